Context: an optimization exercise on an open-source flow, tuned for small area. The choices shown serve that exercise and are no tape-out recipe. At most, simulation tests tie the RTL to the original design; equivalence was not proved. The runs stand in the order in which they began. Some may have run side by side, so a run need not build on the results above it, and the first need not be the original design. Some runs may be left out. An edit can pass the tests and still lose a function that they never use. No functional check of the RTL was part of runs 7 to 9. Power and IR drop assume default switching activity.

### config.mk
export PLATFORM = sky130hd
export DESIGN_NAME = le_law
export DESIGN_NICKNAME = le_law
export VERILOG_FILES = /design/flow/design.v
export SDC_FILE = /design/flow/constraint.sdc
export NUM_CORES = 4
export LEC_CHECK = 0
export ABC_CLOCK_PERIOD_IN_PS = 16000
export CAP_MARGIN = 20
export CORE_MARGIN = 2
export CORE_UTILIZATION = 25
export SLEW_MARGIN = 20
### constraint.sdc
create_clock -name core_clock -period 20.0 [get_ports {clk}]
set_input_delay 4.0000 -clock core_clock [delete_from_list [all_inputs] [get_ports {clk}]]
set_output_delay 4.0000 -clock core_clock [all_outputs]
set_load 0.01 [all_outputs]
### design.v
module le_core (
    input  wire        clk,
    input  wire        rst,
    input  wire        issue,
    input  wire        deliver,
    input  wire [2:0]  op,
    input  wire [31:0] a,
    input  wire [31:0] b,
    input  wire        gt,
    input  wire        eq,
    output wire        busy,
    output wire        done,
    output reg  [31:0] res
);
    localparam O_ADD = 3'd1, O_MUL = 3'd2, O_DIV = 3'd3, O_SELLT = 3'd4,
               O_SELGT = 3'd5, O_PASS = 3'd6;
    localparam C_IDLE = 4'd0, C_NIN = 4'd1, C_ALIGN = 4'd2, C_ADDS = 4'd3,
               C_MUL = 4'd4, C_DIV = 4'd5, C_MOVE = 4'd6, C_NORM = 4'd7,
               C_ROUND = 4'd8, C_DONE = 4'd9;
    localparam SP_NONE = 2'd0, SP_NAN = 2'd1, SP_INF = 2'd2, SP_ZERO = 2'd3;
    reg [3:0]  cs;
    reg [27:0] P, Q;
    reg [23:0] M;
    reg signed [9:0] E;
    reg [4:0]  cnt;
    reg        S, ZS, SUB, ST, RND, ISDIV;
    reg [1:0]  SPEC;
    assign busy = (cs != C_IDLE) && (cs != C_DONE);
    assign done = (cs == C_DONE);
    wire [7:0]  ea = a[30:23], eb = b[30:23];
    wire [22:0] fa = a[22:0],  fb = b[22:0];
    wire        sa = a[31],    sb = b[31];
    wire a_ez = (ea == 8'd0), b_ez = (eb == 8'd0);
    wire a_em = (ea == 8'hFF), b_em = (eb == 8'hFF);
    wire a_fz = (fa == 23'd0), b_fz = (fb == 23'd0);
    wire a_nan = a_em & ~a_fz, b_nan = b_em & ~b_fz;
    wire a_inf = a_em & a_fz,  b_inf = b_em & b_fz;
    wire a_zero = a_ez & a_fz, b_zero = b_ez & b_fz;
    wire a_sub = a_ez & ~a_fz, b_sub = b_ez & ~b_fz;
    wire [7:0]  ea1 = {ea[7:1], ea[0] | a_ez};
    wire [7:0]  eb1 = {eb[7:1], eb[0] | b_ez};
    wire [23:0] ma = {~a_ez, fa};
    wire [23:0] mb = {~b_ez, fb};
    wire nn = ~a_nan & ~b_nan & ~(a_zero & b_zero);
    wire ge = gt | eq;
    wire flt_ab = nn & ((sa != sb) ? sa : (sa ? gt : ~ge));
    wire flt_ba = nn & ((sa != sb) ? sb : (sa ? ~ge : gt));
    reg        selx;
    always @* begin
        case (op)
            O_ADD:   selx = ge;
            O_SELLT: selx = ~flt_ab;
            O_SELGT: selx = ~flt_ba;
            default: selx = 1'b1;
        endcase
    end
    wire [23:0] mx  = selx ? ma : mb;
    wire [23:0] mz  = selx ? mb : ma;
    wire [7:0]  ex1 = selx ? ea1 : eb1;
    wire [7:0]  ez1 = selx ? eb1 : ea1;
    wire        sx  = selx ? sa : sb;
    wire        x_nan = selx ? a_nan : b_nan;
    wire        x_inf = selx ? a_inf : b_inf;
    wire [7:0]  dexp = ex1 - ez1;
    wire [4:0]  dcap = (dexp > 8'd27) ? 5'd27 : dexp[4:0];
    reg  [27:0] yop;
    reg         yneg;
    always @* begin
        yop  = 28'd0;
        yneg = 1'b0;
        case (cs)
            C_MUL:   yop = Q[0] ? {1'b0, M, 3'b000} : 28'd0;
            C_DIV:   begin yop = {1'b0, M, 3'b000}; yneg = 1'b1; end
            C_ADDS:  begin yop = {Q[27:1], Q[0] | ST}; yneg = SUB; end
            C_ROUND: yop = {24'd0, P[2] & (P[1] | P[0] | ST | P[3]), 3'b000};
            default: ;
        endcase
    end
    wire [28:0] sum = {1'b0, P} + {1'b0, yop ^ {28{yneg}}} + {28'd0, yneg};
    wire        dge = sum[28];           
    wire pz = (P == 28'd0);
    always @(posedge clk) begin
        if (rst) begin
            cs <= C_IDLE;
        end else if (issue) begin
            ST  <= 1'b0;
            RND <= 1'b0;
            ISDIV <= (op == O_DIV);
            case (op)
                O_MUL: begin
                    P <= 28'd0;
                    Q <= {4'd0, mb};
                    M <= ma;
                    E <= $signed({2'b00, ea1}) + $signed({2'b00, eb1}) - 10'sd127;
                    S <= sa ^ sb;
                    ZS <= sa ^ sb;
                    SUB <= 1'b0;
                    cnt <= 5'd23;
                    if (a_nan | b_nan | (a_inf & b_zero) | (b_inf & a_zero)) SPEC <= SP_NAN;
                    else if (a_inf | b_inf) SPEC <= SP_INF;
                    else if (a_zero | b_zero | (a_sub & b_sub)) SPEC <= SP_ZERO;
                    else SPEC <= SP_NONE;
                    if (a_nan | b_nan | a_inf | b_inf | a_zero | b_zero | (a_sub & b_sub))
                        cs <= C_DONE;
                    else
                        cs <= C_NIN;
                end
                O_DIV: begin
                    P <= {1'b0, ma, 3'b000};
                    Q <= 28'd0;
                    M <= mb;
                    E <= $signed({2'b00, ea1}) - $signed({2'b00, eb1}) + 10'sd126;
                    S <= sa ^ sb;
                    ZS <= sa ^ sb;
                    SUB <= 1'b0;
                    cnt <= 5'd27;
                    if (a_nan | b_nan | (a_zero & b_zero) | (a_inf & b_inf)) SPEC <= SP_NAN;
                    else if (a_inf | b_zero) SPEC <= SP_INF;
                    else if (a_zero | b_inf) SPEC <= SP_ZERO;
                    else SPEC <= SP_NONE;
                    if (a_nan | b_nan | a_inf | b_inf | a_zero | b_zero)
                        cs <= C_DONE;
                    else
                        cs <= C_NIN;
                end
                default: begin   
                    P <= {1'b0, mx, 3'b000};
                    Q <= (op == O_ADD) ? {1'b0, mz, 3'b000} : 28'd0;
                    E <= $signed({2'b00, ex1});
                    S <= sx;
                    ZS <= (op == O_ADD) ? (sa & sb) : sx;
                    SUB <= (op == O_ADD) & (sa ^ sb);
                    cnt <= (op == O_ADD) ? dcap : 5'd0;
                    if (op == O_ADD) begin
                        if (a_nan | b_nan | (a_inf & b_inf & (sa ^ sb))) SPEC <= SP_NAN;
                        else if (a_inf | b_inf) SPEC <= SP_INF;
                        else SPEC <= SP_NONE;
                        cs <= (a_nan | b_nan | a_inf | b_inf) ? C_DONE : C_ALIGN;
                    end else begin
                        if (x_nan) SPEC <= SP_NAN;
                        else if (x_inf) SPEC <= SP_INF;
                        else SPEC <= SP_NONE;
                        cs <= (x_nan | x_inf) ? C_DONE : C_ALIGN;
                    end
                end
            endcase
        end else begin
            case (cs)
                C_NIN: begin
                    if (!M[23]) begin
                        M <= {M[22:0], 1'b0};
                        E <= ISDIV ? E + 10'sd1 : E - 10'sd1;
                    end else if (ISDIV ? !P[26] : !Q[23]) begin
                        if (ISDIV) P <= {P[26:0], 1'b0};
                        else       Q <= {Q[26:0], 1'b0};
                        E <= E - 10'sd1;
                    end else
                        cs <= ISDIV ? C_DIV : C_MUL;
                end
                C_ALIGN: begin
                    if (cnt == 5'd27) begin
                        ST  <= |Q;
                        Q   <= 28'd0;
                        cnt <= 5'd0;
                        cs  <= C_ADDS;
                    end else if (cnt != 5'd0) begin
                        ST  <= ST | Q[0];
                        Q   <= {1'b0, Q[27:1]};
                        cnt <= cnt - 5'd1;
                    end else
                        cs <= C_ADDS;
                end
                C_ADDS: begin
                    P  <= sum[27:0];
                    ST <= 1'b0;
                    Q  <= 28'd0;
                    cs <= C_NORM;
                end
                C_MUL: begin
                    Q <= {1'b0, Q[27:1]};
                    if (cnt != 5'd0) begin
                        P   <= {1'b0, sum[27:1]};
                        ST  <= ST | sum[0];
                        cnt <= cnt - 5'd1;
                    end else begin
                        P  <= sum[27:0];
                        cs <= C_NORM;
                    end
                end
                C_DIV: begin
                    P   <= {(dge ? sum[26:0] : P[26:0]), 1'b0};
                    Q   <= {Q[26:0], dge};
                    cnt <= cnt - 5'd1;
                    if (cnt == 5'd0) cs <= C_MOVE;
                end
                C_MOVE: begin
                    P  <= Q;
                    ST <= ~pz;
                    Q  <= 28'd0;
                    cs <= C_NORM;
                end
                C_NORM: begin
                    if (P[27]) begin
                        P  <= {1'b0, P[27:1]};
                        ST <= ST | P[0];
                        E  <= E + 10'sd1;
                    end else if (!P[26] && (E > 10'sd1) && !pz) begin
                        P  <= {P[26:0], 1'b0};
                        E  <= E - 10'sd1;
                    end else if ((E < 10'sd1) && !pz) begin
                        P  <= {1'b0, P[27:1]};
                        ST <= ST | P[0];
                        E  <= E + 10'sd1;
                    end else
                        cs <= RND ? C_DONE : C_ROUND;
                end
                C_ROUND: begin
                    P   <= sum[27:0];
                    RND <= 1'b1;
                    cs  <= C_NORM;
                end
                C_DONE: if (deliver) cs <= C_IDLE;
                default: cs <= C_IDLE;
            endcase
        end
    end
    always @* begin
        if (SPEC == SP_NAN)
            res = 32'h7FC00000;
        else if (SPEC == SP_INF)
            res = {S, 8'hFF, 23'd0};
        else if (SPEC == SP_ZERO)
            res = {S, 31'd0};
        else if (pz)
            res = {ZS, 31'd0};
        else if (E > 10'sd254)
            res = {S, 8'hFF, 23'd0};
        else
            res = {S, P[26] ? E[7:0] : 8'd0, P[25:3]};
    end
endmodule
module le_law (
    input  wire        clk,
    input  wire        rst,
    input  wire        cfg_we,
    input  wire [3:0]  cfg_addr,
    input  wire [31:0] cfg_wdata,
    input  wire        in_valid,
    output wire        in_ready,
    input  wire [31:0] in_y,
    input  wire [31:0] in_sp,
    input  wire [31:0] in_ff,
    output reg         out_valid,
    output reg         out_fail,
    output wire [31:0] out_us,
    output wire [31:0] out_r,
    output wire [31:0] out_e,
    output wire [31:0] out_u
);
    localparam W_KP = 0, W_KI = 1, W_KD = 2, W_TF = 3, W_KFF = 4, W_KAW = 5,
               W_UMIN = 6, W_UMAX = 7, W_RATE = 8, W_TS = 9, W_IINIT = 10,
               W_I = 11, W_D = 12, W_XP = 13, W_R = 14, W_T = 15,
               W_1 = 16, W_2 = 17, W_WR = 18, W_WE = 19, W_WDN = 20, W_WU = 21,
               W_WUS = 22;
    localparam NW = 23;
    localparam NCFG = 11;
    localparam O_NONE = 3'd0, O_ADD = 3'd1, O_MUL = 3'd2, O_DIV = 3'd3,
               O_SELLT = 3'd4, O_SELGT = 3'd5, O_PASS = 3'd6;
    reg  [3:0] ph;
    wire       last = (ph == 4'd15);
    reg        run;           
    reg  [5:0] slot;
    reg        rep;           
    reg        first, cond, rz, fail;
    reg        dsrc;
    reg  [1:0] ffsrc;
    reg  [NCFG-1:0] cvalid;   
    reg        cw0;           
    wire core_busy, core_done;
    wire [31:0] core_res;
    wire act = run & ~rep;    
    reg  [16*NW-1:0] wl, wh;       
    reg  [NW-1:0]    wen;
    reg  [NW-1:0]    dl, dh;
    wire [NW-1:0]    tl, th;       
    genvar gi;
    generate
        for (gi = 0; gi < NW; gi = gi + 1) begin : g_w
            assign tl[gi] = wl[16*gi];
            assign th[gi] = wh[16*gi];
            always @(posedge clk) begin
                wl[16*gi +: 16] <= {wen[gi] ? dl[gi] : tl[gi], wl[16*gi+1 +: 15]};
                wh[16*gi +: 16] <= {wen[gi] ? dh[gi] : th[gi], wh[16*gi+1 +: 15]};
            end
        end
    endgenerate
    function [1:0] rd(input integer k);
        if (k < NCFG)
            rd = {th[k] & cvalid[k], tl[k] & cvalid[k]};
        else
            rd = {th[k], tl[k]};
    endfunction
    wire [4:0] b0 = {ph, 1'b0};
    wire [4:0] b1 = {ph, 1'b1};
    wire [1:0] s_cfg = {cfg_wdata[b1], cfg_wdata[b0]};
    wire [1:0] s_y   = {in_y[b1],  in_y[b0]};
    wire [1:0] s_sp  = {in_sp[b1], in_sp[b0]};
    wire [1:0] s_ff  = {in_ff[b1], in_ff[b0]};
    reg  [15:0] xal, xah, xbl, xbh;
    wire [1:0]  s_acc = {xah[0], xal[0]};
    reg  [1:0]  bus_a, bus_b;
    reg         neg_a, neg_b;
    wire [1:0]  in_a = rep ? s_acc : {bus_a[1] ^ (neg_a & last), bus_a[0]};
    wire [1:0]  in_b = rep ? {xbh[0], xbl[0]} : {bus_b[1] ^ (neg_b & last), bus_b[0]};
    wire [15:0] nal = {in_a[0], xal[15:1]}, nah = {in_a[1], xah[15:1]};
    wire [15:0] nbl = {in_b[0], xbl[15:1]}, nbh = {in_b[1], xbh[15:1]};
    reg  [31:0] a_next, b_next;
    integer     i;
    always @* begin
        for (i = 0; i < 16; i = i + 1) begin
            a_next[2*i] = nal[i]; a_next[2*i+1] = nah[i];
            b_next[2*i] = nbl[i]; b_next[2*i+1] = nbh[i];
        end
    end
    reg  cgt, ceq;
    wire [1:0] ma2 = {in_a[1] & ~last, in_a[0]};
    wire [1:0] mb2 = {in_b[1] & ~last, in_b[0]};
    wire       pgt = (ph == 4'd0) ? 1'b0 : cgt;
    wire       peq = (ph == 4'd0) ? 1'b1 : ceq;
    wire       ngt = (ma2 != mb2) ? (ma2 > mb2) : pgt;
    wire       neq = peq & (ma2 == mb2);
    reg  spd;
    wire nspd = ((ph == 4'd0) ? 1'b0 : spd) | (s_sp != rd(W_T));
    wire [1:0] s_tp  = cond ? s_sp : rd(W_T);
    wire [1:0] s_r0  = cond ? s_y  : rd(W_R);
    wire [1:0] s_ip  = first ? rd(W_IINIT) : rd(W_I);
    wire [1:0] s_dp  = first ? 2'b00 : rd(W_D);
    wire [1:0] s_ny  = {s_y[1] ^ last, s_y[0]};
    wire [1:0] s_ffv = (ffsrc == 2'd1) ? s_ff : (ffsrc == 2'd2) ? rd(W_WR) : 2'b00;
    reg  [2:0] op;
    reg        chk;
    reg  [4:0] cap;       
    localparam CAP_NONE = 5'd31;
    always @* begin
        bus_a = 2'b00; bus_b = 2'b00; neg_a = 1'b0; neg_b = 1'b0;
        op = O_NONE; chk = 1'b0; cap = CAP_NONE;
        case (slot)
            6'd0:  begin bus_a = rd(W_RATE); bus_b = rd(W_TS); op = O_MUL; end      
            6'd1:  begin bus_a = rd(W_TF);   bus_b = rd(W_TS); op = O_ADD; end      
            6'd2:  begin bus_a = s_tp; bus_b = s_r0; neg_b = 1'b1; op = O_ADD;      
                         cap = W_1; end                                             
            6'd3:  begin bus_a = rd(W_TF); bus_b = s_acc; op = O_DIV;               
                         cap = W_2; end                                             
            6'd4:  begin bus_a = s_acc; bus_b = rd(W_1); neg_b = 1'b1; op = O_SELLT; end  
            6'd5:  begin bus_a = rd(W_KD); bus_b = rd(W_2); op = O_DIV;             
                         cap = W_2; end                                             
            6'd6:  begin bus_a = s_acc; bus_b = rd(W_1); op = O_SELGT; end          
            6'd7:  begin bus_a = rd(W_2); bus_b = s_dp; op = O_MUL;                 
                         cap = W_1; end                                             
            6'd8:  begin bus_a = rz ? s_tp : s_r0; bus_b = s_acc;                   
                         op = rz ? O_PASS : O_ADD; chk = 1'b1; end
            6'd9:  begin cap = W_2; end                                             
            6'd10: begin bus_a = s_acc; bus_b = s_y; neg_b = 1'b1; op = O_ADD;      
                         chk = 1'b1; cap = W_WR; end                                
            6'd11: begin bus_a = rd(W_KFF); bus_b = s_ffv; op = O_MUL; end          
            6'd12: begin bus_a = dsrc ? s_acc : s_ny;                               
                         bus_b = first ? (dsrc ? s_acc : s_ny) : rd(W_XP);
                         neg_b = 1'b1; op = O_ADD; cap = W_WE; end                  
            6'd13: begin bus_a = rd(W_KP); bus_b = rd(W_WE); op = O_MUL;            
                         cap = W_WUS; end                                           
            6'd14: begin bus_a = rd(W_1); bus_b = s_acc; op = O_MUL; end            
            6'd15: begin bus_a = s_acc; bus_b = s_ip; op = O_ADD; end               
            6'd16: begin bus_a = rd(W_2); bus_b = s_acc; op = O_ADD; end            
            6'd17: begin bus_a = rd(W_KI); bus_b = rd(W_TS); op = O_MUL;            
                         cap = W_1; end                                             
            6'd18: begin bus_a = rd(W_1); bus_b = s_acc; op = O_ADD;                
                         cap = W_WDN; end                                           
            6'd19: begin bus_a = s_acc; bus_b = rd(W_WE); op = O_MUL; end           
            6'd20: begin bus_a = s_acc; bus_b = rd(W_WUS); op = O_ADD; chk = 1'b1; end  
            6'd21: begin bus_a = s_ip; bus_b = s_acc; op = O_ADD; end               
            6'd22: begin bus_a = s_acc; bus_b = rd(W_UMIN); op = O_SELLT;           
                         cap = W_WU; end                                            
            6'd23: begin bus_a = rd(W_KAW); bus_b = rd(W_TS); op = O_MUL;           
                         cap = W_1; end                                             
            6'd24: begin bus_a = s_acc; bus_b = rd(W_UMAX); op = O_SELGT; chk = 1'b1; end  
            6'd25: begin cap = W_2; end                                             
            6'd26: begin bus_a = s_acc; bus_b = rd(W_WU); neg_b = 1'b1; op = O_ADD;  
                         cap = W_WUS; end                                           
            6'd28: begin bus_a = rd(W_2); bus_b = s_acc; op = O_MUL; end            
            6'd30: begin bus_a = rd(W_1); bus_b = s_acc; op = O_ADD; end            
            default: ;
        endcase
    end
    wire commit_s = act & (slot == 6'd26) & ~fail;    
    wire commit_i = act & (slot == 6'd32) & ~fail;    
    wire [1:0] s_x = dsrc ? rd(W_WE) : s_ny;
    wire cfg_wr = ~run & cfg_we;
    wire take_cfg = cfg_wr & cw0 & last;
    wire take_smp = act & (slot == 6'd26) & last;
    assign in_ready = take_cfg | take_smp;
    integer k;
    always @* begin
        wen = {NW{1'b0}};
        dl  = {NW{1'b0}};
        dh  = {NW{1'b0}};
        for (k = 0; k < NCFG; k = k + 1) begin
            wen[k] = cfg_wr & (cfg_addr == k);
            dl[k] = s_cfg[0]; dh[k] = s_cfg[1];
        end
        wen[W_I]  = commit_i;           dl[W_I]  = s_acc[0];    dh[W_I]  = s_acc[1];
        wen[W_D]  = commit_s;           dl[W_D]  = tl[W_WDN];   dh[W_D]  = th[W_WDN];
        wen[W_XP] = commit_s;           dl[W_XP] = s_x[0];      dh[W_XP] = s_x[1];
        wen[W_R]  = commit_s;           dl[W_R]  = tl[W_WR];    dh[W_R]  = th[W_WR];
        wen[W_T]  = commit_s & cond;    dl[W_T]  = s_sp[0];     dh[W_T]  = s_sp[1];
        for (k = W_1; k < NW; k = k + 1) begin
            wen[k] = act & (cap == k);
            dl[k] = s_acc[0]; dh[k] = s_acc[1];
        end
    end
    wire bnd   = last & run;
    wire adv   = bnd & ~core_busy;
    wire issue = adv & (op != O_NONE);
    reg  ck;     
    le_core u_core (.clk(clk), .rst(rst), .issue(issue), .deliver(adv), .op(op),
                    .a(a_next), .b(b_next), .gt(ngt), .eq(neq),
                    .busy(core_busy), .done(core_done), .res(core_res));
    wire pnan_y  = (in_y[30:23] == 8'hFF) && (in_y[22:0] != 0);
    wire pnan_sp = (in_sp[30:23] == 8'hFF) && (in_sp[22:0] != 0);
    wire pnan_ff = (in_ff[30:23] == 8'hFF) && (in_ff[22:0] != 0);
    wire pnan = pnan_y | pnan_sp | ((ffsrc == 2'd1) & pnan_ff);
    integer j;
    always @(posedge clk) begin
        if (adv & core_done) begin
            for (j = 0; j < 16; j = j + 1) begin
                xal[j] <= core_res[2*j];
                xah[j] <= core_res[2*j+1];
            end
        end else begin
            xal <= nal; xah <= nah;
        end
        xbl <= nbl; xbh <= nbh;
        cgt <= ngt; ceq <= neq;
        spd <= nspd;
        out_valid <= 1'b0;
        if (rst) begin
            ph <= 4'd0;
            run <= 1'b0;
            slot <= 6'd0;
            rep <= 1'b0;
            first <= 1'b1;
            fail <= 1'b0;
            cvalid <= {NCFG{1'b0}};
            dsrc <= 1'b0;
            ffsrc <= 2'd0;
            cw0 <= 1'b0;
            out_fail <= 1'b0;
        end else begin
            ph <= ph + 4'd1;
            if (ph == 4'd0) cw0 <= cfg_wr;
            if (take_cfg) begin
                if (cfg_addr < NCFG) cvalid[cfg_addr] <= 1'b1;
                if (cfg_addr == 4'd11) begin dsrc <= cfg_wdata[0]; ffsrc <= cfg_wdata[2:1]; end
                if (cfg_addr == 4'd12) first <= 1'b1;
            end
            if (~run) begin
                if (last & in_valid) begin
                    run  <= 1'b1;
                    slot <= 6'd0;
                    rep  <= 1'b0;
                    fail <= 1'b0;
                end
            end else if (last) begin
                if (core_busy) begin
                    rep <= 1'b1;
                end else begin
                    rep <= 1'b0;
                    if (core_done & ck & (&core_res[30:23])) fail <= 1'b1;
                    if (slot <= 6'd25 && pnan) fail <= 1'b1;
                    if (issue) ck <= chk;
                    if (slot == 6'd0) begin
                        cond <= first | nspd;
                        rz <= (a_next[30:0] == 31'd0);
                    end
                    if (slot == 6'd32) begin
                        run <= 1'b0;
                        out_valid <= 1'b1;
                        out_fail <= fail;
                        if (~fail) first <= 1'b0;
                    end else
                        slot <= slot + 6'd1;
                end
            end
        end
    end
    genvar go;
    generate
        for (go = 0; go < 16; go = go + 1) begin : g_o
            assign out_us[2*go] = wl[16*W_WUS + go]; assign out_us[2*go+1] = wh[16*W_WUS + go];
            assign out_r[2*go]  = wl[16*W_R + go];   assign out_r[2*go+1]  = wh[16*W_R + go];
            assign out_e[2*go]  = wl[16*W_WE + go];  assign out_e[2*go+1]  = wh[16*W_WE + go];
            assign out_u[2*go]  = wl[16*W_WU + go];  assign out_u[2*go+1]  = wh[16*W_WU + go];
        end
    endgenerate
endmodule
### run.sh
#!/bin/bash
# synth_recipe.tcl (not shown) runs the flow's synth.tcl, then flattens the netlist and writes it again
# the make line also repeats each setting of config.mk as NAME=value (left out here)
make -C /OpenROAD-flow-scripts/flow DESIGN_CONFIG=/design/flow/config.mk WORK_HOME=/design/flow/orfs CLKGATE_MAP_FILE= SYNTH_SCRIPT=/design/flow/synth_recipe.tcl finish
==> impl_metrics.tcl, run 1 <==
set metrics [dict create \
    core-area_mm2 0.139 \
    worst_pin_slew_ns 1.14 \
    whs_path_depth 0 \
    status "no timing/DRC/antenna violations" \
    yosysSeqAreaShare_pct 57.2 \
    p_per_area_mw_per_mm2 113 \
    final.setup.worst_slack_ns 9.24 \
    period_needed_ns 10.76 \
    drtIter0Drc 2265 \
    synth_area_mm2 0.0349 \
    nets 3509 \
    synth_compound_area_share_pct 13.5 \
    path_class "in -> out" \
    row_count 137 \
    fmaxAchievable_mhz 92.9 \
    synth_cells 3195 \
    htree_levels 3 \
    syn_avg_cell_area_um2 10.9 \
    wl_per_cell_um 18.8 \
    hpwl_mm 69.1 \
    final_layout_size_suffix_gt1_share_pct 9.74 \
    finalSetupTns_ns 0 \
    cts_buffer_depth 3 \
    pre_cts_ws_ns 8.64 \
    dp_cells 5084 \
    cpMaxStageDelayCell "nor2b_1" \
    finalPower_mw 4.77 \
    whs_ns 0.267 \
    p_leak_nw 15.1 \
    synthAdderAreaFrac_pct 2.61 \
    drc 0 \
    track_usage_pct 13.5 \
    worstHoldStart "wh[204]" \
    grt_pass1_vias 24200 \
    dieArea_mm2 0.142 \
    ant_nets 0 \
    root_buffer "clkbuf_16" \
    path_buf_inv 2 \
    diodes 0 \
    synth-xor-area-share_pct 2.39 \
    setup_viol 0 \
    crit_family "buffers and inverters" \
    min_to "wh[203]" \
    ir_drop_uv 106 \
    cap_violations 0 \
    synth_edf_count 106 \
    relSlewSlack_pct 24.0 \
    io_pins 267 \
    grt-ovfl-total 0 \
    hp-class "reg -> reg" \
    synth-simple-area-share_pct 12.0 \
    clkTransAtPathRegs_ns 0.06 \
    grt_max_degree 80 \
    grt_first_pass_wirelength_mm 149 \
    grt_setup_unrepaired "no" \
    cpPeakStageDelay_ns 0.71 \
    synth_nets 3402 \
    clock-skew-final_ns 0.0985 \
    crit_required_ns 16.00 \
    yosysWarnings 2 \
    initial_utilization_pct 25.1 \
    die_x_um 377 \
    firstDrtPassIters 7 \
    cts_resized 0 \
    ys_async_sr_fraction_pct 0 \
    worstReg2RegStart "slot[0]" \
    cp_common_cell "clkdlybuf4s50_1" \
    area_delta_synth_final_pct 20.6 \
    insertion_delay_ns 0.71 \
    crit_path_start_kind "input port" \
    nFillCells 14200 \
    hold_viol 0 \
    grt_antenna_before_repair 3 \
    cp.arrival_ns 6.76 \
    rr_worst_depth 30 \
    final_cell_count_no_fill 5255 \
    finalCritPeriodShare_pct 53.8 \
    crit_path_max_fanout 10 \
    cts_tree "built" \
    io_buffers 266 \
    ys.flop_type "dfxtp_1" \
    crit_chain "clkdlybuf4s50_1 > nor2b_1 > nand3_1 > o31ai_1 > clkdlybuf4s50_1" \
    cts_made_buffers 92 \
    vias 24900 \
    die_h_um 377 \
    r2r_end "u_core.cnt[0]" \
    ctsHoldBuffers 0 \
    gp_congestion 0.914 \
    clock-sinks 944 \
    rrSetupSlack_ns 11.93 \
    report.final.slew_viol_count 0 \
    totalWireLength_mm 98.7 \
    ys_types 92 \
    postCtsSetupRepairBufs 0 \
    synthMuxAreaShare_pct 6.83 \
    ys_ff_latch 944 \
    crit_path_end_kind "output pin" \
    viasPerCell 4.74 \
    synth_comb_area_leader "compound AO/OA/AOI/OAI gates" \
]
==> per-layer routing <==
| metal | wire length [um] | up-vias | global-route usage [%] |
|---|---|---|---|
| met1 | 44300 | 12000 | 18.1 |
| li1 | - | 11700 | - |
| met4 | 3230 | 2 | 5.24 |
| met3 | 6330 | 198 | 2.42 |
| met5 | 7 | - | 0 |
| met2 | 44800 | 984 | 21.4 |
==> area by class of cell <==
class / count / area (um2) / area share, %
multi-input cells: 1893 / 13100 / 31.2
repair buffers: 304 / 2940 / 7.00
inverters: 67 / 251 / 0.598
well taps: 1876 / 2350 / 5.58
flip-flops and latches: 944 / 20000 / 47.5
clock buffers: 120 / 2640 / 6.28
clock inverters: 51 / 769 / 1.83
==> placed cells by master (no fill, tap or decap), types with 34 or more instances in the layout <==
master           count
dfxtp_1            837
clkdlybuf4s50_1    265
nand2_1            215
a21oi_1            189
nor2_1             185
o21ai_0            143
mux2i_1            121
edfxtp_1           106
clkbuf_16           96
xnor2_1             73
ha_1                68
inv_1               63
nand3_1             62
nor4_1              59
nor3_1              58
mux2_2              54
buf_4               38
a22oi_1             36
nand4_1             36
nand2b_1            34
==> cell usage after synthesis, types with 63 or more instances <==
cell type,count,area share (%)
a21oi_1,194,2.8
buf_4,133,2.9
clkbuf_1,107,1.2
dfxtp_1,838,48
edfxtp_1,106,9.1
ha_1,68,2.4
inv_1,63,0.68
mux2i_1,121,3.5
nand2_1,215,2.3
nor2_1,190,2.0
o21ai_0,143,2.1
xnor2_1,73,1.8
==> worst reg2reg max path: cells and delay by family, from the launching register on <==
kind                       cells  cell delay (ns)
AOI/OAI and AO/OA             11             2.06
buffers and inverters          3             0.45
DFF                            1             0.36
adders and majority gates      4             1.45
and+or+nand+nor               12             3.46
==> state kept, by name (all words and copies together), names as in the netlist, 2 cells and up <==
signal / cells
wh: 368
wl: 368
u_core.P: 28
u_core.Q: 28
u_core.M: 24
xah: 16
xal: 16
xbh: 16
xbl: 16
cvalid: 11
u_core.E: 10
slot: 6
u_core.cnt: 5
ph: 4
u_core.cs: 4
ffsrc: 2
u_core.SPEC: 2
==> logic make-up (layout without fill, tap and decap cells) <==
| logic type | Yosys count | count (layout) |
|---|---|---|
| mux | 200 | 200 |
| simple gates | 827 | 827 |
| fa+ha+maj | 71 | 71 |
| flops | 944 | 944 |
| compound gates | 700 | 700 |
| buf+inv | 358 | 542 |
| xor+xnor | 95 | 95 |
==> how the worst max path moves through the flow <==
stage	start	to	slack (ns)	cells after the start
floorplan	in_ff[30]	u_core.cnt[2]	9.66	33
global placement	in_y[25]	u_core.cnt[0]	8.77	32
detailed placement	in_ff[8]	u_core.cnt[1]	8.64	29
CTS	cfg_we	in_ready	9.25	5
global route	in_y[9]	u_core.cnt[2]	8.64	32
finish	cfg_we	in_ready	9.24	5
==> stage by stage <==
step	instance area [um2]	utilization, %
global route	42100	30.3
CTS	42000	30.2
global placement	38600	27.8
detailed placement	38600	27.8
floorplan	34900	-
finish	42100	30.3
==> power breakdown <==
part           internal [mW]  leakage [nW]  total (mW)  switching [mW]
sequential              2.02          7.75        2.12          0.0943
clock                   1.10          1.67        1.87           0.779
combinational          0.310          5.68       0.780           0.470
total                   3.43          15.1        4.77            1.34
==> inputs of run 2 (changes only) <==
--- a/config.mk
+++ b/config.mk
@@ -10,3 +10,5 @@
 export CORE_MARGIN = 2
-export CORE_UTILIZATION = 25
+export CORE_UTILIZATION = 50
+export CTS_BUF_LIST = sky130_fd_sc_hd__clkbuf_4
+export CTS_CLUSTER_SIZE = 30
 export SLEW_MARGIN = 20
==> impl_metrics.tcl, run 2 <==
set metrics [dict create \
    status "no timing/DRC/antenna violations" \
    cpPeakStageDelay_ns 0.59 \
    synth_nets 3402 \
    grt_first_pass_wirelength_mm 154 \
    relSlewSlack_pct 17.8 \
    io_buffers 266 \
    final_core_util_pct 58.9 \
    power.internal_mw 3.17 \
    crit_path_end_kind "flop" \
    drc 0 \
    yosysWarnings 2 \
    grt_antenna_before_repair 4 \
    yosys.area.top_type_share_pct 48.1 \
    io_pins 267 \
    htree_levels 4 \
    clkTransAtPathRegs_ns 0.07 \
    layout_commonest_cell "dfxtp_1" \
    yosysSeqAreaShare_pct 57.2 \
    final_cell_count_no_fill 4559 \
    rr_worst_depth 31 \
    synth_area_leaders "dfxtp_1, edfxtp_1, mux2i_1, buf_4, a21oi_1" \
    ctsHoldBuffers 0 \
    root_buffer "clkbuf_4" \
    ys_types 92 \
    worst_pin_slew_ns 1.23 \
    dp_cells 4144 \
    synth_cells 3195 \
    cts_resized 0 \
    grt-ovfl-total 0 \
    path_buf_inv 3 \
    postCtsSetupRepairBufs 0 \
    cts_tree "built" \
    reg.largest.list "wh: 368 flops, wl: 368 flops" \
    hold_viol 0 \
    final_layout_size_suffix_gt1_share_pct 14.9 \
    cpMaxStageDelayCell "or4_1" \
    p_per_area_mw_per_mm2 111 \
    grt_setup_unrepaired "no" \
    totalWireLength_mm 101 \
    yosysMostFrequentCell "dfxtp_1" \
    cts_buffer_depth 3 \
    gp_congestion 0.955 \
    crit_path_max_fanout 43 \
    path_class "in -> reg" \
    p_sw_mw 1.35 \
    firstDrtPassIters 10 \
    cap_violations 0 \
    fmaxAchievable_mhz 94.7 \
    seq_power_share_pct 46.8 \
    insertion_delay_ns 1.09 \
    initial_utilization_pct 50.7 \
    clock-skew-final_ns 0.0887 \
    ys_ff_latch 944 \
    p_leak_nw 15.3 \
    ant_nets 0 \
    switching_share_pct 29.9 \
    crit_required_ns 20.74 \
    dieArea_mm2 0.0719 \
    crit_family "simple AND/OR/NAND/NOR gates" \
    vias 26000 \
    report.final.slew_viol_count 0 \
    grt_pass1_vias 26100 \
    wl_per_cell_um 22.3 \
    syn_avg_cell_area_um2 10.9 \
    synth_edf_count 106 \
    finalSetupTns_ns 0 \
    ir_drop_uv 71.1 \
    ys.flop_type "dfxtp_1" \
    area_delta_synth_final_pct 16.3 \
    cts_made_buffers 224 \
    track_usage_pct 28.2 \
    setup_viol 0 \
    synthTopCellsByCount "dfxtp_1, nand2_1, a21oi_1, nor2_1, o21ai_0" \
    clock-sinks 944 \
    comb_power_share_pct 17.7 \
    die_h_um 268 \
    hpwl_mm 71.3 \
    cp.depth 30 \
    core-area_mm2 0.0688 \
    finalCritPeriodShare_pct 52.8 \
    drtIter0Drc 2255 \
    die_x_um 268 \
    viasPerCell 5.70 \
    nets 3646 \
    grt_max_degree 80 \
    row_count 96 \
    p_clk_share_pct 35.5 \
    synth_area_mm2 0.0349 \
    period_needed_ns 10.55 \
    ys_async_sr_fraction_pct 0 \
    whs_ns 0.296 \
    whs_path_depth 0 \
    cp.arrival_ns 11.30 \
    hp-class "reg -> reg" \
    final_cell_mix "dfxtp_1, clkbuf_4, clkdlybuf4s50_1, nand2_1, a21oi_1" \
    synth_area_leader_cell "dfxtp_1" \
    crit_path_start_kind "input port" \
]
run 2: cell counts after synthesis:
Identical to the previous run, type by type.
run 2: kinds of logic after synthesis:
family / synth area share [%]
DFF: 57.2
and+or+nand+nor: 12.0
muxes: 6.83
AOI/OAI and AO/OA: 13.5
adders and majority gates: 2.61
buffers and inverters: 5.43
xor gates and xnor gates: 2.39
run 2: routing by layer:
layer  vias up  global-route usage (%)  part of all wire [%]
li1      12100                       -                     -
met5         -                       0                 0.013
met4         2                    14.3                   4.5
met1     12500                    34.7                    41
met3       270                    6.05                   6.2
met2      1099                    46.7                    48
run 2: path summary, 6_finish.rpt:
path         startpoint             to  slack, ns
max reg2reg     slot[0]  u_core.cnt[0]      11.79
max            in_y[28]  u_core.cnt[0]       9.45
min reg2reg      wl[98]         wl[97]       0.30
min              wl[98]         wl[97]       0.30
run 2: power by group through the flow:
stage	clock network (mW)	logic, mW	registers (mW)
after floorplan	0	0.563	2.11
after global placement	0	0.764	2.15
after detailed placement	0	0.778	2.15
after CTS	1.66	0.783	2.11
after global routing	1.76	0.865	2.12
final	1.60	0.800	2.12
run 2: area by class of cell:
cell class              instances  area, um2
flip-flops and latches        944      20000
well taps                     931       1160
fillers                      5825      28300
inverters                      67        251
multi-input cells            1893      13100
diodes                          6       15.0
clock inverters                68        499
repair buffers                309       2980
clock buffers                 341       2560
run 2: stage by stage:
step / setup slack [ns] / total power [mW] / cell area [um2]
after global routing: 9.00 / 4.74 / 40600
final: 9.45 / 4.52 / 40600
after detailed placement: 8.52 / 2.93 / 37500
after floorplan: 9.66 / 2.67 / 34900
after CTS: 9.65 / 4.55 / 40500
after global placement: 8.64 / 2.92 / 37500
==> inputs of run 3 (changes only) <==
--- a/design.v
+++ b/design.v
@@ -53,2 +53,3 @@
             O_SELGT: selx = ~flt_ba;
+            O_MUL:   selx = 1'b0;
             default: selx = 1'b1;
@@ -63,4 +64,5 @@
     wire        x_inf = selx ? a_inf : b_inf;
-    wire [7:0]  dexp = ex1 - ez1;
-    wire [4:0]  dcap = (dexp > 8'd27) ? 5'd27 : dexp[4:0];
+    wire        opmul = (op == O_MUL);
+    wire signed [9:0] texp = $signed({2'b00, ex1}) + (opmul ? $signed({2'b00, ez1}) : -$signed({2'b00, ez1}));
+    wire [4:0]  dcap = (texp > 10'sd27) ? 5'd27 : texp[4:0];
     reg  [27:0] yop;
@@ -71,3 +73,3 @@
         case (cs)
-            C_MUL:   yop = Q[0] ? {1'b0, M, 3'b000} : 28'd0;
+            C_MUL:   yop = Q[3] ? {1'b0, M, 3'b000} : 28'd0;
             C_DIV:   begin yop = {1'b0, M, 3'b000}; yneg = 1'b1; end
@@ -81,2 +83,52 @@
     wire pz = (P == 28'd0);
+    wire [27:0] pre = (cs == C_DIV && !dge) ? P : sum;    
+    reg p_sr, p_sl, p_q, q_sr, q_sl, q_clr, m_sl, e_inc, e_dec, c_dec, st_in;
+    reg [3:0] cs_n;
+    always @* begin
+        p_sr = 1'b0; p_sl = 1'b0; p_q = 1'b0; q_sr = 1'b0; q_sl = 1'b0; q_clr = 1'b0;
+        m_sl = 1'b0; e_inc = 1'b0; e_dec = 1'b0; c_dec = 1'b0; st_in = 1'b0;
+        cs_n = cs;
+        case (cs)
+            C_NIN: begin
+                if (!M[23]) begin
+                    m_sl = 1'b1; e_inc = ISDIV; e_dec = ~ISDIV;
+                end else if (ISDIV ? !P[26] : !Q[26]) begin
+                    p_sl = ISDIV; q_sl = ~ISDIV; e_dec = 1'b1;
+                end else
+                    cs_n = ISDIV ? C_DIV : C_MUL;
+            end
+            C_ALIGN: begin
+                if (cnt == 5'd27) begin
+                    q_clr = 1'b1; st_in = |Q; cs_n = C_ADDS;
+                end else if (cnt != 5'd0) begin
+                    q_sr = 1'b1; st_in = Q[0]; c_dec = 1'b1;
+                end else
+                    cs_n = C_ADDS;
+            end
+            C_ADDS: begin q_clr = 1'b1; cs_n = C_NORM; end
+            C_MUL: begin
+                q_sr = 1'b1;
+                if (cnt != 5'd0) begin p_sr = 1'b1; st_in = pre[0]; c_dec = 1'b1; end
+                else cs_n = C_NORM;
+            end
+            C_DIV: begin
+                p_sl = 1'b1; q_sl = 1'b1; c_dec = 1'b1;
+                if (cnt == 5'd0) cs_n = C_MOVE;
+            end
+            C_MOVE: begin p_q = 1'b1; q_clr = 1'b1; cs_n = C_NORM; end
+            C_NORM: begin
+                if (P[27]) begin
+                    p_sr = 1'b1; st_in = P[0]; e_inc = 1'b1;
+                end else if (!P[26] && (E > 10'sd1) && !pz) begin
+                    p_sl = 1'b1; e_dec = 1'b1;
+                end else if ((E < 10'sd1) && !pz) begin
+                    p_sr = 1'b1; st_in = P[0]; e_inc = 1'b1;
+                end else
+                    cs_n = RND ? C_DONE : C_ROUND;
+            end
+            C_ROUND: cs_n = C_NORM;
+            C_DONE: if (deliver) cs_n = C_IDLE;
+            default: cs_n = C_IDLE;
+        endcase
+    end
     always @(posedge clk) begin
@@ -88,8 +140,8 @@
             ISDIV <= (op == O_DIV);
+            M   <= mb;
             case (op)
-                O_MUL: begin
-                    P <= 28'd0;
-                    Q <= {4'd0, mb};
-                    M <= ma;
-                    E <= $signed({2'b00, ea1}) + $signed({2'b00, eb1}) - 10'sd127;
+                O_MUL, O_DIV: begin
+                    P <= opmul ? 28'd0 : {1'b0, mx, 3'b000};
+                    Q <= opmul ? {1'b0, mz, 3'b000} : 28'd0;
+                    E <= texp + (opmul ? -10'sd127 : 10'sd126);
                     S <= sa ^ sb;
@@ -97,26 +149,15 @@
                     SUB <= 1'b0;
-                    cnt <= 5'd23;
-                    if (a_nan | b_nan | (a_inf & b_zero) | (b_inf & a_zero)) SPEC <= SP_NAN;
-                    else if (a_inf | b_inf) SPEC <= SP_INF;
-                    else if (a_zero | b_zero | (a_sub & b_sub)) SPEC <= SP_ZERO;
-                    else SPEC <= SP_NONE;
-                    if (a_nan | b_nan | a_inf | b_inf | a_zero | b_zero | (a_sub & b_sub))
-                        cs <= C_DONE;
-                    else
-                        cs <= C_NIN;
-                end
-                O_DIV: begin
-                    P <= {1'b0, ma, 3'b000};
-                    Q <= 28'd0;
-                    M <= mb;
-                    E <= $signed({2'b00, ea1}) - $signed({2'b00, eb1}) + 10'sd126;
-                    S <= sa ^ sb;
-                    ZS <= sa ^ sb;
-                    SUB <= 1'b0;
-                    cnt <= 5'd27;
-                    if (a_nan | b_nan | (a_zero & b_zero) | (a_inf & b_inf)) SPEC <= SP_NAN;
-                    else if (a_inf | b_zero) SPEC <= SP_INF;
-                    else if (a_zero | b_inf) SPEC <= SP_ZERO;
-                    else SPEC <= SP_NONE;
-                    if (a_nan | b_nan | a_inf | b_inf | a_zero | b_zero)
+                    cnt <= opmul ? 5'd23 : 5'd27;
+                    if (opmul) begin
+                        if (a_nan | b_nan | (a_inf & b_zero) | (b_inf & a_zero)) SPEC <= SP_NAN;
+                        else if (a_inf | b_inf) SPEC <= SP_INF;
+                        else if (a_zero | b_zero | (a_sub & b_sub)) SPEC <= SP_ZERO;
+                        else SPEC <= SP_NONE;
+                    end else begin
+                        if (a_nan | b_nan | (a_zero & b_zero) | (a_inf & b_inf)) SPEC <= SP_NAN;
+                        else if (a_inf | b_zero) SPEC <= SP_INF;
+                        else if (a_zero | b_inf) SPEC <= SP_ZERO;
+                        else SPEC <= SP_NONE;
+                    end
+                    if (a_nan | b_nan | a_inf | b_inf | a_zero | b_zero | (opmul & a_sub & b_sub))
                         cs <= C_DONE;
@@ -147,79 +188,16 @@
         end else begin
-            case (cs)
-                C_NIN: begin
-                    if (!M[23]) begin
-                        M <= {M[22:0], 1'b0};
-                        E <= ISDIV ? E + 10'sd1 : E - 10'sd1;
-                    end else if (ISDIV ? !P[26] : !Q[23]) begin
-                        if (ISDIV) P <= {P[26:0], 1'b0};
-                        else       Q <= {Q[26:0], 1'b0};
-                        E <= E - 10'sd1;
-                    end else
-                        cs <= ISDIV ? C_DIV : C_MUL;
-                end
-                C_ALIGN: begin
-                    if (cnt == 5'd27) begin
-                        ST  <= |Q;
-                        Q   <= 28'd0;
-                        cnt <= 5'd0;
-                        cs  <= C_ADDS;
-                    end else if (cnt != 5'd0) begin
-                        ST  <= ST | Q[0];
-                        Q   <= {1'b0, Q[27:1]};
-                        cnt <= cnt - 5'd1;
-                    end else
-                        cs <= C_ADDS;
-                end
-                C_ADDS: begin
-                    P  <= sum[27:0];
-                    ST <= 1'b0;
-                    Q  <= 28'd0;
-                    cs <= C_NORM;
-                end
-                C_MUL: begin
-                    Q <= {1'b0, Q[27:1]};
-                    if (cnt != 5'd0) begin
-                        P   <= {1'b0, sum[27:1]};
-                        ST  <= ST | sum[0];
-                        cnt <= cnt - 5'd1;
-                    end else begin
-                        P  <= sum[27:0];
-                        cs <= C_NORM;
-                    end
-                end
-                C_DIV: begin
-                    P   <= {(dge ? sum[26:0] : P[26:0]), 1'b0};
-                    Q   <= {Q[26:0], dge};
-                    cnt <= cnt - 5'd1;
-                    if (cnt == 5'd0) cs <= C_MOVE;
-                end
-                C_MOVE: begin
-                    P  <= Q;
-                    ST <= ~pz;
-                    Q  <= 28'd0;
-                    cs <= C_NORM;
-                end
-                C_NORM: begin
-                    if (P[27]) begin
-                        P  <= {1'b0, P[27:1]};
-                        ST <= ST | P[0];
-                        E  <= E + 10'sd1;
-                    end else if (!P[26] && (E > 10'sd1) && !pz) begin
-                        P  <= {P[26:0], 1'b0};
-                        E  <= E - 10'sd1;
-                    end else if ((E < 10'sd1) && !pz) begin
-                        P  <= {1'b0, P[27:1]};
-                        ST <= ST | P[0];
-                        E  <= E + 10'sd1;
-                    end else
-                        cs <= RND ? C_DONE : C_ROUND;
-                end
-                C_ROUND: begin
-                    P   <= sum[27:0];
-                    RND <= 1'b1;
-                    cs  <= C_NORM;
-                end
-                C_DONE: if (deliver) cs <= C_IDLE;
-                default: cs <= C_IDLE;
-            endcase
+            cs <= cs_n;
+            if (cs == C_ROUND) RND <= 1'b1;
+            P <= p_q ? Q : p_sr ? {1'b0, pre[27:1]} : p_sl ? {pre[26:0], 1'b0} : pre;
+            if (q_clr)     Q <= 28'd0;
+            else if (q_sr) Q <= {1'b0, Q[27:1]};
+            else if (q_sl) Q <= {Q[26:0], dge};
+            if (m_sl) M <= {M[22:0], 1'b0};
+            if (e_inc)      E <= E + 10'sd1;
+            else if (e_dec) E <= E - 10'sd1;
+            if (c_dec) cnt <= cnt - 5'd1;
+            else if (cs == C_ALIGN && cnt == 5'd27) cnt <= 5'd0;
+            if (cs == C_ADDS) ST <= 1'b0;
+            else if (cs == C_MOVE) ST <= ~pz;
+            else ST <= ST | st_in;
         end
@@ -262,5 +240,4 @@
                W_I = 11, W_D = 12, W_XP = 13, W_R = 14, W_T = 15,
-               W_1 = 16, W_2 = 17, W_WR = 18, W_WE = 19, W_WDN = 20, W_WU = 21,
-               W_WUS = 22;
-    localparam NW = 23;
+               W_1 = 16, W_WE = 17, W_WU = 18, W_WUS = 19;
+    localparam NW = 20;
     localparam NCFG = 11;
@@ -338,3 +315,3 @@
     wire [1:0] s_ny  = {s_y[1] ^ last, s_y[0]};
-    wire [1:0] s_ffv = (ffsrc == 2'd1) ? s_ff : (ffsrc == 2'd2) ? rd(W_WR) : 2'b00;
+    wire [1:0] s_ffv = (ffsrc == 2'd1) ? s_ff : (ffsrc == 2'd2) ? rd(W_WU) : 2'b00;
     reg  [2:0] op;
@@ -348,44 +325,46 @@
             6'd0:  begin bus_a = rd(W_RATE); bus_b = rd(W_TS); op = O_MUL; end      
-            6'd1:  begin bus_a = rd(W_TF);   bus_b = rd(W_TS); op = O_ADD; end      
-            6'd2:  begin bus_a = s_tp; bus_b = s_r0; neg_b = 1'b1; op = O_ADD;      
-                         cap = W_1; end                                             
-            6'd3:  begin bus_a = rd(W_TF); bus_b = s_acc; op = O_DIV;               
-                         cap = W_2; end                                             
-            6'd4:  begin bus_a = s_acc; bus_b = rd(W_1); neg_b = 1'b1; op = O_SELLT; end  
-            6'd5:  begin bus_a = rd(W_KD); bus_b = rd(W_2); op = O_DIV;             
-                         cap = W_2; end                                             
-            6'd6:  begin bus_a = s_acc; bus_b = rd(W_1); op = O_SELGT; end          
-            6'd7:  begin bus_a = rd(W_2); bus_b = s_dp; op = O_MUL;                 
-                         cap = W_1; end                                             
-            6'd8:  begin bus_a = rz ? s_tp : s_r0; bus_b = s_acc;                   
+            6'd1:  begin bus_a = s_tp; bus_b = s_r0; neg_b = 1'b1; op = O_ADD; end  
+            6'd2:  begin bus_a = rd(W_TF); bus_b = rd(W_TS); op = O_ADD;            
+                         cap = W_WE; end                                            
+            6'd3:  begin bus_a = s_acc; bus_b = rd(W_WE); neg_b = 1'b1; op = O_SELLT; end  
+            6'd4:  begin bus_a = rd(W_TF); bus_b = s_acc; op = O_DIV;               
+                         cap = W_WU; end                                            
+            6'd5:  begin bus_a = s_acc; bus_b = rd(W_WE); op = O_SELGT; end         
+            6'd6:  begin bus_a = rd(W_KD); bus_b = rd(W_WU); op = O_DIV;            
+                         cap = W_WUS; end                                           
+            6'd7:  begin bus_a = rz ? s_tp : s_r0; bus_b = s_acc;                   
                          op = rz ? O_PASS : O_ADD; chk = 1'b1; end
-            6'd9:  begin cap = W_2; end                                             
-            6'd10: begin bus_a = s_acc; bus_b = s_y; neg_b = 1'b1; op = O_ADD;      
-                         chk = 1'b1; cap = W_WR; end                                
-            6'd11: begin bus_a = rd(W_KFF); bus_b = s_ffv; op = O_MUL; end          
-            6'd12: begin bus_a = dsrc ? s_acc : s_ny;                               
+            6'd8:  begin bus_a = rd(W_WUS); bus_b = s_dp; op = O_MUL;               
+                         cap = W_1; end                                             
+            6'd9:  begin bus_a = s_acc; bus_b = s_y; neg_b = 1'b1; op = O_ADD;      
+                         chk = 1'b1; cap = W_WU; end                                
+            6'd10: begin cap = W_WUS; end                                           
+            6'd11: begin bus_a = dsrc ? s_acc : s_ny;                               
                          bus_b = first ? (dsrc ? s_acc : s_ny) : rd(W_XP);
                          neg_b = 1'b1; op = O_ADD; cap = W_WE; end                  
-            6'd13: begin bus_a = rd(W_KP); bus_b = rd(W_WE); op = O_MUL;            
-                         cap = W_WUS; end                                           
-            6'd14: begin bus_a = rd(W_1); bus_b = s_acc; op = O_MUL; end            
-            6'd15: begin bus_a = s_acc; bus_b = s_ip; op = O_ADD; end               
-            6'd16: begin bus_a = rd(W_2); bus_b = s_acc; op = O_ADD; end            
-            6'd17: begin bus_a = rd(W_KI); bus_b = rd(W_TS); op = O_MUL;            
+            6'd12: begin bus_a = rd(W_KP); bus_b = rd(W_WE); op = O_MUL; end        
+            6'd13: begin bus_a = rd(W_1); bus_b = s_acc; op = O_MUL; end            
+            6'd14: begin bus_a = s_acc; bus_b = s_ip; op = O_ADD; end               
+            6'd15: begin bus_a = rd(W_WUS); bus_b = s_acc; op = O_ADD; end          
+            6'd16: begin bus_a = rd(W_KFF); bus_b = s_ffv; op = O_MUL;              
                          cap = W_1; end                                             
-            6'd18: begin bus_a = rd(W_1); bus_b = s_acc; op = O_ADD;                
-                         cap = W_WDN; end                                           
-            6'd19: begin bus_a = s_acc; bus_b = rd(W_WE); op = O_MUL; end           
-            6'd20: begin bus_a = s_acc; bus_b = rd(W_WUS); op = O_ADD; chk = 1'b1; end  
-            6'd21: begin bus_a = s_ip; bus_b = s_acc; op = O_ADD; end               
-            6'd22: begin bus_a = s_acc; bus_b = rd(W_UMIN); op = O_SELLT;           
-                         cap = W_WU; end                                            
-            6'd23: begin bus_a = rd(W_KAW); bus_b = rd(W_TS); op = O_MUL;           
+            6'd17: begin bus_a = rd(W_1); bus_b = s_acc; op = O_ADD;                
                          cap = W_1; end                                             
-            6'd24: begin bus_a = s_acc; bus_b = rd(W_UMAX); op = O_SELGT; chk = 1'b1; end  
-            6'd25: begin cap = W_2; end                                             
-            6'd26: begin bus_a = s_acc; bus_b = rd(W_WU); neg_b = 1'b1; op = O_ADD;  
+            6'd18: begin cap = W_WUS; end                                           
+            6'd19: begin bus_a = s_acc; bus_b = rd(W_WUS); op = O_ADD; chk = 1'b1; end  
+            6'd20: begin bus_a = rd(W_WU); op = O_PASS; end                         
+            6'd21: begin bus_a = s_acc; bus_b = rd(W_UMIN); op = O_SELLT;           
+                         cap = W_WU; end                                            
+            6'd22: begin cap = W_WUS; end                                           
+            6'd23: begin bus_a = s_acc; bus_b = rd(W_UMAX); op = O_SELGT; chk = 1'b1; end  
+            6'd25: begin bus_a = s_acc; bus_b = rd(W_WU); neg_b = 1'b1; op = O_ADD;  
                          cap = W_WUS; end                                           
-            6'd28: begin bus_a = rd(W_2); bus_b = s_acc; op = O_MUL; end            
-            6'd30: begin bus_a = rd(W_1); bus_b = s_acc; op = O_ADD; end            
+            6'd26: begin bus_a = rd(W_KAW); bus_b = rd(W_TS); op = O_MUL; end       
+            6'd27: begin bus_a = rd(W_KI); bus_b = rd(W_TS); op = O_MUL;            
+                         cap = W_1; end                                             
+            6'd28: begin bus_a = s_acc; bus_b = rd(W_1); op = O_MUL; end            
+            6'd29: begin bus_a = s_acc; bus_b = rd(W_WE); op = O_MUL; end           
+            6'd30: begin cap = W_1; end                                             
+            6'd31: begin bus_a = s_ip; bus_b = s_acc; op = O_ADD; end               
+            6'd33: begin bus_a = s_acc; bus_b = rd(W_1); op = O_ADD; end            
             default: ;
@@ -393,4 +372,4 @@
     end
-    wire commit_s = act & (slot == 6'd26) & ~fail;    
-    wire commit_i = act & (slot == 6'd32) & ~fail;    
+    wire commit_s = act & (slot == 6'd25) & ~fail;    
+    wire commit_i = act & (slot == 6'd35) & ~fail;    
     wire [1:0] s_x = dsrc ? rd(W_WE) : s_ny;
@@ -398,3 +377,3 @@
     wire take_cfg = cfg_wr & cw0 & last;
-    wire take_smp = act & (slot == 6'd26) & last;
+    wire take_smp = act & (slot == 6'd25) & last;
     assign in_ready = take_cfg | take_smp;
@@ -410,5 +389,5 @@
         wen[W_I]  = commit_i;           dl[W_I]  = s_acc[0];    dh[W_I]  = s_acc[1];
-        wen[W_D]  = commit_s;           dl[W_D]  = tl[W_WDN];   dh[W_D]  = th[W_WDN];
+        wen[W_D]  = commit_s;           dl[W_D]  = tl[W_1];     dh[W_D]  = th[W_1];
         wen[W_XP] = commit_s;           dl[W_XP] = s_x[0];      dh[W_XP] = s_x[1];
-        wen[W_R]  = commit_s;           dl[W_R]  = tl[W_WR];    dh[W_R]  = th[W_WR];
+        wen[W_R]  = commit_s;           dl[W_R]  = tl[W_WUS];   dh[W_R]  = th[W_WUS];
         wen[W_T]  = commit_s & cond;    dl[W_T]  = s_sp[0];     dh[W_T]  = s_sp[1];
@@ -477,3 +456,3 @@
                     if (core_done & ck & (&core_res[30:23])) fail <= 1'b1;
-                    if (slot <= 6'd25 && pnan) fail <= 1'b1;
+                    if (slot <= 6'd24 && pnan) fail <= 1'b1;
                     if (issue) ck <= chk;
@@ -483,3 +462,3 @@
                     end
-                    if (slot == 6'd32) begin
+                    if (slot == 6'd35) begin
                         run <= 1'b0;
--- a/config.mk
+++ b/config.mk
@@ -11,3 +11,3 @@
 export CORE_UTILIZATION = 50
-export CTS_BUF_LIST = sky130_fd_sc_hd__clkbuf_4
+export CTS_CLUSTER_DIAMETER = 60
 export CTS_CLUSTER_SIZE = 30
==> impl_metrics.tcl, run 3 <==
set metrics [dict create \
    final_layout_size_suffix_gt1_share_pct 7.23 \
    die_h_um 256 \
    path_class "in -> reg" \
    crit_required_ns 20.36 \
    synth_cells 2884 \
    final_core_util_pct 57.0 \
    hold_viol 0 \
    ant_nets 0 \
    ir_drop_uv 82.7 \
    cts_buffer_depth 3 \
    initial_utilization_pct 50.4 \
    cpMaxStageDelayCell "a311oi_2" \
    vias 22100 \
    track_usage_pct 25.1 \
    setup_viol 0 \
    grt-ovfl-total 0 \
    viasPerCell 5.75 \
    postCtsSetupRepairBufs 0 \
    area_delta_synth_final_pct 13.1 \
    ys_types 103 \
    p_leak_nw 13.8 \
    synth_nets 3088 \
    reg.largest.list "wh: 320 flops, wl: 320 flops" \
    nets 3172 \
    yosys.area.top_type_share_pct 46.9 \
    final_cell_count_no_fill 3848 \
    dp_cells 3761 \
    drtIter0Drc 1718 \
    synth_area_leaders "dfxtp_1, edfxtp_1, mux2i_1, buf_4, nand2_1" \
    hp-class "reg -> reg" \
    yosysSeqAreaShare_pct 56.9 \
    crit_path_end_kind "flop" \
    ys_ff_latch 848 \
    yosysWarnings 2 \
    insertion_delay_ns 0.65 \
    cts_resized 0 \
    totalWireLength_mm 84.2 \
    report.final.slew_viol_count 0 \
    firstDrtPassIters 5 \
    clock-skew-final_ns 0.0466 \
    root_buffer "clkbuf_16" \
    nFillCells 5404 \
    grt_first_pass_wirelength_mm 130 \
    cts_made_buffers 48 \
    worst_pin_slew_ns 1.12 \
    synth_area_leader_cell "dfxtp_1" \
    grt_pass1_vias 21700 \
    status "no timing/DRC/antenna violations" \
    io_pins 267 \
    die_x_um 256 \
    clock-sinks 848 \
    wl_per_cell_um 21.9 \
    crit_path_start_kind "input port" \
    syn_avg_cell_area_um2 11.0 \
    cap_violations 0 \
    critPathLaunch "in_y[15]" \
    drc 0 \
    clkTransAtPathRegs_ns 0.11 \
    ys.flop_type "dfxtp_1" \
    finalCritPeriodShare_pct 63.2 \
    period_needed_ns 12.63 \
    io_buffers 266 \
    htree_levels 2 \
    ctsHoldBuffers 0 \
    row_count 92 \
    synthTopCellsByCount "dfxtp_1, nand2_1, nor2_1, buf_4, o21ai_0" \
    gp_congestion 0.920 \
    synth_area_mm2 0.0317 \
    synth_edf_count 106 \
    final_cell_mix "dfxtp_1, clkdlybuf4s50_1, nand2_1, nor2_1, o21ai_0" \
    worstReg2RegStart "slot[5]" \
    fmaxAchievable_mhz 79.1 \
    finalSetupTns_ns 0 \
    layout_commonest_cell "dfxtp_1" \
    hpwl_mm 61.1 \
    p_per_area_mw_per_mm2 114 \
    cts_tree "built" \
    crit_family "compound AO/OA/AOI/OAI gates" \
    dieArea_mm2 0.0654 \
    crit_path_max_fanout 37 \
    ys_async_sr_fraction_pct 0 \
    grt_max_degree 68 \
    yosysMostFrequentCell "dfxtp_1" \
    relSlewSlack_pct 25.4 \
    cp.arrival_ns 12.99 \
    path_buf_inv 4 \
    grt_setup_unrepaired "no" \
    grt_antenna_before_repair 1 \
    worstHoldStart "wh[154]" \
    cpPeakStageDelay_ns 0.78 \
    cp_common_cell "ha_1" \
    core-area_mm2 0.0629 \
]
[run 3: cell count changes in the layout (fill, tap and decap cells not counted), moves of 22 or more]
cell,before,now
clkbuf_4,341,0
dfxtp_1,837,740
a21oi_1,189,111
clkbuf_16,0,49
o22ai_1,10,58
clkinv_1,45,4
nor2_1,186,153
o211ai_1,31,7
a221oi_1,32,9
nand3b_1,32,10
[run 3: layout make-up]
class / count / area (um2) / area share (%)
Clock inverter: 31 / 548 / 1.53
Multi-Input combinational cell: 1718 / 11800 / 33.0
Inverter: 58 / 218 / 0.608
Antenna cell: 1 / 2.50 / 0.00698
Sequential cell: 848 / 18000 / 50.3
Tap cell: 846 / 1060 / 2.95
Timing Repair Buffer: 294 / 2890 / 8.07
Clock buffer: 52 / 1240 / 3.45
[run 3: where the power goes]
part	internal [mW]	total, mW	switching [mW]
logic	0.400	0.939	0.539
registers	1.87	1.99	0.116
clock network	0.543	1.16	0.619
total	2.81	4.09	1.27
[run 3: final timing paths]
| kind | endpoint | cells after the start | slack [ns] |
|---|---|---|---|
| setup reg to reg | u_core.E[9] | 36 | 10.19 |
| setup / recovery | u_core.E[9] | 37 | 7.37 |
| hold reg to reg | wh[153] | 0 | 0.31 |
| hold / removal | wh[153] | 0 | 0.31 |
[run 3: metrics by stage]
stage               total power, mW  hold WS, ns  setup slack, ns  area (um2)
finish                         4.09        0.309             7.37       35800
global route                   4.27        0.313             6.69       35800
CTS                            4.09        0.311             7.45       35800
detailed placement             2.94        0.312             6.86       34000
global placement               2.92        0.310             7.11       34000
floorplan                      2.66        0.310             8.55       31700
[run 3: cell families after synthesis]
group | Yosys count | share of synthesized area, %
multiplexers | 177 | 6.66
buffers and inverters | 318 | 5.94
AO/OA/AOI/OAI | 606 | 12.9
adder cells (fa/ha/maj) | 68 | 2.76
AND/OR/NAND/NOR | 777 | 12.3
XOR/XNOR | 90 | 2.49
flip-flops | 848 | 56.9
[run 3: layer usage]
layer | global-route usage, % | vias to the layer above | part of all wire [%]
li1 | - | 10400 | -
met1 | 32.9 | 10700 | 43
met2 | 43.1 | 804 | 48
met3 | 3.37 | 147 | 5.5
met4 | 8.15 | 0 | 2.9
met5 | 0 | - | 0
==> inputs of run 4 (changes only) <==
--- a/config.mk
+++ b/config.mk
@@ -11,4 +11,4 @@
 export CORE_UTILIZATION = 50
-export CTS_CLUSTER_DIAMETER = 60
-export CTS_CLUSTER_SIZE = 30
+export CTS_CLUSTER_DIAMETER = 100
+export CTS_CLUSTER_SIZE = 25
 export SLEW_MARGIN = 20
==> impl_metrics.tcl, run 4 <==
set metrics [dict create \
    row_count 92 \
    track_usage_pct 25.1 \
    ys_ff_latch 848 \
    synth_nets 3088 \
    ys.flop_type "dfxtp_1" \
    synth_edf_count 106 \
    clock-skew-final_ns 0.0449 \
    io_pins 267 \
    synth_area_leaders "dfxtp_1, edfxtp_1, mux2i_1, buf_4, nand2_1" \
    cp.arrival_ns 13.00 \
    switching_share_pct 30.6 \
    insertion_delay_ns 0.63 \
    path_class "in -> reg" \
    period_needed_ns 12.63 \
    firstDrtPassIters 8 \
    vias 22000 \
    clock-sinks 848 \
    synthTopCellsByCount "dfxtp_1, nand2_1, nor2_1, buf_4, o21ai_0" \
    cpPeakStageDelay_ns 0.80 \
    final_cell_mix "dfxtp_1, clkdlybuf4s50_1, nand2_1, nor2_1, o21ai_0" \
    crit_required_ns 20.37 \
    reg.largest.list "wh: 320 flops, wl: 320 flops" \
    relSlewSlack_pct 24.4 \
    viasPerCell 5.77 \
    p_per_area_mw_per_mm2 110 \
    comb_power_share_pct 24.3 \
    power.internal_mw 2.68 \
    grt_antenna_before_repair 1 \
    core-area_mm2 0.0629 \
    cap_violations 0 \
    finalSetupTns_ns 0 \
    yosysMostFrequentCell "dfxtp_1" \
    gp_congestion 0.920 \
    ir_drop_uv 80.0 \
    crit_path_start_kind "input port" \
    drc 0 \
    nFillCells 5467 \
    ys_async_sr_fraction_pct 0 \
    finish.instance_area_mm2 0.0353 \
    cpMaxStageDelayCell "a311oi_2" \
    finalPower_mw 3.86 \
    ant_nets 0 \
    grt_setup_unrepaired "no" \
    grt_first_pass_wirelength_mm 129 \
    wl_per_cell_um 22.1 \
    fmaxAchievable_mhz 79.1 \
    finalCritPeriodShare_pct 63.2 \
    p_leak_nw 13.5 \
    totalWireLength_mm 84.3 \
    whs_ns 0.319 \
    hpwl_mm 61.1 \
    p_sw_mw 1.18 \
    yosysWarnings 2 \
    grt-ovfl-total 0 \
    die_x_um 256 \
    ys_types 103 \
    synth_area_mm2 0.0317 \
    setup_viol 0 \
    layout_commonest_cell "dfxtp_1" \
    dieArea_mm2 0.0654 \
    cts_buffer_depth 3 \
    clkTransAtPathRegs_ns 0.10 \
    drtIter0Drc 1781 \
    seq_power_share_pct 51.4 \
    htree_levels 2 \
    nets 3164 \
    yosys.area.top_type_share_pct 46.9 \
    root_buffer "clkbuf_16" \
    cts_made_buffers 41 \
    status "no timing/DRC/antenna violations" \
    postCtsSetupRepairBufs 0 \
    cts_tree "built" \
    io_buffers 266 \
    path_buf_inv 4 \
    die_h_um 256 \
    syn_avg_cell_area_um2 11.0 \
    synth_cells 2884 \
    crit_family "compound AO/OA/AOI/OAI gates" \
    hold_viol 0 \
    cts_resized 0 \
    synth_area_leader_cell "dfxtp_1" \
    crit_path_max_fanout 37 \
    yosysSeqAreaShare_pct 56.9 \
    grt_pass1_vias 21700 \
    area_delta_synth_final_pct 11.3 \
    final_layout_size_suffix_gt1_share_pct 6.29 \
    initial_utilization_pct 50.4 \
    report.final.slew_viol_count 0 \
    worst_pin_slew_ns 1.13 \
    hp-class "reg -> reg" \
    final_core_util_pct 56.1 \
    grt_max_degree 68 \
    crit_path_end_kind "flop" \
    p_clk_share_pct 24.3 \
    placed_cell_area_mm2 0.0340 \
    ctsHoldBuffers 0 \
]
-- run 4: cell count changes in the layout (fill, tap and decap cells not counted), sizes merged --
cell and delta:
clkinv -8, inv -13, bufinv -3, buf -1, clkbuf -1
-- run 4: final timing paths --
kind,startpoint,to,slack [ns],cells after the start
max,in_y[15],u_core.E[9],7.37,37
min,wh[130],wh[129],0.32,0
max reg2reg,slot[5],u_core.E[9],10.18,36
min reg2reg,wh[130],wh[129],0.32,0
-- run 4: routing by layer --
metal	vias up	GRT usage [%]	wire (um)
met5	-	0	0
met4	0	8.04	2570
met3	159	3.25	4910
met2	763	42.9	40600
met1	10700	33.0	36200
li1	10400	-	-
-- run 4: final cells by class --
class / count / area [um2] / area share, %
Clock buffer: 51 / 1090 / 3.11
Antenna cell: 1 / 2.50 / 0.00710
Clock inverter: 7 / 124 / 0.351
Inverter: 58 / 218 / 0.618
Tap cell: 846 / 1060 / 3.00
Timing Repair Buffer: 293 / 2880 / 8.16
Sequential cell: 848 / 18000 / 51.2
Multi-Input combinational cell: 1718 / 11800 / 33.6
-- run 4: logic make-up (layout without fill, tap and decap cells) --
group | after synthesis | after routing | synth area share [%]
compound gates | 606 | 606 | 12.9
xor+xnor | 90 | 90 | 2.49
fa+ha+maj | 68 | 68 | 2.76
buf+inv | 318 | 409 | 5.94
flops | 848 | 848 | 56.9
mux | 177 | 177 | 6.66
other cells | 0 | 1 | 0
simple gates | 777 | 777 | 12.3
-- run 4: per-stage QoR --
step | cells | setup slack [ns]
floorplan | 2884 | 8.55
global route | 3821 | 6.71
CTS | 3819 | 7.45
detailed placement | 3761 | 6.86
finish | 3822 | 7.37
global placement | 3761 | 7.11
-- run 4: power by group through the flow --
stage | combinational [mW] | clock (mW) | sequential (mW)
after floorplan | 0.702 | 0 | 1.96
after global placement | 0.897 | 0 | 2.02
after detailed placement | 0.919 | 0 | 2.02
after CTS | 0.924 | 0.962 | 1.98
after global routing | 1.02 | 1.02 | 2.00
final | 0.937 | 0.939 | 1.99
-- run 4: worst register-to-register path, delay by kind of cell, from the launching register on --
kind,cells,cell delay [ns]
DFF,1,1.08
and+or+nand+nor,13,2.94
AOI/OAI and AO/OA,14,3.26
buffers and inverters,3,0.56
adders and majority gates,4,1.13
muxes,1,0.33
xor gates and xnor gates,1,0.27
==> inputs of run 5 (changes only) <==
--- a/config.mk
+++ b/config.mk
@@ -7,2 +7,3 @@
 export LEC_CHECK = 0
+export ABC_AREA = 1
 export ABC_CLOCK_PERIOD_IN_PS = 16000
==> impl_metrics.tcl, run 5 <==
set metrics [dict create \
    period_needed_ns 11.17 \
    finalCritPeriodShare_pct 55.8 \
    status "no timing/DRC/antenna violations" \
    core-area_mm2 0.0619 \
    grt_setup_unrepaired "no" \
    grt_max_degree 101 \
    ctsHoldBuffers 0 \
    ant_nets 0 \
    grt-ovfl-total 0 \
    p_per_area_mw_per_mm2 111 \
    hp-class "reg -> reg" \
    totalWireLength_mm 88.0 \
    vias 23600 \
    multi_input_area_mm2 0.0106 \
    p_leak_nw 14.7 \
    final_cell_mix "dfxtp_1, nand2_1, inv_1, o21ai_0, clkdlybuf4s50_1" \
    drtIter0Drc 1980 \
    grt_antenna_before_repair 10 \
    root_buffer "clkbuf_16" \
    reg.largest.list "wh: 320 flops, wl: 320 flops" \
    io_pins 267 \
    io_buffers 266 \
    nets 3772 \
    synth_nets 3674 \
    setup_viol 0 \
    area_delta_synth_final_pct 12.2 \
    wl_per_cell_um 19.9 \
    initial_utilization_pct 50.7 \
    track_usage_pct 26.8 \
    regArea_mm2 0.0180 \
    crit_path_max_fanout 100 \
    insertion_delay_ns 0.64 \
    synth_area_mm2 0.0314 \
    cp.arrival_ns 11.53 \
    yosys.area.top_type_share_pct 47.3 \
    dieArea_mm2 0.0649 \
    hpwl_mm 66.4 \
    clkTransAtPathRegs_ns 0.09 \
    ys_ff_latch 848 \
    path_buf_inv 9 \
    yosysMostFrequentCell "dfxtp_1" \
    cts_buffer_depth 3 \
    cpMaxStageDelayCell "buf_4" \
    cts_made_buffers 43 \
    synth_cells 3470 \
    cts_tree "built" \
    synthTopCellsByCount "dfxtp_1, nand2_1, inv_1, o21ai_0, nor2_1" \
    relSlewSlack_pct 31.2 \
    viasPerCell 5.32 \
    ys_types 62 \
    postCtsSetupRepairBufs 0 \
    final_layout_size_suffix_gt1_share_pct 4.80 \
    crit_required_ns 20.36 \
    path_class "in -> reg" \
    ys_async_sr_fraction_pct 0 \
    gp_congestion 0.984 \
    ys.flop_type "dfxtp_1" \
    cpPeakStageDelay_ns 0.69 \
    grt_pass1_vias 23100 \
    synth_area_leaders "dfxtp_1, edfxtp_1, nand2_1, o21ai_0, inv_1" \
    synth_edf_count 106 \
    htree_levels 2 \
    fmaxAchievable_mhz 89.6 \
    cts_resized 0 \
    cap_violations 0 \
    hold_viol 0 \
    clock-sinks 848 \
    die_h_um 255 \
    clock-skew-final_ns 0.0553 \
    finalSetupTns_ns 0 \
    ir_drop_uv 91.3 \
    report.final.slew_viol_count 0 \
    crit_path_start_kind "input port" \
    crit_path_end_kind "flop" \
    layout_commonest_cell "dfxtp_1" \
    yosysSeqAreaShare_pct 57.4 \
    yosysWarnings 2 \
    grt_first_pass_wirelength_mm 134 \
    crit_family "simple AND/OR/NAND/NOR gates" \
    row_count 91 \
    drc 0 \
    die_x_um 255 \
    nFillCells 5605 \
    worst_pin_slew_ns 1.03 \
    synth_area_leader_cell "dfxtp_1" \
    syn_avg_cell_area_um2 9.05 \
    finalPower_mw 3.92 \
    firstDrtPassIters 6 \
]
[run 5: worst paths after layout]
| check | startpoint | endpoint | slack (ns) | cells after the start |
|---|---|---|---|---|
| setup / recovery | in_sp[3] | u_core.E[8] | 8.83 | 50 |
| hold / removal | wl[149] | wl[148] | 0.31 | 0 |
| setup reg to reg | ph[2] | u_core.E[8] | 11.08 | 50 |
| hold reg to reg | wl[149] | wl[148] | 0.31 | 0 |
[run 5: layout make-up]
| cell class | instances | area share [%] |
|---|---|---|
| multi-input cells | 2022 | 30.2 |
| clock buffers | 52 | 3.26 |
| clock inverters | 11 | 0.475 |
| inverters | 368 | 3.92 |
| flip-flops and latches | 848 | 51.2 |
| repair buffers | 285 | 7.96 |
| diodes | 11 | 0.0781 |
| well taps | 837 | 2.97 |
[run 5: worst reg2reg max path, delay by kind of cell, from the launching register on]
kind	cells	cell delay (ns)
and+or+nand+nor	30	3.74
DFF	1	0.59
xor gates and xnor gates	2	0.34
AOI/OAI and AO/OA	6	1.44
buffers and inverters	8	1.34
adders and majority gates	4	1.21
[run 5: routing by layer]
layer  up-vias  wire length (um)  global-route usage (%)
met5         -                 0                       0
met3       204              4380                    3.06
met4         0              3760                    10.9
met2       801             43000                    46.6
met1     11100             36900                    33.9
li1      11500                 -                       -
[run 5: logic make-up (layout without fill, tap and decap cells)]
| group | count (synthesis) | in the layout | share of synthesized area (%) |
|---|---|---|---|
| AND/OR/NAND/NOR | 1266 | 1266 | 17.7 |
| flip-flops | 848 | 848 | 57.4 |
| AO/OA/AOI/OAI | 613 | 613 | 11.2 |
| buffers and inverters | 600 | 716 | 8.90 |
| XOR/XNOR | 75 | 75 | 2.09 |
| adder cells (fa/ha/maj) | 68 | 68 | 2.78 |
| other | 0 | 11 | 0 |
[run 5: stage by stage]
step                      instances  instance area, um2  hold WS, ns  util [%]  setup slack [ns]
after global routing           4433               35300        0.330      56.9              8.10
after detailed placement       4360               33900        0.312      54.7              8.29
after floorplan                3470               31400        0.310         -             10.34
after CTS                      4423               35200        0.321      56.9              8.93
final                          4434               35300        0.313      56.9              8.83
after global placement         4360               33900        0.310      54.7              8.59
[run 5: power breakdown]
part	switching [mW]	leakage [nW]	total (mW)	internal [mW]
registers	0.0966	7.01	1.97	1.87
logic	0.627	7.01	0.974	0.347
clock network	0.551	0.639	0.977	0.426
total	1.27	14.7	3.92	2.65
==> inputs of run 6 (changes only) <==
--- a/design.v
+++ b/design.v
@@ -253,3 +253,3 @@
     reg  [1:0] ffsrc;
-    reg  [NCFG-1:0] cvalid;   
+    reg        clr;           
     reg        cw0;           
@@ -274,6 +274,3 @@
     function [1:0] rd(input integer k);
-        if (k < NCFG)
-            rd = {th[k] & cvalid[k], tl[k] & cvalid[k]};
-        else
-            rd = {th[k], tl[k]};
+        rd = {th[k], tl[k]};
     endfunction
@@ -375,3 +372,3 @@
     wire [1:0] s_x = dsrc ? rd(W_WE) : s_ny;
-    wire cfg_wr = ~run & cfg_we;
+    wire cfg_wr = ~run & ~clr & cfg_we;
     wire take_cfg = cfg_wr & cw0 & last;
@@ -385,4 +382,4 @@
         for (k = 0; k < NCFG; k = k + 1) begin
-            wen[k] = cfg_wr & (cfg_addr == k);
-            dl[k] = s_cfg[0]; dh[k] = s_cfg[1];
+            wen[k] = clr | (cfg_wr & (cfg_addr == k));
+            dl[k] = s_cfg[0] & ~clr; dh[k] = s_cfg[1] & ~clr;
         end
@@ -430,3 +427,3 @@
             fail <= 1'b0;
-            cvalid <= {NCFG{1'b0}};
+            clr <= 1'b1;
             dsrc <= 1'b0;
@@ -439,3 +436,2 @@
             if (take_cfg) begin
-                if (cfg_addr < NCFG) cvalid[cfg_addr] <= 1'b1;
                 if (cfg_addr == 4'd11) begin dsrc <= cfg_wdata[0]; ffsrc <= cfg_wdata[2:1]; end
@@ -443,4 +439,5 @@
             end
+            if (last) clr <= 1'b0;
             if (~run) begin
-                if (last & in_valid) begin
+                if (last & in_valid & ~clr) begin
                     run  <= 1'b1;
==> flow/run.sh (new file) <==
#!/bin/bash
# Layout: the standard flow, with the port buffers made from the smallest
# buffer cell instead of the one buffer_ports picks by itself. Every input and
# output port still gets its own buffer. The whole make output goes to
# flow_make.log in the work folder.
set -euo pipefail
export BUFFER_PORTS_ARGS="-buffer_cell sky130_fd_sc_hd__buf_1"
bash standard.sh "BUFFER_PORTS_ARGS=-buffer_cell sky130_fd_sc_hd__buf_1" finish > flow_make.log 2>&1
==> standard.sh (new file) <==
#!/bin/bash
# synth_recipe.tcl (not shown) runs the flow's synth.tcl, then flattens the netlist and writes it again
# the make line also repeats each setting of config.mk as NAME=value (left out here)
make -C /OpenROAD-flow-scripts/flow DESIGN_CONFIG=/design/flow/config.mk WORK_HOME=/design/flow/orfs CLKGATE_MAP_FILE= SYNTH_SCRIPT=/design/flow/synth_recipe.tcl "${@:-finish}"
--- a/config.mk
+++ b/config.mk
@@ -7,3 +7,2 @@
 export LEC_CHECK = 0
-export ABC_AREA = 1
 export ABC_CLOCK_PERIOD_IN_PS = 16000
removed: run.sh
==> impl_metrics.tcl, run 6 <==
set metrics [dict create \
    worstReg2RegStart "slot[0]" \
    io_pins 267 \
    yosysWarnings 2 \
    regArea_mm2 0.0178 \
    insertion_delay_ns 0.61 \
    core-area_mm2 0.0619 \
    worst_pin_slew_ns 1.07 \
    crit_path_max_fanout 41 \
    ctsHoldBuffers 0 \
    grt_max_degree 72 \
    yosys.area.top_type_share_pct 46.7 \
    initial_utilization_pct 50.7 \
    synth_area_leaders "dfxtp_1, edfxtp_1, mux2i_1, buf_4, nand2_1" \
    synth_edf_count 106 \
    root_buffer "clkbuf_16" \
    drtIter0Drc 2030 \
    final_layout_size_suffix_gt1_share_pct 6.18 \
    p_per_area_mw_per_mm2 108 \
    hold_viol 0 \
    crit_required_ns 20.46 \
    grt_first_pass_wirelength_mm 122 \
    finalCritPeriodShare_pct 58.4 \
    clkTransAtPathRegs_ns 0.09 \
    whs_path_depth 0 \
    cpPeakStageDelay_ns 0.65 \
    clock-skew-final_ns 0.0275 \
    cts_made_buffers 41 \
    crit_path_start_kind "input port" \
    period_needed_ns 11.68 \
    die_h_um 255 \
    die_x_um 255 \
    synthTopCellsByCount "dfxtp_1, nand2_1, a21oi_1, nor2_1, buf_4" \
    placed_cell_area_mm2 0.0321 \
    grt_setup_unrepaired "no" \
    synth_cells 2883 \
    finish.instance_area_mm2 0.0333 \
    dieArea_mm2 0.0648 \
    ys_types 104 \
    p_leak_nw 12.6 \
    vias 22000 \
    viasPerCell 5.79 \
    cpMaxStageDelayCell "buf_4" \
    ys_async_sr_fraction_pct 0 \
    syn_avg_cell_area_um2 10.9 \
    io_buffers 266 \
    ant_nets 0 \
    cap_violations 0 \
    rr_worst_depth 34 \
    yosysSeqAreaShare_pct 56.8 \
    nFillCells 5504 \
    hpwl_mm 58.1 \
    track_usage_pct 24.4 \
    crit_family "compound AO/OA/AOI/OAI gates" \
    cp.arrival_ns 12.14 \
    htree_levels 2 \
    cts_buffer_depth 3 \
    synth_area_leader_cell "dfxtp_1" \
    critPathLaunch "in_y[1]" \
    postCtsSetupRepairBufs 0 \
    reg.largest.list "wh: 320 flops, wl: 320 flops" \
    report.final.slew_viol_count 0 \
    synth_area_mm2 0.0314 \
    path_class "in -> reg" \
    finalSetupTns_ns 0 \
    ir_drop_uv 99.4 \
    setup_viol 0 \
    crit_path_end_kind "flop" \
    final_cell_count_no_fill 3799 \
    multi_input_area_mm2 0.0118 \
    relSlewSlack_pct 28.4 \
    ys_ff_latch 838 \
    totalWireLength_mm 81.5 \
    wl_per_cell_um 21.4 \
    layout_commonest_cell "dfxtp_1" \
    cts_resized 0 \
    status "no timing/DRC/antenna violations" \
    dp_cells 3738 \
    cp.depth 32 \
    path_buf_inv 3 \
    hp-class "reg -> reg" \
    grt_pass1_vias 21000 \
    ys.flop_type "dfxtp_1" \
    grt_antenna_before_repair 4 \
    firstDrtPassIters 6 \
    drc 0 \
    nets 3143 \
    area_delta_synth_final_pct 6.12 \
    worstHoldStart "wl[74]" \
    grt-ovfl-total 0 \
    clock-sinks 838 \
    fmaxAchievable_mhz 85.6 \
    gp_congestion 0.892 \
    synth_nets 3082 \
    yosysMostFrequentCell "dfxtp_1" \
    row_count 91 \
    cts_tree "built" \
    final_cell_mix "dfxtp_1, buf_1, nand2_1, a21oi_1, nor2_1" \
]
-- run 6: cell count changes in the layout (fill, tap and decap cells not counted), sizes merged, moves of 53 or more --
cell	previous run	this run
nand3	200	59
clkdlybuf4s50	266	0
inv	368	59
nor2	267	145
nand2	644	261
o21ai	288	136
xnor2	21	74
mux2i	0	122
buf	19	295
-- run 6: logic make-up (layout without fill, tap and decap cells) --
family,count (synthesis),after routing,share of synthesized area [%]
DFF,838,838,56.8
other,0,2,0
and+or+nand+nor,770,770,12.4
xor gates and xnor gates,99,99,2.76
adders and majority gates,63,63,2.58
muxes,178,178,7.03
AOI/OAI and AO/OA,603,603,12.6
buffers and inverters,332,409,5.83
-- run 6: per-stage QoR --
stage | hold slack (ns) | total power [mW] | util, % | setup slack (ns)
6_report | 0.314 | 3.59 | 53.8 | 8.32
5_1_grt | 0.330 | 3.76 | 53.8 | 7.78
4_1_cts | 0.323 | 3.59 | 53.8 | 8.44
3_5_place_dp | 0.312 | 2.68 | 51.8 | 7.86
3_3_place_gp | 0.310 | 2.66 | 51.8 | 8.07
2_1_floorplan | 0.310 | 2.47 | - | 9.08
-- run 6: layer usage --
metal / global-route usage [%] / wire length, um / up-vias
met2: 37.1 / 35800 / 843
met3: 4.44 / 6160 / 142
met1: 35.4 / 37400 / 10700
met4: 7.40 / 2040 / 4
met5: 0 / 23 / -
li1: - / - / 10300
-- run 6: cell type report --
type	count	share of cell area, %
multi-input combinational	1713	35.4
timing repair buffer	296	3.70
antenna	2	0.0150
inverter	54	0.608
tap	837	3.14
clock buffer	51	3.29
sequential	838	53.6
clock inverter	8	0.334
-- run 6: worst paths after layout --
check	endpoint	slack, ns
hold / removal	wl[73]	0.31
hold reg to reg	wl[73]	0.31
setup reg to reg	u_core.E[9]	10.43
setup / recovery	u_core.E[9]	8.32
-- run 6: power by group --
| part | leakage, nW | switching [mW] | internal (mW) |
|---|---|---|---|
| registers | 6.88 | 0.118 | 1.81 |
| clock network | 0.588 | 0.521 | 0.400 |
| logic | 5.16 | 0.433 | 0.309 |
| total | 12.6 | 1.07 | 2.52 |
==> inputs of run 7 (changes only) <==
--- a/design.v
+++ b/design.v
@@ -19,3 +19,2 @@
                C_ROUND = 4'd8, C_DONE = 4'd9;
-    localparam SP_NONE = 2'd0, SP_NAN = 2'd1, SP_INF = 2'd2, SP_ZERO = 2'd3;
     reg [3:0]  cs;
@@ -26,3 +25,3 @@
     reg        S, ZS, SUB, ST, RND, ISDIV;
-    reg [1:0]  SPEC;
+    reg        NAN;
     assign busy = (cs != C_IDLE) && (cs != C_DONE);
@@ -143,5 +142,6 @@
                 O_MUL, O_DIV: begin
-                    P <= opmul ? 28'd0 : {1'b0, mx, 3'b000};
+                    P <= (opmul | b_inf) ? 28'd0 : {1'b0, mx, 3'b000};
                     Q <= opmul ? {1'b0, mz, 3'b000} : 28'd0;
-                    E <= texp + (opmul ? -10'sd127 : 10'sd126);
+                    E <= (a_inf | (opmul ? b_inf : b_zero)) ? 10'sd255
+                         : texp + (opmul ? -10'sd127 : 10'sd126);
                     S <= sa ^ sb;
@@ -150,13 +150,6 @@
                     cnt <= opmul ? 5'd23 : 5'd27;
-                    if (opmul) begin
-                        if (a_nan | b_nan | (a_inf & b_zero) | (b_inf & a_zero)) SPEC <= SP_NAN;
-                        else if (a_inf | b_inf) SPEC <= SP_INF;
-                        else if (a_zero | b_zero | (a_sub & b_sub)) SPEC <= SP_ZERO;
-                        else SPEC <= SP_NONE;
-                    end else begin
-                        if (a_nan | b_nan | (a_zero & b_zero) | (a_inf & b_inf)) SPEC <= SP_NAN;
-                        else if (a_inf | b_zero) SPEC <= SP_INF;
-                        else if (a_zero | b_inf) SPEC <= SP_ZERO;
-                        else SPEC <= SP_NONE;
-                    end
+                    if (opmul)
+                        NAN <= a_nan | b_nan | (a_inf & b_zero) | (b_inf & a_zero);
+                    else
+                        NAN <= a_nan | b_nan | (a_zero & b_zero) | (a_inf & b_inf);
                     if (a_nan | b_nan | a_inf | b_inf | a_zero | b_zero | (opmul & a_sub & b_sub))
@@ -175,10 +168,6 @@
                     if (op == O_ADD) begin
-                        if (a_nan | b_nan | (a_inf & b_inf & (sa ^ sb))) SPEC <= SP_NAN;
-                        else if (a_inf | b_inf) SPEC <= SP_INF;
-                        else SPEC <= SP_NONE;
+                        NAN <= a_nan | b_nan | (a_inf & b_inf & (sa ^ sb));
                         cs <= (a_nan | b_nan | a_inf | b_inf) ? C_DONE : C_ALIGN;
                     end else begin
-                        if (x_nan) SPEC <= SP_NAN;
-                        else if (x_inf) SPEC <= SP_INF;
-                        else SPEC <= SP_NONE;
+                        NAN <= x_nan;
                         cs <= (x_nan | x_inf) ? C_DONE : C_ALIGN;
@@ -205,12 +194,8 @@
     always @* begin
-        if (SPEC == SP_NAN)
+        if (NAN)
             res = 32'h7FC00000;
-        else if (SPEC == SP_INF)
+        else if (E > 10'sd254)
             res = {S, 8'hFF, 23'd0};
-        else if (SPEC == SP_ZERO)
-            res = {S, 31'd0};
         else if (pz)
             res = {ZS, 31'd0};
-        else if (E > 10'sd254)
-            res = {S, 8'hFF, 23'd0};
         else
--- a/config.mk
+++ b/config.mk
@@ -10,3 +10,3 @@
 export CORE_MARGIN = 2
-export CORE_UTILIZATION = 50
+export CORE_UTILIZATION = 65
 export CTS_CLUSTER_DIAMETER = 100
==> impl_metrics.tcl, run 7 <==
set metrics [dict create \
    totalWireLength_mm 83.6 \
    core-area_mm2 0.0476 \
    crit_required_ns 20.34 \
    grt_antenna_before_repair 2 \
    ys_ff_latch 837 \
    row_count 80 \
    hold_viol 0 \
    firstDrtPassIters 7 \
    hpwl_mm 57.3 \
    relSlewSlack_pct 24.0 \
    whs_ns 0.310 \
    yosysMostFrequentCell "dfxtp_1" \
    rr_worst_depth 35 \
    diodes 0 \
    cp_common_cell "a21oi_1" \
    crit_path_end_kind "flop" \
    syn_avg_cell_area_um2 11.0 \
    die_x_um 223 \
    layout_commonest_cell "dfxtp_1" \
    synthTopCellsByCount "dfxtp_1, nand2_1, nor2_1, buf_4, mux2i_1" \
    track_usage_pct 32.9 \
    crit_path_max_fanout 55 \
    cpMaxStageDelayCell "nor4_1" \
    worst_pin_slew_ns 1.14 \
    drc 0 \
    postCtsSetupRepairBufs 0 \
    crit_family "compound AO/OA/AOI/OAI gates" \
    insertion_delay_ns 0.63 \
    clkTransAtPathRegs_ns 0.10 \
    period_needed_ns 12.61 \
    finalSetupTns_ns 0 \
    area_delta_synth_final_pct 5.47 \
    whs_path_depth 0 \
    cts_buffer_depth 3 \
    cpPeakStageDelay_ns 0.75 \
    ant_nets 0 \
    fmaxAchievable_mhz 79.3 \
    htree_levels 2 \
    grt_first_pass_wirelength_mm 127 \
    dp_cells 3479 \
    grt_max_degree 63 \
    root_buffer "clkbuf_16" \
    synth_cells 2833 \
    synth_area_leader_cell "dfxtp_1" \
    p_per_area_mw_per_mm2 113 \
    grt-ovfl-total 0 \
    synth_edf_count 105 \
    crit_path_start_kind "input port" \
    dieArea_mm2 0.0499 \
    yosysWarnings 2 \
    die_h_um 223 \
    final.setup.worst_slack_ns 7.39 \
    ys_async_sr_fraction_pct 0 \
    setup_viol 0 \
    finalCritPeriodShare_pct 63.1 \
    nets 3105 \
    clock-skew-final_ns 0.0610 \
    synth_nets 3032 \
    wl_per_cell_um 23.6 \
    io_pins 267 \
    ys_types 96 \
    initial_utilization_pct 65.6 \
    final_layout_size_suffix_gt1_share_pct 6.71 \
    cp.depth 35 \
    cts_tree "built" \
    viasPerCell 6.37 \
    status "no timing/DRC/antenna violations" \
    pre_cts_ws_ns 7.07 \
    ir_drop_uv 124 \
    path_class "in -> reg" \
    synth_area_leaders "dfxtp_1, edfxtp_1, mux2i_1, buf_4, nand2_1" \
    synth_area_mm2 0.0313 \
    cp.arrival_ns 12.95 \
    p_leak_nw 12.7 \
    vias 22500 \
    final_cell_count_no_fill 3537 \
    path_buf_inv 3 \
    grt_pass1_vias 21900 \
    final_cell_mix "dfxtp_1, buf_1, nand2_1, nor2_1, mux2i_1" \
    yosys.area.top_type_share_pct 46.8 \
    drtIter0Drc 2421 \
    report.final.slew_viol_count 0 \
    clock-sinks 837 \
    reg.largest.list "wh: 320 flops, wl: 320 flops" \
    final_core_util_pct 69.2 \
    cap_violations 0 \
    io_buffers 266 \
    cts_resized 0 \
    cts_made_buffers 40 \
    grt_setup_unrepaired "no" \
    ys.flop_type "dfxtp_1" \
    yosysSeqAreaShare_pct 56.9 \
    ctsHoldBuffers 0 \
    hp-class "reg -> reg" \
    gp_congestion 0.958 \
]
run 7: per-layer routing:
layer,vias to the layer above,share of wire (%),track usage (%)
met5,-,0,0
met4,0,4.7,13.7
met3,253,8.2,5.27
met2,1285,47,54.5
met1,10800,40,43.1
li1,10200,-,-
run 7: cells by family after synthesis:
family | after synthesis | share of synthesized area [%]
DFF | 837 | 56.9
adders and majority gates | 63 | 2.59
buffers and inverters | 325 | 5.74
muxes | 194 | 7.50
and+or+nand+nor | 746 | 12.2
AOI/OAI and AO/OA | 576 | 12.5
xor gates and xnor gates | 92 | 2.58
run 7: final cells by class:
class	count	area, um2
fillers	3474	14700
repair buffers	294	1210
multi-input cells	1671	11800
clock buffers	51	1060
clock inverters	7	145
well taps	615	769
flip-flops and latches	837	17800
inverters	62	233
run 7: where the power goes:
part           leakage (nW)  switching [mW]  total, mW  internal [mW]
Combinational          5.23           0.507      0.880          0.373
Clock                 0.583           0.529      0.930          0.401
Sequential             6.88           0.106       1.92           1.81
Total                  12.7            1.14       3.73           2.59
run 7: worst paths after layout:
| check | startpoint | endpoint | slack [ns] |
|---|---|---|---|
| worst max-delay path | in_ff[15] | u_core.E[9] | 7.39 |
| worst min-delay path | wl[20] | wl[19] | 0.31 |
| worst max register to register | ph[0] | u_core.E[9] | 9.83 |
| worst min register to register | wl[20] | wl[19] | 0.31 |
run 7: per-stage QoR:
stage / power (mW) / cell area, um2
3_5_place_dp: 2.80 / 31800
4_1_cts: 3.72 / 33000
6_report: 3.73 / 33000
2_1_floorplan: 2.57 / 31300
5_1_grt: 3.88 / 33000
3_3_place_gp: 2.78 / 31800
==> inputs of run 8 (changes only) <==
--- a/config.mk
+++ b/config.mk
@@ -12,3 +12,3 @@
 export CTS_CLUSTER_DIAMETER = 100
-export CTS_CLUSTER_SIZE = 25
+export CTS_CLUSTER_SIZE = 30
 export SLEW_MARGIN = 20
==> impl_metrics.tcl, run 8 <==
set metrics [dict create \
    status "no timing/DRC/antenna violations" \
    cp_common_cell "a21oi_1" \
    synth_edf_count 105 \
    grt_pass1_vias 21600 \
    setup_viol 0 \
    grt_antenna_before_repair 1 \
    vias 22300 \
    met1_usage_pct 43.0 \
    rr_worst_depth 34 \
    rrSetupSlack_ns 9.87 \
    hpwl_mm 57.3 \
    cts_made_buffers 34 \
    whs_path_depth 0 \
    grtUsageMet3_pct 5.16 \
    cp.arrival_ns 12.90 \
    dieArea_mm2 0.0499 \
    cts_resized 0 \
    worstReg2RegStart "ph[0]" \
    io_pins 267 \
    core-area_mm2 0.0476 \
    wl_per_cell_um 23.4 \
    root_buffer "clkbuf_16" \
    grt-ovfl-total 0 \
    finalCritPeriodShare_pct 62.7 \
    track_usage_pct 32.4 \
    pre_cts_ws_ns 7.07 \
    area_delta_synth_final_pct 4.83 \
    clock-sinks 837 \
    grt_max_degree 63 \
    p_leak_nw 12.6 \
    initial_utilization_pct 65.6 \
    grt_setup_unrepaired "no" \
    final_core_util_pct 68.8 \
    die_x_um 223 \
    worst_pin_slew_ns 1.16 \
    cts_buffer_depth 3 \
    finalPower_mw 3.64 \
    dp_cells 3479 \
    insertion_delay_ns 0.61 \
    path_class "in -> reg" \
    layout_commonest_cell "dfxtp_1" \
    met2_usage_pct 53.1 \
    hold_viol 0 \
    grt_first_pass_wirelength_mm 125 \
    drtIter0Drc 2265 \
    ctsHoldBuffers 0 \
    postCtsSetupRepairBufs 0 \
    drc 0 \
    critPathLaunch "in_ff[15]" \
    ys_async_sr_fraction_pct 0 \
    final_layout_size_suffix_gt1_share_pct 6.45 \
    die_h_um 223 \
    yosysWarnings 2 \
    diodes 0 \
    hp-class "reg -> reg" \
    synthTopCellsByCount "dfxtp_1, nand2_1, nor2_1, buf_4, mux2i_1" \
    synth_cells 2833 \
    nFillCells 3496 \
    final_cell_count_no_fill 3529 \
    cpPeakStageDelay_ns 0.71 \
    synth_area_mm2 0.0313 \
    crit_path_start_kind "input port" \
    viasPerCell 6.32 \
    worstHoldStart "wl[202]" \
    fmaxAchievable_mhz 79.7 \
    synth_nets 3032 \
    crit_path_end_kind "flop" \
    crit_required_ns 20.36 \
    row_count 80 \
    cpMaxStageDelayCell "buf_4" \
    final_cell_mix "dfxtp_1, buf_1, nand2_1, nor2_1, mux2i_1" \
    clock-skew-final_ns 0.0267 \
    clkTransAtPathRegs_ns 0.11 \
    period_needed_ns 12.54 \
    ys.flop_type "dfxtp_1" \
    finish.instance_area_mm2 0.0328 \
    top_usage_layer "met2" \
    crit_path_max_fanout 55 \
    yosysSeqAreaShare_pct 56.9 \
    r2r_end "u_core.E[9]" \
    ys_ff_latch 837 \
    gp_congestion 0.958 \
    firstDrtPassIters 6 \
    nets 3099 \
    final.setup.worst_slack_ns 7.46 \
    yosys.area.top_type_share_pct 46.8 \
    min_to "wl[201]" \
    whs_ns 0.315 \
    totalWireLength_mm 82.4 \
    cts_tree "built" \
    htree_levels 2 \
    reg.largest.list "wh: 320 flops, wl: 320 flops" \
    synth_area_leader_cell "dfxtp_1" \
    report.final.slew_viol_count 0 \
    yosysMostFrequentCell "dfxtp_1" \
    ir_drop_uv 107 \
    p_per_area_mw_per_mm2 111 \
    syn_avg_cell_area_um2 11.0 \
    relSlewSlack_pct 22.5 \
    io_buffers 266 \
    synth_area_leaders "dfxtp_1, edfxtp_1, mux2i_1, buf_4, nand2_1" \
    finalSetupTns_ns 0 \
    ant_nets 0 \
    placed_cell_area_mm2 0.0318 \
    ys_types 96 \
    cap_violations 0 \
]
## run 8: cell types whose count changed in the layout (fill, tap and decap cells not counted)
cell       previous run  this run
clkbuf_8              2         0
clkinv_8              0         2
clkinv_16             2         1
clkbuf_16            40        35
bufinv_16             1         0
inv_16                2         1
## run 8: worst max-delay path by stage
stage / slack [ns] / end
floorplan: 8.54 / u_core.E[9]
global placement: 7.17 / u_core.E[9]
detailed placement: 7.07 / u_core.E[9]
CTS: 7.67 / u_core.E[9]
global route: 6.95 / u_core.E[9]
finish: 7.46 / u_core.E[9]
## run 8: cell families after synthesis
group	synth area share, %
adder cells (fa/ha/maj)	2.59
buffers and inverters	5.74
AO/OA/AOI/OAI	12.5
AND/OR/NAND/NOR	12.2
multiplexers	7.50
flip-flops	56.9
XOR/XNOR	2.58
## run 8: metal layers
layer,vias to the layer above,part of all wire [%]
li1,10200,-
met1,10700,41
met2,1234,47
met3,218,7.8
met4,0,4.5
met5,-,0
## run 8: final cells by class
cell class	count	area (um2)	share of cell area, %
tap	615	769	2.35
sequential	837	17800	54.3
multi-input combinational	1671	11800	35.9
clock inverter	6	97.6	0.298
inverter	62	233	0.710
clock buffer	44	910	2.77
timing repair buffer	294	1210	3.69
## run 8: critical path: cells and delay by family
kind                     cells  cell delay, ns
AO/OA/AOI/OAI               13            3.01
AND/OR/NAND/NOR              9            2.04
multiplexers                 4            1.25
buffers and inverters        3            1.09
adder cells (fa/ha/maj)      3            0.98
XOR/XNOR                     2            0.47
## run 8: report_power, final
group          switching, mW  total (mW)  internal [mW]
clock                  0.511       0.845          0.335
sequential             0.106        1.92           1.81
combinational          0.505       0.877          0.373
total                   1.12        3.64           2.52
==> inputs of run 9 (changes only) <==
--- a/config.mk
+++ b/config.mk
@@ -10,5 +10,5 @@
 export CORE_MARGIN = 2
-export CORE_UTILIZATION = 65
-export CTS_CLUSTER_DIAMETER = 100
-export CTS_CLUSTER_SIZE = 30
+export CORE_UTILIZATION = 72
+export CTS_CLUSTER_DIAMETER = 80
+export CTS_CLUSTER_SIZE = 25
 export SLEW_MARGIN = 20
==> impl_metrics.tcl, run 9 <==
set metrics [dict create \
    status "no timing/DRC/antenna violations" \
    crit_path_start_kind "input port" \
    firstDrtPassIters 7 \
    root_buffer "clkbuf_16" \
    grt_pass1_vias 23600 \
    die_h_um 212 \
    synth_nets 3032 \
    final_cell_count_no_fill 3514 \
    crit_path_end_kind "flop" \
    drc 0 \
    insertion_delay_ns 0.63 \
    worst_pin_slew_ns 1.17 \
    worstHoldStart "wh[105]" \
    htree_levels 2 \
    dp_cells 3448 \
    cp_common_cell "a21oi_1" \
    crit_family "compound AO/OA/AOI/OAI gates" \
    synth_area_leaders "dfxtp_1, edfxtp_1, mux2i_1, buf_4, nand2_1" \
    grt_setup_unrepaired "no" \
    final_core_util_pct 76.9 \
    io_buffers 266 \
    die_x_um 212 \
    p_leak_nw 12.7 \
    report.final.slew_viol_count 0 \
    grt_antenna_before_repair 5 \
    cpPeakStageDelay_ns 0.61 \
    row_count 76 \
    ir_drop_uv 99.3 \
    finalPower_mw 3.78 \
    synth_area_mm2 0.0313 \
    ys_types 96 \
    rr_worst_depth 38 \
    area_delta_synth_final_pct 5.62 \
    crit_path_max_fanout 36 \
    dieArea_mm2 0.0451 \
    synth_cells 2833 \
    relSlewSlack_pct 22.1 \
    nets 3107 \
    synthTopCellsByCount "dfxtp_1, nand2_1, nor2_1, buf_4, mux2i_1" \
    initial_utilization_pct 72.8 \
    r2r_end "u_core.E[9]" \
    ys_async_sr_fraction_pct 0 \
    fmaxAchievable_mhz 80.5 \
    final_layout_size_suffix_gt1_share_pct 6.87 \
    syn_avg_cell_area_um2 11.0 \
    hpwl_mm 63.2 \
    grt-ovfl-total 0 \
    setup_viol 0 \
    vias 23500 \
    yosysMostFrequentCell "dfxtp_1" \
    cp.arrival_ns 12.79 \
    endpoint "u_core.E[9]" \
    cts_buffer_depth 3 \
    worstReg2RegStart "slot[4]" \
    grt_first_pass_wirelength_mm 137 \
    rrSetupSlack_ns 9.95 \
    path_buf_inv 4 \
    ctsHoldBuffers 0 \
    finalCritPeriodShare_pct 62.1 \
    postCtsSetupRepairBufs 0 \
    grt_max_degree 49 \
    hold_viol 0 \
    crit_required_ns 20.36 \
    yosysWarnings 2 \
    critPathLaunch "in_ff[31]" \
    path_class "in -> reg" \
    viasPerCell 6.69 \
    clock-sinks 837 \
    core-area_mm2 0.0430 \
    cp.depth 38 \
    final_cell_mix "dfxtp_1, buf_1, nand2_1, nor2_1, mux2i_1" \
    ys.flop_type "dfxtp_1" \
    layout_commonest_cell "dfxtp_1" \
    met2_usage_pct 67.2 \
    synth_area_leader_cell "dfxtp_1" \
    wl_per_cell_um 26.1 \
    synth_edf_count 105 \
    clock-skew-final_ns 0.0483 \
    pre_cts_ws_ns 7.18 \
    hp-class "reg -> reg" \
    io_pins 267 \
    gp_congestion 0.987 \
    cts_tree "built" \
    cts_made_buffers 42 \
    totalWireLength_mm 91.9 \
    period_needed_ns 12.43 \
    yosysSeqAreaShare_pct 56.9 \
    reg.largest.list "wh: 320 flops, wl: 320 flops" \
    drtIter0Drc 2908 \
    grtUsageMet3_pct 7.93 \
    yosys.area.top_type_share_pct 46.8 \
    cpMaxStageDelayCell "nor4_1" \
    cap_violations 0 \
    final.setup.worst_slack_ns 7.57 \
    cts_resized 0 \
    clkTransAtPathRegs_ns 0.10 \
    met1_usage_pct 47.7 \
    ys_ff_latch 837 \
    finalSetupTns_ns 0 \
    ant_nets 0 \
    track_usage_pct 40.3 \
    top_usage_layer "met2" \
    p_per_area_mw_per_mm2 114 \
]
[run 9: area by class of cell]
type	instances	area [um2]
Clock buffer	52	1100
Tap cell	585	732
Sequential cell	837	17800
Timing Repair Buffer	294	1210
Inverter	62	233
Clock inverter	11	180
Multi-Input combinational cell	1671	11800
Fill cell	2680	9950
Antenna cell	2	5.00
[run 9: metrics by stage]
| stage | cell area, um2 | hold slack [ns] |
|---|---|---|
| 6_report | 33000 | 0.327 |
| 5_1_grt | 33000 | 0.329 |
| 4_1_cts | 33000 | 0.322 |
| 3_5_place_dp | 31700 | 0.312 |
| 3_3_place_gp | 31700 | 0.310 |
| 2_1_floorplan | 31300 | 0.310 |
[run 9: report_power, final]
part / total [mW] / switching, mW / internal (mW)
logic: 0.892 / 0.519 / 0.373
clock network: 0.969 / 0.560 / 0.409
registers: 1.92 / 0.105 / 1.81
total: 3.78 / 1.18 / 2.60
[run 9: layer usage]
metal | share of wire [%] | up-vias
met5 | 0.032 | -
met4 | 7.4 | 4
met3 | 9.6 | 497
met2 | 47 | 1689
met1 | 36 | 11100
li1 | - | 10200
[run 9: cells by family after synthesis]
family	after synthesis	share of synthesized area, %
AND/OR/NAND/NOR	746	12.2
flip-flops	837	56.9
adder cells (fa/ha/maj)	63	2.59
AO/OA/AOI/OAI	576	12.5
XOR/XNOR	92	2.58
multiplexers	194	7.50
buffers and inverters	325	5.74
[run 9: worst min path at each step]
stage / to / slack, ns / cells past startpoint
after global placement: wl[30] / 0.31 / 0
after global routing: wl[195] / 0.33 / 0
after detailed placement: wh[153] / 0.31 / 0
final: wh[104] / 0.33 / 0
after floorplan: wh[0] / 0.31 / 0
after CTS: wh[104] / 0.32 / 0
==> inputs of run 10 (changes only) <==
--- a/design.v
+++ b/design.v
@@ -179,2 +179,3 @@
             if (cs == C_ROUND) RND <= 1'b1;
+            if (cs == C_NORM && pz) S <= ZS;
             P <= p_q ? Q : p_sr ? {1'b0, pre[27:1]} : p_sl ? {pre[26:0], 1'b0} : pre;
@@ -193,11 +194,9 @@
     end
+    wire ovf = (E > 10'sd254);
+    wire xs  = ovf | NAN;
     always @* begin
-        if (NAN)
-            res = 32'h7FC00000;
-        else if (E > 10'sd254)
-            res = {S, 8'hFF, 23'd0};
-        else if (pz)
-            res = {ZS, 31'd0};
-        else
-            res = {S, P[26] ? E[7:0] : 8'd0, P[25:3]};
+        res[31]    = S & ~NAN;
+        res[30:23] = xs ? 8'hFF : (P[26] ? E[7:0] : 8'd0);
+        res[22]    = NAN | (~xs & P[25]);
+        res[21:0]  = xs ? 22'd0 : P[24:3];
     end
@@ -216,3 +215,3 @@
     output reg         out_valid,
-    output reg         out_fail,
+    output wire        out_fail,
     output wire [31:0] out_us,
@@ -416,3 +415,2 @@
             cw0 <= 1'b0;
-            out_fail <= 1'b0;
         end else begin
@@ -447,3 +445,2 @@
                         out_valid <= 1'b1;
-                        out_fail <= fail;
                         if (~fail) first <= 1'b0;
@@ -455,2 +452,3 @@
     end
+    assign out_fail = fail;
     genvar go;
--- a/config.mk
+++ b/config.mk
@@ -10,4 +10,4 @@
 export CORE_MARGIN = 2
-export CORE_UTILIZATION = 72
-export CTS_CLUSTER_DIAMETER = 80
+export CORE_UTILIZATION = 65
+export CTS_CLUSTER_DIAMETER = 100
 export CTS_CLUSTER_SIZE = 25
==> impl_metrics.tcl, run 10 <==
set metrics [dict create \
    hpwl_mm 65.8 \
    grt_antenna_before_repair 2 \
    clock-sinks 836 \
    seq_power_share_pct 49.9 \
    insertion_delay_ns 0.63 \
    worst_pin_slew_ns 1.21 \
    final_layout_size_suffix_gt1_share_pct 6.20 \
    grt-ovfl-total 0 \
    ant_nets 0 \
    ctsHoldBuffers 0 \
    area_delta_synth_final_pct 5.35 \
    ir_drop_uv 100 \
    synth_area_leader_cell "dfxtp_1" \
    cts_resized 0 \
    clock-skew-final_ns 0.0380 \
    ys_types 99 \
    pre_cts_ws_ns 6.83 \
    wl_per_cell_um 25.5 \
    io_pins 267 \
    p_leak_nw 12.5 \
    switching_share_pct 32.7 \
    final.setup.worst_slack_ns 7.67 \
    cts_tree "built" \
    yosysMostFrequentCell "dfxtp_1" \
    ys.flop_type "dfxtp_1" \
    finalPower_mw 3.88 \
    synth_area_leaders "dfxtp_1, edfxtp_1, mux2i_1, buf_4, nand2_1" \
    cap_violations 0 \
    initial_utilization_pct 65.7 \
    cp.arrival_ns 12.75 \
    hold_viol 0 \
    p_sw_mw 1.27 \
    final_cell_mix "dfxtp_1, buf_1, nand2_1, mux2i_1, nor2_1" \
    report.final.slew_viol_count 0 \
    finish.instance_area_mm2 0.0330 \
    grt_setup_unrepaired "no" \
    totalWireLength_mm 92.0 \
    path_buf_inv 2 \
    drc 0 \
    synth_cells 2888 \
    gp_congestion 0.997 \
    finalCritPeriodShare_pct 61.6 \
    postCtsSetupRepairBufs 0 \
    relSlewSlack_pct 18.9 \
    synth_area_mm2 0.0313 \
    comb_power_share_pct 26.6 \
    root_buffer "clkbuf_16" \
    track_usage_pct 36.1 \
    yosys.area.top_type_share_pct 46.8 \
    yosysSeqAreaShare_pct 56.8 \
    nets 3170 \
    crit_path_max_fanout 12 \
    setup_viol 0 \
    firstDrtPassIters 8 \
    row_count 80 \
    cp_common_cell "a21oi_1" \
    crit_family "compound AO/OA/AOI/OAI gates" \
    dp_cells 3543 \
    layout_commonest_cell "dfxtp_1" \
    fmaxAchievable_mhz 81.1 \
    grt_max_degree 70 \
    final_core_util_pct 69.2 \
    nFillCells 3413 \
    synthTopCellsByCount "dfxtp_1, nand2_1, mux2i_1, buf_4, nor2_1" \
    synth_edf_count 105 \
    finalSetupTns_ns 0 \
    synth_nets 3087 \
    ys_async_sr_fraction_pct 0 \
    cts_buffer_depth 3 \
    syn_avg_cell_area_um2 10.8 \
    die_x_um 223 \
    placed_cell_area_mm2 0.0318 \
    period_needed_ns 12.33 \
    whs_ns 0.312 \
    crit_path_end_kind "flop" \
    grt_pass1_vias 22200 \
    final_cell_count_no_fill 3603 \
    htree_levels 2 \
    clkTransAtPathRegs_ns 0.11 \
    reg.largest.list "wh: 320 flops, wl: 320 flops" \
    cts_made_buffers 40 \
    viasPerCell 6.41 \
    crit_path_start_kind "input port" \
    path_class "in -> reg" \
    dieArea_mm2 0.0499 \
    io_buffers 266 \
    vias 23100 \
    grt_first_pass_wirelength_mm 137 \
    power.internal_mw 2.61 \
    core-area_mm2 0.0476 \
    p_clk_share_pct 23.6 \
    drtIter0Drc 2912 \
    status "no timing/DRC/antenna violations" \
    hp-class "reg -> reg" \
    cpPeakStageDelay_ns 0.72 \
    die_h_um 223 \
    cpMaxStageDelayCell "o21ai_1" \
    yosysWarnings 2 \
    p_per_area_mw_per_mm2 118 \
    ys_ff_latch 836 \
    crit_required_ns 20.43 \
]
==> run 10: cell types whose count changed after synthesis, moves of 8 or more <==
cell and delta:
nand2_1 +45, nand3_1 +35, a31oi_1 +18, a22o_1 -16
clkbuf_1 -16, o21ai_0 -16, o21ai_1 +15, mux2i_1 +14
nor2_1 -10, nor3_1 +10, or4_1 -9, mux2_2 -8
mux4_2 -8
==> run 10: logic make-up (layout without fill, tap and decap cells) <==
logic type / count (synthesis) / in the layout / synth area share [%]
xor+xnor: 92 / 92 / 2.57
fa+ha+maj: 63 / 63 / 2.59
mux: 193 / 193 / 7.15
other cells: 0 / 2 / 0
flops: 836 / 836 / 56.8
simple gates: 805 / 805 / 12.8
compound gates: 577 / 577 / 12.1
buf+inv: 322 / 420 / 5.85
==> run 10: layout make-up <==
cell class              instances  area (um2)  area share [%]
repair buffers                304        1300            3.93
clock buffers                  50        1040            3.15
well taps                     615         769            2.33
inverters                      59         221           0.672
clock inverters                 7         114           0.345
flip-flops and latches        836       17800            54.0
multi-input cells            1730       11700            35.6
diodes                          2        5.00          0.0152
==> run 10: worst paths after layout <==
path	start	end	slack [ns]	cells past startpoint
setup / recovery	in_y[3]	u_core.E[9]	7.67	34
hold / removal	wl[242]	wl[241]	0.31	0
setup reg to reg	ph[1]	u_core.E[9]	9.75	34
hold reg to reg	wl[242]	wl[241]	0.31	0
==> run 10: power by group through the flow <==
| stage | Combinational [mW] | Clock [mW] | Sequential [mW] |
|---|---|---|---|
| floorplan | 0.765 | 0 | 1.90 |
| CTS | 0.998 | 0.919 | 1.93 |
| global route | 1.11 | 0.972 | 1.94 |
| detailed placement | 0.991 | 0 | 1.96 |
| finish | 1.03 | 0.914 | 1.94 |
| global placement | 0.973 | 0 | 1.96 |
==> run 10: layer usage <==
| metal | part of all wire, % | wire, um | global-route usage, % | up-vias |
|---|---|---|---|---|
| li1 | - | - | - | 10400 |
| met1 | 40 | 37200 | 49.2 | 11100 |
| met2 | 45 | 41200 | 56.6 | 1421 |
| met3 | 11 | 9790 | 8.40 | 235 |
| met4 | 4.0 | 3690 | 12.9 | 2 |
| met5 | 0.013 | 12 | 0 | - |

-- port drivers added, routing unchanged --
Ports are ideal in the flow. The routed layouts listed here were re-timed in OpenROAD.
Step 1 (the two cells are an assumption about what drives the block):
set clk [get_ports {clk}]
set_driving_cell -lib_cell sky130_fd_sc_hd__clkbuf_16 $clk
set_driving_cell -lib_cell sky130_fd_sc_hd__buf_2 [delete_from_list [all_inputs] $clk]
Step 2, shift: input delay + t, output delay - t, t = (earliest + latest rising clock arrival at the registers) / 2. This alone moves slack from input paths to output paths.
a / b / c = no drivers / after step 1 / after step 2; a / b = the first two.
run	t, ns	setup slack, ns	worst hold slack (ns)
run 1	0.719	9.240 / 9.213 / 8.542	0.267 / 0.267 / 0.267
run 2	1.104	9.446 / 9.483 / 8.379	0.296 / 0.296 / 0.296
run 3	0.691	7.366 / 7.400 / 6.709	0.309 / 0.309 / 0.309
run 4	0.663	7.366 / 7.400 / 6.737	0.319 / 0.319 / 0.319
run 5	0.678	8.835 / 8.876 / 8.198	0.313 / 0.313 / 0.313
run 6	0.658	8.317 / 8.354 / 7.696	0.314 / 0.314 / 0.314
run 7	0.651	7.390 / 7.415 / 6.764	0.310 / 0.310 / 0.310
run 8	0.649	7.458 / 7.485 / 6.835	0.315 / 0.315 / 0.315
run 9	0.666	7.571 / 7.585 / 6.919	0.327 / 0.327 / 0.327
run 10	0.675	7.673 / 7.704 / 7.028	0.312 / 0.312 / 0.312
After both steps setup and hold are still met in every run listed. The setup slack of run 2, which loses most, moves by +0.037 ns with the drivers and by -1.067 ns with both steps.
